Background: an optimization exercise with open tools, aiming at small area. Do not read the settings as production practice.
At most, simulation tests tie the RTL to the original design; equivalence was not proved.
Order is by start time. A run may have started before the one above it ended, and the first run may already hold edits.
Not every run is shown, and edits may drop behaviour that the tests do not exercise.
The RTL of run 5 was laid out without a check of its function.

--- flow/run.sh ---
#!/bin/bash
# synth_recipe.tcl (not shown) runs the flow's synth.tcl, then flattens the netlist and writes it again
# the make line also repeats each setting of config.mk as NAME=value (left out here)
make -C /OpenROAD-flow-scripts/flow DESIGN_CONFIG=/design/flow/config.mk WORK_HOME=/design/flow/orfs CLKGATE_MAP_FILE= SYNTH_SCRIPT=/design/flow/synth_recipe.tcl finish
--- flow/design.v ---
module col_ycc2rgb (
    input  wire        clk,
    input  wire        rst,
    input  wire        in_valid,
    input  wire [1:0]  depth,
    input  wire        full_range,
    input  wire        yc2020,
    input  wire [15:0] y,
    input  wire [15:0] cb,
    input  wire [15:0] cr,
    output reg         out_valid,
    output reg  [15:0] out_r,
    output reg  [15:0] out_g,
    output reg  [15:0] out_b
);
    reg        v1_q;
    reg [3:0]  fmt_q;
    reg [15:0] y_q, cb_q, cr_q;
    always @(posedge clk) begin
        if (rst) v1_q <= 1'b0;
        else     v1_q <= in_valid;
        fmt_q <= {yc2020, full_range, depth};
        y_q   <= y;
        cb_q  <= cb;
        cr_q  <= cr;
    end
    reg signed [18:0] m00, m01, m02, m10, m11, m12, m20, m21, m22;
    reg signed [35:0] o0, o1, o2;
    always @(*) begin
        m00 = 19'sd0; m01 = 19'sd0; m02 = 19'sd0;
        m10 = 19'sd0; m11 = 19'sd0; m12 = 19'sd0;
        m20 = 19'sd0; m21 = 19'sd0; m22 = 19'sd0;
        o0  = 36'sd0; o1  = 36'sd0; o2  = 36'sd0;
        case (fmt_q)
            4'b0000: begin
                m00 = 19'sd76309; m01 = 19'sd0; m02 = 19'sd117489;
                m10 = 19'sd76309; m11 = -19'sd13975; m12 = -19'sd34925;
                m20 = 19'sd76309; m21 = 19'sd138438; m22 = 19'sd0;
                o0 = -36'sd4178703515; o1 = 36'sd1294838431; o2 = -36'sd4867851180;
            end
            4'b0001: begin
                m00 = 19'sd76533; m01 = 19'sd0; m02 = 19'sd117833;
                m10 = 19'sd76533; m11 = -19'sd14016; m12 = -19'sd35027;
                m20 = 19'sd76533; m21 = 19'sd138844; m22 = 19'sd0;
                o0 = -36'sd4178707709; o1 = 36'sd1294834237; o2 = -36'sd4867855374;
            end
            4'b0010, 4'b0011: begin
                m00 = 19'sd76589; m01 = 19'sd0; m02 = 19'sd117919;
                m10 = 19'sd76589; m11 = -19'sd14027; m12 = -19'sd35053;
                m20 = 19'sd76589; m21 = 19'sd138945; m22 = 19'sd0;
                o0 = -36'sd4178707362; o1 = 36'sd1294834584; o2 = -36'sd4867855027;
            end
            4'b0100: begin
                m00 = 19'sd65536; m01 = 19'sd0; m02 = 19'sd103612;
                m10 = 19'sd65536; m11 = -19'sd12325; m12 = -19'sd30800;
                m20 = 19'sd65536; m21 = 19'sd122087; m22 = 19'sd0;
                o0 = -36'sd3408434037; o1 = 36'sd1418626577; o2 = -36'sd4016186308;
            end
            4'b0101: begin
                m00 = 19'sd65536; m01 = 19'sd0; m02 = 19'sd103309;
                m10 = 19'sd65536; m11 = -19'sd12289; m12 = -19'sd30709;
                m20 = 19'sd65536; m21 = 19'sd121729; m22 = 19'sd0;
                o0 = -36'sd3388520702; o1 = 36'sd1410338435; o2 = -36'sd3992722260;
            end
            4'b0110, 4'b0111: begin
                m00 = 19'sd65536; m01 = 19'sd0; m02 = 19'sd103233;
                m10 = 19'sd65536; m11 = -19'sd12280; m12 = -19'sd30687;
                m20 = 19'sd65536; m21 = 19'sd121640; m22 = 19'sd0;
                o0 = -36'sd3383560605; o1 = 36'sd1408273989; o2 = -36'sd3986877736;
            end
            4'b1000: begin
                m00 = 19'sd76309; m01 = 19'sd0; m02 = 19'sd110014;
                m10 = 19'sd76309; m11 = -19'sd12277; m12 = -19'sd42626;
                m20 = 19'sd76309; m21 = 19'sd140363; m22 = 19'sd0;
                o0 = -36'sd3932789711; o1 = 36'sd1492300117; o2 = -36'sd4931170303;
            end
            4'b1001: begin
                m00 = 19'sd76533; m01 = 19'sd0; m02 = 19'sd110336;
                m10 = 19'sd76533; m11 = -19'sd12313; m12 = -19'sd42751;
                m20 = 19'sd76533; m21 = 19'sd140774; m22 = 19'sd0;
                o0 = -36'sd3932793905; o1 = 36'sd1492295923; o2 = -36'sd4931174497;
            end
            4'b1010, 4'b1011: begin
                m00 = 19'sd76589; m01 = 19'sd0; m02 = 19'sd110416;
                m10 = 19'sd76589; m11 = -19'sd12322; m12 = -19'sd42782;
                m20 = 19'sd76589; m21 = 19'sd140877; m22 = 19'sd0;
                o0 = -36'sd3932793558; o1 = 36'sd1492296270; o2 = -36'sd4931174150;
            end
            4'b1100: begin
                m00 = 19'sd65536; m01 = 19'sd0; m02 = 19'sd97020;
                m10 = 19'sd65536; m11 = -19'sd10827; m12 = -19'sd37592;
                m20 = 19'sd65536; m21 = 19'sd123785; m22 = 19'sd0;
                o0 = -36'sd3191565171; o1 = 36'sd1592766017; o2 = -36'sd4072026795;
            end
            4'b1101: begin
                m00 = 19'sd65536; m01 = 19'sd0; m02 = 19'sd96735;
                m10 = 19'sd65536; m11 = -19'sd10795; m12 = -19'sd37481;
                m20 = 19'sd65536; m21 = 19'sd123422; m22 = 19'sd0;
                o0 = -36'sd3172918864; o1 = 36'sd1583460487; o2 = -36'sd4048236506;
            end
            4'b1110, 4'b1111: begin
                m00 = 19'sd65536; m01 = 19'sd0; m02 = 19'sd96664;
                m10 = 19'sd65536; m11 = -19'sd10787; m12 = -19'sd37454;
                m20 = 19'sd65536; m21 = 19'sd123331; m22 = 19'sd0;
                o0 = -36'sd3168274363; o1 = 36'sd1581142627; o2 = -36'sd4042310720;
            end
        endcase
    end
    wire signed [16:0] in0 = {1'b0, y_q};
    wire signed [16:0] in1 = {1'b0, cb_q};
    wire signed [16:0] in2 = {1'b0, cr_q};
    wire signed [37:0] acc0 = m00 * in0 + m01 * in1 + m02 * in2 + o0 + 38'sd32768;
    wire signed [37:0] acc1 = m10 * in0 + m11 * in1 + m12 * in2 + o1 + 38'sd32768;
    wire signed [37:0] acc2 = m20 * in0 + m21 * in1 + m22 * in2 + o2 + 38'sd32768;
    wire signed [21:0] q0 = acc0[37:16];
    wire signed [21:0] q1 = acc1[37:16];
    wire signed [21:0] q2 = acc2[37:16];
    wire [15:0] c0 = (q0 < 0) ? 16'd0 : (q0 > 22'sd65535) ? 16'hffff : q0[15:0];
    wire [15:0] c1 = (q1 < 0) ? 16'd0 : (q1 > 22'sd65535) ? 16'hffff : q1[15:0];
    wire [15:0] c2 = (q2 < 0) ? 16'd0 : (q2 > 22'sd65535) ? 16'hffff : q2[15:0];
    always @(posedge clk) begin
        if (rst) out_valid <= 1'b0;
        else     out_valid <= v1_q;
        out_r <= c0;
        out_g <= c1;
        out_b <= c2;
    end
endmodule
--- flow/constraint.sdc ---
create_clock -name core_clock -period 12.0 [get_ports {clk}]
set_input_delay 2.4000 -clock core_clock [delete_from_list [all_inputs] [get_ports {clk}]]
set_output_delay 2.4000 -clock core_clock [all_outputs]
set_load 0.01 [all_outputs]
--- flow/config.mk ---
export PLATFORM = sky130hd
export DESIGN_NAME = col_ycc2rgb
export DESIGN_NICKNAME = col_ycc2rgb
export VERILOG_FILES = /design/flow/design.v
export SDC_FILE = /design/flow/constraint.sdc
export NUM_CORES = 4
export LEC_CHECK = 0
export CAP_MARGIN = 20
export CORE_MARGIN = 2
export CORE_UTILIZATION = 40
export SLEW_MARGIN = 20
==> results of run 1 <==
## layout make-up
class | count | area [sq um]
multi-input cells | 4178 | 51400
well taps | 2160 | 2700
clock buffers | 44 | 1000
repair buffers | 156 | 1420
clock inverters | 20 | 253
flip-flops and latches | 235 | 4710
fillers | 15700 | 91300
inverters | 2037 | 7650
diodes | 2 | 5.00
## worst max-delay path by stage
stage,from,endpoint,slack [ns],cells after the start
after floorplan,cr_q[4],out_g[10],3.75,29
after global placement,o2[31],out_g[14],2.11,27
after detailed placement,o2[31],out_g[14],2.03,27
after CTS,o2[31],out_g[4],2.02,27
after global routing,o2[31],out_g[9],1.74,27
final,o2[31],out_g[4],1.91,27
## metal layers
layer / vias to the layer above / wire (um)
li1: 19200 / -
met1: 23000 / 86600
met2: 1647 / 92700
met3: 395 / 15300
met4: 10 / 8490
met5: - / 73
## state kept, by name (all words and copies together), names as in the netlist
signal     flops
m12           12
cb_q          16
m21           14
m11           12
out_g         16
o2            30
cr_q          16
v1_q           1
o1            27
y_q           16
m02            9
out_valid      1
out_b         16
m20            4
o0            29
out_r         16
## per-stage QoR
| step | util | setup WS, ns |
|---|---|---|
| global placement | 0.423 | 2.11 |
| global route | 0.431 | 1.74 |
| CTS | 0.431 | 2.02 |
| detailed placement | 0.423 | 2.03 |
| finish | 0.431 | 1.91 |
| floorplan | - | 3.75 |
## kinds of logic after synthesis
family,count (synthesis)
fa+ha+maj,2361
xor+xnor,68
buf+inv,2236
mux,4
flops,235
compound gates,407
simple gates,1338
## Yosys cell counts, types with 29 or more instances
library cell and instances:
o21a_1 29, a21oi_1 158, o21ai_0 76, and2_1 586, a21o_1 45, xnor2_1 38, nand2_1 515, dfxtp_1 235
fa_1 1575, clkbuf_1 185, nor2_1 108, inv_1 2031, ha_1 786, xor2_1 29
## worst max-delay path, stage by stage (launching register included)
cell and delay (ns):
dfxtp_2 0.93, buf_4 0.43, nand2_1 0.08, buf_4 0.25, inv_1 0.48, ha_1 0.37, fa_1 0.71, fa_1 0.52
fa_1 0.52, inv_1 0.07, fa_1 0.40, fa_1 0.55, inv_1 0.05, fa_1 0.49, fa_1 0.51, inv_1 0.05
fa_1 0.47, inv_1 0.04, ha_1 0.46, a21oi_1 0.33, o21a_1 0.19, o2bb2ai_1 0.10, o31ai_2 0.53, a211oi_1 0.19
a2111oi_0 0.41, a21oi_1 0.08, a211o_1 0.50, o21a_1 0.27
==> flow_summary_export.csv, run 1 <==
group,metric,value,unit
route,drc,0,
timing,fin_crit,10.09,ns
synth,synth_comb_area_leader,"adder cells",
timing,maxSlewViolCount,0,
route,vias,44300,
die,num_rows,147,
placed_design,dp.final_hpwl,176000,um
synth,yosysTopAreaCellShare,0.489,
timing,setup_tns,0,ns
synth,yosysTopAreaCell,"fa_1",
timing,rsz0062_at_grt,"false",
critical_path,path_max_fanout,29,
run,cap_violations,0,
synth,synth_cells,6649,
synth,ys_warn_count,1,
synth,async_flop_share,0,
grt,grtUsageMet2,0.413,
route,viasPerCell,5.02,
placed_design,placed_cells,8766,
clock_tree,htreeDepth,2,
clock_tree,numCtsBuffers,36,
clock_tree,ctsHoldBuffers,0,
critical_path,path_class,"flip-flop to flip-flop",
placed_design,place_congestion,0.997,
placed_design,port_buffers,103,
die,die_h,406,um
worst_hold_path,hp-class,"flip-flop to flip-flop",
route,wl,203000,um
die,die_w,406,um
critical_path,r2r_cells,27,
synth,avgSynthCellArea,9.70,sq um
critical_path,rrSetupSlack,1.91,ns
critical_path,cp-start-kind,"flip-flop",
clock_tree,clockRootBuffer,"clkbuf_16",
clock_tree,cts_resized,0,
synth,synth_area_leaders,"fa_1, ha_1, inv_1",
clock_tree,cts_buffer_depth,3,
synth,yosysUniqueCellTypes,73,
finish,drive_gt1_frac,0.0225,
worst_hold_path,holdPathEnd,"out_valid",
grt,gr-max-usage-layer,"met2",
grt,grt_pass1_vias,49200,
synth,yosysSeqAreaShare,0.0730,
route,drtPass1Iterations,5,
synth,synth_xor_xnor_area_share,0.00935,
status,outcome,"timing/DRC/antenna clean",
grt,grt.overflow.total,0,
die,dieArea,0.164,sq mm
synth,synth_edf_count,0,
grt,grt_pass1_wl,311000,um
grt,grt_util_met3,0.0477,
route,postRouteAntennaNets,0,
finish,area_growth,7.16,%
critical_path,r2r_end,"out_g[4]",
synth,synth_mux_area_frac,0.000660,
grt,antenna_found_initial,15,
grt,grt_util_all_layers,0.257,
critical_path,worstPathRequired,12.52,ns
clock_tree,clkTransAtPathRegs,0.07,ns
timing,hold_viol_final,0,
grt,met1_usage,0.350,
timing,fin_skew,0.0666,ns
critical_path,arrival,10.61,ns
grt,grt_max_degree,59,
clock_tree,cts_tree,"built",
die,start_util,0.402,
worst_hold_path,hold_path_startpoint,"v1_q",
clock_tree,cts.sinks,235,
route,avgRoutedWirePerCell,23.0,um
finish,fin_nets,9060,
synth,synth_compound_area_frac,0.0394,
worst_hold_path,hold-path-cell-count,1,
synth,synthFlopType,"dfxtp_1",
finish,final_common_cell,"inv_1",
timing,final.period_utilization,0.841,
finish,final_cell_area,0.0691,sq mm
finish,final_cell_mix,"inv_1, fa_1, ha_1, and2_1, nand2_1",
timing,worst_pin_slew,1.18,ns
synth,ys_ff_latch,235,
placed_design,place_area,0.0678,sq mm
finish,fin_cells,8832,
critical_path,reg2reg_from,"o2[31]",
die,io-pin-count,104,
clock_tree,insertion_delay,0.66,ns
clock_tree,post_cts_buffers,0,
synth,synthAdderAreaFrac,0.641,
synth,syn_area,0.0645,sq mm
synth,synthSimpleGateAreaFrac,0.105,
die,core,0.160,sq mm
timing,setup_viol_count_final,0,
critical_path,cp-end-kind,"flip-flop",
timing,hold_ws,0.456,ns
timing,max_slew_margin,0.209,
timing,fmax,0.0991,GHz
route,drt_iter0_drc,3477,
Power of run 1 is not shown: default switching activity piles up to over one toggle a cycle in this logic, so the estimate is an artifact.
--- run 2: outline of the changes from run 1 ---
flow/design.v: 128 -> 5312 lines; modules unchanged: 0
  col_ycc2rgb: edited, 128 -> 5304 lines, shown in part
  fa: new, 4 lines
  ha: new, 4 lines
==> module col_ycc2rgb as of run 2, first 105 of 5304 lines <==
module col_ycc2rgb (
    input  wire        clk,
    input  wire        rst,
    input  wire        in_valid,
    input  wire [1:0]  depth,
    input  wire        full_range,
    input  wire        yc2020,
    input  wire [15:0] y,
    input  wire [15:0] cb,
    input  wire [15:0] cr,
    output reg         out_valid,
    output reg  [15:0] out_r,
    output reg  [15:0] out_g,
    output reg  [15:0] out_b
);
    wire [3:0] fmt = {yc2020, full_range, depth};
    wire a1_0;
    wire pp1;
    wire pp2;
    wire pp3;
    wire pp4;
    wire pp5;
    wire pp6;
    wire pp7;
    wire pp8;
    wire pp9;
    wire pp10;
    wire pp11;
    wire pp12;
    wire pp13;
    wire pp14;
    wire pp15;
    wire pp16;
    wire a1_17;
    wire pp18;
    wire pp19;
    wire pp20;
    wire pp21;
    wire pp22;
    wire pp23;
    wire pp24;
    wire pp25;
    wire pp26;
    wire pp27;
    wire pp28;
    wire pp29;
    wire pp30;
    wire pp31;
    wire pp32;
    wire pp33;
    wire sg34;
    wire a1_35;
    wire a2_36;
    wire pp37;
    wire pp38;
    wire pp39;
    wire pp40;
    wire pp41;
    wire pp42;
    wire pp43;
    wire pp44;
    wire pp45;
    wire pp46;
    wire pp47;
    wire pp48;
    wire pp49;
    wire pp50;
    wire pp51;
    wire pp52;
    wire pp53;
    wire a1_54;
    wire pp55;
    wire pp56;
    wire pp57;
    wire pp58;
    wire pp59;
    wire pp60;
    wire pp61;
    wire pp62;
    wire pp63;
    wire pp64;
    wire pp65;
    wire pp66;
    wire pp67;
    wire pp68;
    wire pp69;
    wire pp70;
    wire a1_71;
    wire pp72;
    wire pp73;
    wire pp74;
    wire pp75;
    wire pp76;
    wire pp77;
    wire pp78;
    wire pp79;
    wire pp80;
    wire pp81;
    wire pp82;
    wire pp83;
    wire pp84;
    wire pp85;
    wire pp86;
    wire pp87;
    wire a1_88;
==> module fa as of run 2 <==
module fa (input wire a, input wire b, input wire c, output wire s, output wire co);
    assign s  = a ^ b ^ c;
    assign co = (a & b) | (a & c) | (b & c);
endmodule
==> module ha as of run 2 <==
module ha (input wire a, input wire b, output wire s, output wire co);
    assign s  = a ^ b;
    assign co = a & b;
endmodule
--- a/flow/config.mk
+++ b/flow/config.mk
@@ -9,3 +9,4 @@
 export CORE_MARGIN = 2
 export CORE_UTILIZATION = 40
 export SLEW_MARGIN = 20
+export SYNTH_HIERARCHICAL = 1
==> run 2 against run 1 <==
Effect of this change:
- area after synthesis down 54%
- via count down 41%
- non-clock buffer count up 93
- routed wire length down 39%
- critical path type is now input port to flip-flop
==> flow_summary_export.csv, run 2 <==
group,metric,value,unit
synth,synthFlopType,"dfxtp_1",
critical_path,worstPathRequired,12.19,ns
route,drt_iter0_drc,3729,
grt,met1_usage,0.445,
placed_design,placed_cells,4079,
clock_tree,post_cts_buffers,0,
clock_tree,cts_tree,"built",
die,core,0.0728,sq mm
timing,rsz0062_at_grt,"false",
grt,grt.overflow.total,0,
critical_path,cp-startpoint,"cr[11]",
die,num_rows,99,
finish,fin_cells,4088,
grt,grt_max_degree,120,
synth,syn_area,0.0294,sq mm
timing,fin_crit,11.31,ns
synth,yosysUniqueCellTypes,65,
synth,async_flop_share,0,
synth,synthTopCellsByCount,"fa_1, nor2_1, nand2_1",
clock_tree,cts_resized,0,
timing,hold_ws,2.63,ns
synth,ys_warn_count,7,
placed_design,place_congestion,1.01,
timing,maxSlewViolCount,0,
critical_path,crit_end,"out_r[1]",
grt,grt_util_met3,0.0758,
timing,hold_viol_final,0,
timing,fmax,0.0884,GHz
critical_path,path_max_fanout,16,
clock_tree,clockRootBuffer,"clkbuf_16",
die,io-pin-count,104,
grt,grtUsageMet2,0.510,
status,outcome,"timing/DRC/antenna clean",
grt,grt_pass1_wl,183000,um
critical_path,cp-start-kind,"input port",
clock_tree,clkTransAtPathRegs,0.07,ns
timing,worst_pin_slew,1.10,ns
timing,max_slew_margin,0.257,
route,postRouteAntennaNets,0,
synth,avgSynthCellArea,9.41,sq um
die,dieArea,0.0757,sq mm
synth,yosysTopAreaCell,"fa_1",
route,vias,26200,
route,drtPass1Iterations,6,
grt,grt_pass1_vias,26600,
route,drc,0,
die,die_h,275,um
finish,utilization,0.438,
route,avgRoutedWirePerCell,30.5,um
finish,final_common_cell,"fa_1",
synth,synth_area_leaders,"fa_1, nor2_1, o21ai_0",
route,viasPerCell,6.40,
clock_tree,ctsHoldBuffers,0,
clock_tree,htreeDepth,2,
synth,synth_most_common_cell,"fa_1",
synth,yosysTopAreaCellShare,0.552,
finish,fin_nets,4069,
worst_hold_path,hp-class,"input port to flip-flop",
critical_path,cp-end-kind,"flip-flop",
timing,final.period_utilization,0.942,
clock_tree,numCtsBuffers,5,
critical_path,path_class,"input port to flip-flop",
synth,yosysSeqAreaShare,0.0333,
finish,final_cell_mix,"fa_1, nor2_1, nand2_1, o21ai_0, a21oi_1",
finish,drive_gt1_frac,0.0604,
grt,grt_util_all_layers,0.335,
clock_tree,cts_buffer_depth,2,
placed_design,port_buffers,103,
route,wl,125000,um
critical_path,arrival,11.50,ns
placed_design,dp.final_hpwl,102000,um
timing,setup_tns,0,ns
die,die_w,275,um
grt,gr-max-usage-layer,"met2",
synth,synth_cells,3126,
timing,setup_viol_count_final,0,
synth,ys_ff_latch,49,
grt,antenna_found_initial,3,
run,cap_violations,0,
clock_tree,cts.sinks,49,
finish,area_growth,8.37,%
die,start_util,0.404,
synth,synth_edf_count,0,
-- run 2: critical path, cell delays in order --
cell	delay, ns
clkdlybuf4s50_1	0.50
clkinv_1	0.32
nand2_1	0.24
nand2_1	0.18
a221oi_1	0.33
o21ai_0	0.18
fa_1	0.49
fa_1	0.45
fa_1	0.45
fa_1	0.44
fa_1	0.44
fa_1	0.48
fa_1	0.44
fa_1	0.39
fa_1	0.39
fa_1	0.39
fa_1	0.39
fa_1	0.39
fa_1	0.38
fa_1	0.37
ha_1	0.32
nand2_1	0.06
o41ai_1	0.34
ha_1	0.48
a21oi_1	0.20
nor2_1	0.07
-- run 2: Yosys stat by module, one instance, submodules excluded --
module	cells	flops+latches	copies in the design
fa	1	0	811
col_ycc2rgb	2266	49	1
ha	1	0	49
-- run 2: cells by family after synthesis --
group / after synthesis / synth area share
AOI/OAI and AO/OA: 800 / 0.172
other: 1 / 0.000127
buffers and inverters: 343 / 0.0493
xor gates and xnor gates: 70 / 0.0208
muxes: 1 / 0.000340
adders and majority gates: 887 / 0.584
DFF: 49 / 0.0333
and+or+nand+nor: 975 / 0.140
-- run 2: worst min-delay path by stage --
stage / startpoint / to / slack, ns / cells after the start
4_1_cts: rst / out_valid / 2.63 / 2
3_5_place_dp: rst / out_valid / 2.94 / 2
2_1_floorplan: rst / out_valid / 2.47 / 1
5_1_grt: rst / out_valid / 2.64 / 2
6_report: rst / out_valid / 2.63 / 2
3_3_place_gp: rst / out_valid / 2.92 / 2
-- run 2: final cells by class --
class / instances / area (sq um)
Sequential cell: 49 / 981
Multi-Input combinational cell: 2742 / 27000
Timing Repair Buffer: 249 / 2210
Clock buffer: 6 / 129
Antenna cell: 1 / 2.50
Tap cell: 959 / 1200
Fill cell: 7197 / 41000
Inverter: 80 / 303
Clock inverter: 2 / 15.0
-- run 2: per-stage QoR --
| step | setup slack, ns | instance area (sq um) |
|---|---|---|
| 2_1_floorplan | 1.07 | 29400 |
| 5_1_grt | 0.242 | 31900 |
| 4_1_cts | 0.780 | 31900 |
| 6_report | 0.692 | 31900 |
| 3_5_place_dp | 0.422 | 31700 |
| 3_3_place_gp | 0.550 | 31700 |
-- run 2: layer usage --
layer	vias up	part of all wire
li1	10600	-
met3	386	0.11
met4	2	0.072
met1	13500	0.37
met2	1745	0.44
met5	-	0.000096
Power of run 2 is left out for the same reason.
==> run 3: changes to the inputs <==
--- a/flow/config.mk
+++ b/flow/config.mk
@@ -5,8 +5,9 @@
 export SDC_FILE = /design/flow/constraint.sdc
 export NUM_CORES = 4
 export LEC_CHECK = 0
+export ABC_AREA = 1
 export CAP_MARGIN = 20
 export CORE_MARGIN = 2
-export CORE_UTILIZATION = 40
+export CORE_UTILIZATION = 65
 export SLEW_MARGIN = 20
 export SYNTH_HIERARCHICAL = 1
==> run 3 against run 2 <==
Effect of this change:
- still clean on timing, DRC and antenna
- core utilization is 27 points higher
- via count is 17% lower
- critical path depth is 7 higher
- cell count is 22% lower
- routed wire length is 22% lower
- sequential share of layout area is 0.32 points higher
- global-route usage is 13 points higher
- synthesized cell count is 17% lower
- critical path type unchanged
==> flow_summary_export.csv, run 3 <==
group,metric,value,unit
status,outcome,"timing/DRC/antenna clean",
run,cap_violations,0,
die,io-pin-count,104,
clock_tree,ctsHoldBuffers,0,
die,dieArea,0.0429,sq mm
die,die_h,207,um
die,start_util,0.658,
synth,syn_area,0.0268,sq mm
timing,fin_crit,11.50,ns
grt,grt.overflow.total,0,
clock_tree,numCtsBuffers,5,
route,drtPass1Iterations,9,
clock_tree,cts.sinks,49,
finish,drive_gt1_frac,0.0736,
critical_path,path_common_cell,"fa_1",
worst_hold_path,hp-class,"input port to flip-flop",
placed_design,dp.final_hpwl,80400,um
grt,grt_util_all_layers,0.467,
grt,grt_max_degree,59,
timing,hold_viol_final,0,
placed_design,port_buffers,103,
synth,synthFlopType,"dfxtp_1",
finish,final_cell_mix,"fa_1, nor2_1, nand2_1, o22ai_1",
critical_path,cp-start-kind,"input port",
critical_path,path_max_fanout,18,
worst_hold_path,hold_path_startpoint,"rst",
synth,synth_edf_count,0,
die,core,0.0407,sq mm
critical_path,path_class,"input port to flip-flop",
placed_design,placed_cells,3200,
route,wl,96700,um
critical_path,cp-end-kind,"flip-flop",
finish,area_growth,7.81,%
synth,yosysSeqAreaShare,0.0366,
clock_tree,clockRootBuffer,"clkbuf_16",
critical_path,worstPathRequired,12.20,ns
synth,async_flop_share,0,
placed_design,place_congestion,1.06,
finish,fin_nets,3617,
die,num_rows,74,
clock_tree,cts_resized,0,
synth,ys_ff_latch,49,
synth,synth_most_common_cell,"fa_1",
clock_tree,htreeDepth,2,
critical_path,cp-startpoint,"depth[0]",
timing,max_slew_margin,0.207,
grt,grt_pass1_vias,23300,
synth,yosysTopAreaCell,"fa_1",
synth,avgSynthCellArea,10.3,sq um
timing,worst_pin_slew,1.19,ns
synth,ys_warn_count,7,
route,drt_iter0_drc,3077,
synth,yosysTopAreaCellShare,0.606,
critical_path,critPathSlowestCell,"clkdlybuf4s50_1",
clock_tree,clkTransAtPathRegs,0.08,ns
timing,maxSlewViolCount,0,
clock_tree,cts_tree,"built",
route,viasPerCell,6.76,
timing,fmax,0.0869,GHz
timing,setup_viol_count_final,0,
route,vias,21700,
finish,fin_cells,3209,
synth,synth_area_leaders,"fa_1, xor2_1, o22ai_1",
route,drc,0,
clock_tree,post_cts_buffers,0,
timing,final.period_utilization,0.959,
synth,synth_cells,2597,
grt,grt_pass1_wl,147000,um
synth,yosysUniqueCellTypes,46,
route,avgRoutedWirePerCell,30.1,um
critical_path,slowest_delay,0.60,ns
finish,final_common_cell,"fa_1",
synth,synthTopCellsByCount,"fa_1, nor2_1, nand2_1",
die,die_w,207,um
grt,antenna_found_initial,1,
critical_path,arrival,11.71,ns
clock_tree,cts_buffer_depth,2,
route,postRouteAntennaNets,0,
## run 3: cell count changes after synthesis, sizes merged, moves of 53 or more
cell	delta
buf	-81
xor2	+98
a21oi	-124
a31oi	-71
o22ai	+156
nor2	-116
a22oi	-73
and2	-53
inv	+126
o21ai	-144
## run 3: kinds of logic (layout without fill, tap and decap cells)
logic type	Yosys count	after routing	share of synthesized area
xor gates and xnor gates	218	218	0.0712
adders and majority gates	887	887	0.641
buffers and inverters	359	430	0.0555
AOI/OAI and AO/OA	389	389	0.0878
and+or+nand+nor	694	694	0.108
other	1	10	0.000140
DFF	49	49	0.0366
## run 3: area by class of cell
type	instances	area (sq um)
clock buffers	5	125
flip-flops and latches	49	981
inverters	194	736
multi-input cells	2197	24400
fillers	3065	11800
diodes	1	2.50
well taps	532	666
repair buffers	228	1960
clock inverters	3	50.0
## run 3: per-stage QoR
step,hold slack [ns],setup TNS [ns],setup WS [ns],utilization,cell area [sq um]
final,2.62,0,0.497,0.710,28900
after floorplan,2.47,0,1.33,-,26800
after global routing,2.62,-0.000616,-0.000616,0.709,28900
after CTS,2.61,0,0.402,0.709,28900
after global placement,2.92,0,0.342,0.705,28700
after detailed placement,2.92,0,0.0792,0.705,28700
## run 3: layer usage
metal  vias to the layer above  global-route usage  part of all wire
li1                       8406                   -                 -
met2                      1894               0.654              0.42
met5                         -                   0                 0
met1                     10900               0.611              0.33
met3                       525               0.137              0.14
met4                         0               0.378              0.11
## run 3: final timing paths
kind | end | slack, ns | cells after the start
setup / recovery | out_r[11] | 0.50 | 33
hold / removal | out_valid | 2.62 | 2
## run 3: per-module statistics from Yosys, one instance, submodules excluded
module | flip-flops and latches | cells | cell area (sq um)
col_ycc2rgb | 49 | 1737 | 9960
fa | 0 | 1 | 20.0
ha | 0 | 1 | 12.5
## run 3: critical path, delay by kind of cell
kind / cells / cell delay, ns
xor+xnor: 2 / 0.37
compound gates: 2 / 0.27
fa+ha+maj: 16 / 6.31
buf+inv: 6 / 1.31
simple gates: 7 / 1.05
Power of run 3 is left out for the same reason.
## Run 4: large edit since run 3, in outline
flow/design.v: 5312 -> 5137 lines; modules unchanged: 2
  col_ycc2rgb: edited, 5304 -> 5129 lines, shown in part
==> module col_ycc2rgb, changes in run 4, first 103 of 6154 lines <==
@@ -169,12 +169,12 @@
     wire pp152;
     wire pp153;
     wire pp154;
-    wire fs155;
-    wire fc155;
+    wire hs155;
+    wire hc155;
     wire fs156;
     wire fc156;
-    wire fs157;
-    wire fc157;
+    wire hs157;
+    wire hc157;
     wire fs158;
     wire fc158;
     wire fs159;
@@ -183,8 +183,8 @@
     wire fc160;
     wire fs161;
     wire fc161;
-    wire fs162;
-    wire fc162;
+    wire hs162;
+    wire hc162;
     wire fs163;
     wire fc163;
     wire fs164;
@@ -363,15 +363,21 @@
     wire fc250;
     wire fs251;
     wire fc251;
-    wire sg252;
-    wire a1_253;
-    wire a2_254;
-    wire pp255;
-    wire pp256;
-    wire pp257;
-    wire pp258;
-    wire pp259;
-    wire pp260;
+    wire fs252;
+    wire fc252;
+    wire fs253;
+    wire fc253;
+    wire fs254;
+    wire fc254;
+    wire fs255;
+    wire fc255;
+    wire fs256;
+    wire fc256;
+    wire fs257;
+    wire fc257;
+    wire sg258;
+    wire a1_259;
+    wire a2_260;
     wire pp261;
     wire pp262;
     wire pp263;
@@ -383,13 +389,13 @@
     wire pp269;
     wire pp270;
     wire pp271;
-    wire a1_272;
+    wire pp272;
     wire pp273;
     wire pp274;
     wire pp275;
     wire pp276;
     wire pp277;
-    wire pp278;
+    wire a1_278;
     wire pp279;
     wire pp280;
     wire pp281;
@@ -400,15 +406,15 @@
     wire pp286;
     wire pp287;
     wire pp288;
-    wire sg289;
-    wire a1_290;
-    wire a2_291;
+    wire pp289;
+    wire pp290;
+    wire pp291;
     wire pp292;
     wire pp293;
     wire pp294;
-    wire pp295;
-    wire pp296;
-    wire pp297;
+    wire sg295;
+    wire a1_296;
+    wire a2_297;
     wire pp298;
     wire pp299;
     wire pp300;
@@ -420,15 +426,15 @@
     wire pp306;
     wire pp307;
     wire pp308;
-    wire sg309;
-    wire a1_310;
==> run 4 against run 3 <==
Effect of this change:
- still clean
- cell count rose by 1.5%
- via count rose by 1.9%
- cell area decreased by 0.55%
- non-clock buffer count grew 11
- flip-flop and latch count did not move
- maximum frequency up 0.30%
- critical path depth rose by 1
- die area fell by 1.1%
- routed wire length grew 3.6%
- critical endpoint is now out_g[0]
==> flow_summary_export.csv, run 4 <==
group,metric,value,unit
die,core,0.0406,sq mm
grt,grt.overflow.total,0,
critical_path,arrival,11.63,ns
die,dieArea,0.0424,sq mm
route,vias,22100,
synth,avgSynthCellArea,10.1,sq um
clock_tree,cts_buffer_depth,2,
finish,final_cell_area,0.0287,sq mm
route,drc,0,
route,postRouteAntennaNets,0,
finish,final_cell_mix,"fa_1, nor2_1, nand2_1, o22ai_1, xor2_1",
critical_path,critPathSlowestCell,"nor3_2",
placed_design,place_area,0.0286,sq mm
die,io-pin-count,104,
critical_path,path_class,"input port to flip-flop",
synth,ys_ff_latch,49,
placed_design,placed_cells,3248,
route,drtPass1Iterations,9,
clock_tree,clockRootBuffer,"clkbuf_16",
grt,grt_max_degree,37,
clock_tree,ctsHoldBuffers,0,
clock_tree,cts_tree,"built",
finish,utilization,0.709,
finish,fill_cells,3032,
critical_path,path_common_cell,"fa_1",
die,start_util,0.654,
synth,synth_cells,2638,
clock_tree,clkTransAtPathRegs,0.07,ns
synth,yosysTopAreaCell,"fa_1",
grt,antenna_found_initial,1,
synth,ys_warn_count,7,
finish,multiInputGateArea,0.0241,sq mm
timing,rsz0062_at_grt,"false",
finish,seqCellArea,981,sq um
route,wl,100000,um
critical_path,path_max_fanout,19,
worst_hold_path,hp-class,"input port to flip-flop",
die,die_w,206,um
critical_path,slowest_delay,0.92,ns
grt,grt_pass1_vias,24000,
finish,fin_cells,3257,
critical_path,cp-end-kind,"flip-flop",
synth,synthTopCellsByCount,"fa_1, nor2_1, nand2_1",
clock_tree,numCtsBuffers,5,
placed_design,place_congestion,1.13,
finish,final_common_cell,"fa_1",
synth,async_flop_share,0,
critical_path,worstPathRequired,12.17,ns
critical_path,cp-start-kind,"input port",
grt,grt_pass1_wl,150000,um
clock_tree,cts.sinks,49,
timing,fmax,0.0872,GHz
finish,fin_nets,3652,
finish,area_growth,8.38,%
timing,setup_tns,0,ns
grt,grt_util_all_layers,0.497,
timing,maxSlewViolCount,0,
die,num_rows,74,
synth,yosysUniqueCellTypes,40,
run,cap_violations,0,
synth,synth_most_common_cell,"fa_1",
route,viasPerCell,6.78,
clock_tree,htreeDepth,2,
placed_design,port_buffers,103,
synth,synth_area_leaders,"fa_1, xor2_1, nor2_1",
synth,yosysSeqAreaShare,0.0370,
timing,hold_viol_final,0,
timing,final.period_utilization,0.956,
timing,setup_viol_count_final,0,
finish,drive_gt1_frac,0.0642,
placed_design,dp.final_hpwl,81400,um
route,avgRoutedWirePerCell,30.7,um
synth,syn_area,0.0265,sq mm
timing,fin_crit,11.47,ns
die,die_h,206,um
timing,max_slew_margin,0.199,
route,drt_iter0_drc,3046,
synth,synthFlopType,"dfxtp_1",
status,outcome,"timing/DRC/antenna clean",
synth,synth_edf_count,0,
timing,worst_pin_slew,1.20,ns
synth,yosysTopAreaCellShare,0.602,
==> run 4: path summary, 6_finish.rpt <==
path,from,end,slack (ns),depth (start not counted)
setup / recovery,depth[0],out_g[0],0.53,34
hold / removal,rst,out_valid,2.61,2
==> run 4: logic make-up (layout without fill, tap and decap cells) <==
logic type	Yosys count	in the layout	share of synthesized area
buffers and inverters	368	452	0.0546
DFF	49	49	0.0370
AOI/OAI and AO/OA	399	399	0.0881
other	1	4	0.000141
xor gates and xnor gates	224	224	0.0740
adders and majority gates	873	873	0.637
and+or+nand+nor	724	724	0.109
==> run 4: timing repair <==
action	4_1_cts	5_1_grt
endpoints found under the setup margin	0	27
gates resized for setup	0	5
setup buffers	0	0
==> run 4: worst max-delay path, delay by kind of cell <==
kind	cells	cell delay [ns]
AOI/OAI and AO/OA	2	0.24
buffers and inverters	4	1.48
xor gates and xnor gates	1	0.08
and+or+nand+nor	16	3.19
adders and majority gates	11	4.23
==> run 4: metal layers <==
metal,GRT usage,vias to the layer above,share of wire
met5,0,-,0
met2,0.693,1975,0.41
met1,0.618,11000,0.33
met4,0.398,0,0.10
li1,-,8555,-
met3,0.192,534,0.15
==> run 4: layout make-up <==
cell class	instances	share of cell area
repair buffers	239	0.0710
clock buffers	5	0.00435
multi-input cells	2223	0.839
inverters	206	0.0270
flip-flops and latches	49	0.0341
diodes	1	0.0000870
clock inverters	2	0.00135
well taps	532	0.0232
==> run 4: per-stage QoR <==
step / hold WS [ns] / worst slack, ns
floorplan: 2.47 / 1.05
global placement: 2.93 / 0.239
detailed placement: 2.93 / 0.0669
CTS: 2.61 / 0.317
global route: 2.63 / 0.0545
finish: 2.61 / 0.532
==> run 4: Yosys stat by module (local to each module, per instance) <==
module | cell area (sq um) | copies in the design | flip-flops and latches
fa | 20.0 | 797 | 0
ha | 12.5 | 44 | 0
col_ycc2rgb | 10000 | 1 | 49
Power of run 4 is left out for the same reason.
--- run 5: outline of the changes from run 4 ---
flow/design.v: 5137 -> 5491 lines; modules unchanged: 2
  col_ycc2rgb: edited, 5129 -> 5483 lines, shown in part
==> module col_ycc2rgb, changes in run 5, first 102 of 8779 lines <==
@@ -203,8 +203,8 @@
     wire fc170;
     wire fs171;
     wire fc171;
-    wire fs172;
-    wire fc172;
+    wire hs172;
+    wire hc172;
     wire fs173;
     wire fc173;
     wire fs174;
@@ -213,8 +213,8 @@
     wire fc175;
     wire fs176;
     wire fc176;
-    wire fs177;
-    wire fc177;
+    wire hs177;
+    wire hc177;
     wire fs178;
     wire fc178;
     wire fs179;
@@ -375,10 +375,13 @@
     wire fc256;
     wire fs257;
     wire fc257;
-    wire sg258;
-    wire a1_259;
-    wire a2_260;
-    wire pp261;
+    wire fs258;
+    wire fc258;
+    wire fs259;
+    wire fc259;
+    wire fs260;
+    wire fc260;
+    wire a1_261;
     wire pp262;
     wire pp263;
     wire pp264;
@@ -396,8 +399,8 @@
     wire pp276;
     wire pp277;
     wire a1_278;
-    wire pp279;
-    wire pp280;
+    wire a2_279;
+    wire a4_280;
     wire pp281;
     wire pp282;
     wire pp283;
@@ -412,13 +415,13 @@
     wire pp292;
     wire pp293;
     wire pp294;
-    wire sg295;
-    wire a1_296;
-    wire a2_297;
+    wire pp295;
+    wire pp296;
+    wire pp297;
     wire pp298;
-    wire pp299;
-    wire pp300;
-    wire pp301;
+    wire sg299;
+    wire a1_300;
+    wire a2_301;
     wire pp302;
     wire pp303;
     wire pp304;
@@ -432,11 +435,11 @@
     wire pp312;
     wire pp313;
     wire pp314;
-    wire sg315;
-    wire a1_316;
-    wire a2_317;
+    wire pp315;
+    wire pp316;
+    wire pp317;
     wire pp318;
-    wire pp319;
+    wire a1_319;
     wire pp320;
     wire pp321;
     wire pp322;
@@ -452,10 +455,10 @@
     wire pp332;
     wire pp333;
     wire pp334;
-    wire sg335;
-    wire a1_336;
-    wire a2_337;
-    wire pp338;
+    wire pp335;
+    wire sg336;
+    wire a1_337;
+    wire a2_338;
     wire pp339;
     wire pp340;
     wire pp341;
==> run 5 against run 4 <==
Effect of this change:
- now fails the layout checks on setup timing
- non-clock buffer count rose by 384
- die area fell by 3.5%
- core utilization rose by 10 points
- critical path type unchanged
- worst hold slack improved by 0.0034 ns
- highest routed layer is now met5
- maximum frequency fell by 12%
- global-route usage rose by 7.3 points
==> flow_summary_export.csv, run 5 <==
group,metric,value,unit
placed_design,placed_cells,3649,
clock_tree,numCtsBuffers,5,
grt,antenna_found_initial,2,
synth,synth_cells,2713,
synth,yosysTopAreaCell,"fa_1",
route,postRouteAntennaNets,0,
die,die_h,202,um
finish,fin_nets,3998,
clock_tree,cts.sinks,49,
finish,area_growth,22.9,%
synth,async_flop_share,0,
status,so_faults,"setup timing",
timing,fmax,0.0769,GHz
timing,maxSlewViolCount,0,
finish,fin_cells,3691,
synth,yosysTopAreaCellShare,0.557,
die,start_util,0.661,
synth,synth_edf_count,0,
synth,synth_area_leaders,"fa_1, o22ai_1, nand2_1",
die,dieArea,0.0410,sq mm
finish,final_cell_mix,"fa_1, buf_4, nand2_1, o22ai_1, nor2_1",
route,drt_iter0_drc,5048,
clock_tree,clkTransAtPathRegs,0.07,ns
synth,ys_ff_latch,49,
critical_path,path_class,"input port to flip-flop",
die,num_rows,72,
worst_hold_path,hp-class,"input port to flip-flop",
synth,ys_warn_count,7,
finish,seqCellArea,981,sq um
synth,yosysSeqAreaShare,0.0383,
clock_tree,htreeDepth,2,
route,drc,0,
route,vias,25900,
route,viasPerCell,7.01,
synth,avgSynthCellArea,9.43,sq um
timing,hold_viol_final,0,
status,outcome,"finished with violations",
finish,multiInputGateArea,0.0237,sq mm
die,die_w,202,um
grt,grt_util_all_layers,0.570,
critical_path,arrival,13.24,ns
synth,yosysUniqueCellTypes,51,
finish,final_common_cell,"fa_1",
finish,drive_gt1_frac,0.230,
timing,setup_viol_count_final,16,
timing,worst_pin_slew,0.905,ns
synth,syn_area,0.0256,sq mm
critical_path,cp-start-kind,"input port",
timing,fin_crit,13.01,ns
run,cap_violations,0,
critical_path,cp_top_family,"adder cells",
die,core,0.0387,sq mm
finish,fill_cells,2416,
route,drtPass1Iterations,17,
clock_tree,cts_tree,"built",
placed_design,port_buffers,103,
critical_path,cp-end-kind,"flip-flop",
timing,max_slew_margin,0.395,
critical_path,path_max_fanout,8,
clock_tree,cts_buffer_depth,2,
grt,grt_max_degree,36,
critical_path,slowest_delay,0.62,ns
timing,final.period_utilization,1.08,
placed_design,place_congestion,1.20,
grt,grt.overflow.total,0,
clock_tree,clockRootBuffer,"clkbuf_16",
critical_path,worstPathRequired,12.23,ns
timing,setup_ws,-1.01,ns
timing,rsz0062_at_grt,"true",
grt,grt_pass1_vias,26800,
clock_tree,ctsHoldBuffers,0,
synth,synthTopCellsByCount,"fa_1, nand2_1, nor2_1",
critical_path,path_common_cell,"fa_2",
placed_design,dp.final_hpwl,92300,um
synth,synth_most_common_cell,"fa_1",
route,avgRoutedWirePerCell,31.0,um
critical_path,path_buf_inv,2,
critical_path,critPathSlowestCell,"clkdlybuf4s50_1",
die,io-pin-count,104,
route,wl,114000,um
synth,synthFlopType,"dfxtp_1",
grt,grt_pass1_wl,167000,um
[run 5: cell types whose count changed after synthesis, moves of 18 or more]
cell      previous run  this run
a21oi_1             67       112
o221ai_1             0        39
o21ai_0             99       133
xor2_1             197       102
nor2_1             347       252
inv_2                8        26
inv_1              177       148
o22ai_1            199       239
fa_1               797       712
or2_2                0        34
nand2_1            278       359
nand3_1             66        89
[run 5: per-module statistics from Yosys (local to each module, per instance)]
| module | flip-flops and latches | cells | copies in the design | area, sq um |
|---|---|---|---|---|
| col_ycc2rgb | 49 | 1970 | 1 | 10900 |
| fa | 0 | 1 | 712 | 20.0 |
| ha | 0 | 1 | 31 | 12.5 |
[run 5: cell families (layout without fill, tap and decap cells)]
kind of cell | after synthesis | in the layout | share of synthesized area
AND/OR/NAND/NOR | 801 | 801 | 0.133
adder cells (fa/ha/maj) | 772 | 772 | 0.586
AO/OA/AOI/OAI | 592 | 592 | 0.141
buffers and inverters | 372 | 828 | 0.0581
XOR/XNOR | 126 | 127 | 0.0431
flip-flops | 49 | 49 | 0.0383
other | 1 | 4 | 0.000147
[run 5: metrics by stage]
step / util / hold slack (ns) / cell area, sq um / worst slack, ns / TNS [ns]
2_1_floorplan: - / 2.47 / 25900 / -0.936 / -13.92
3_3_place_gp: 0.790 / 2.92 / 30600 / -1.70 / -29.26
3_5_place_dp: 0.790 / 2.93 / 30600 / -1.94 / -37.00
4_1_cts: 0.804 / 2.61 / 31200 / -0.875 / -13.27
5_1_grt: 0.812 / 2.66 / 31400 / -1.20 / -19.72
6_report: 0.812 / 2.61 / 31400 / -1.01 / -15.48
[run 5: routing by layer]
layer  global-route usage  share of wire  wire [um]  vias up
li1                     -              -          -     9906
met1                0.668           0.30      34600    12300
met2                0.783           0.39      44900     2675
met3                0.277           0.17      19900      970
met4                0.482           0.13      14600       12
met5               0.0143         0.0028        315        -
[run 5: area by class of cell]
cell class                      count  share of cell area
Multi-Input combinational cell   2295               0.752
Timing Repair Buffer              623               0.164
Sequential cell                    49              0.0312
Inverter                          197              0.0251
Tap cell                          518              0.0206
Clock buffer                        5             0.00398
Clock inverter                      3             0.00219
Antenna cell                        1           0.0000796
[run 5: timing repair]
| item | 4_1_cts | 5_1_grt |
|---|---|---|
| pin swaps | 44 | 30 |
| setup endpoints to repair | 32 | 32 |
| gates resized for setup | 78 | 41 |
| gates cloned | 1 | 1 |
| setup buffers | 16 | 16 |
[run 5: path summary, 6_finish.rpt]
kind / from / to / slack (ns) / cells after the start
hold / removal: in_valid / out_valid / 2.61 / 3
setup / recovery: cb[4] / out_g[12] / -1.01 / 36
Power of run 5 is left out for the same reason.
## Run 6: large edit since run 5, in outline
flow/design.v: 5491 -> 5518 lines; modules unchanged: 2
  col_ycc2rgb: edited, 5483 -> 5510 lines, shown in part
==> module col_ycc2rgb, changes in run 6, first 102 of 5736 lines <==
@@ -235,8 +235,8 @@
     wire fc186;
     wire fs187;
     wire fc187;
-    wire fs188;
-    wire fc188;
+    wire hs188;
+    wire hc188;
     wire fs189;
     wire fc189;
     wire fs190;
@@ -381,9 +381,11 @@
     wire fc259;
     wire fs260;
     wire fc260;
-    wire a1_261;
-    wire pp262;
-    wire pp263;
+    wire fs261;
+    wire fc261;
+    wire fs262;
+    wire fc262;
+    wire a1_263;
     wire pp264;
     wire pp265;
     wire pp266;
@@ -398,11 +400,11 @@
     wire pp275;
     wire pp276;
     wire pp277;
-    wire a1_278;
-    wire a2_279;
-    wire a4_280;
-    wire pp281;
-    wire pp282;
+    wire pp278;
+    wire pp279;
+    wire a1_280;
+    wire a2_281;
+    wire a4_282;
     wire pp283;
     wire pp284;
     wire pp285;
@@ -419,11 +421,11 @@
     wire pp296;
     wire pp297;
     wire pp298;
-    wire sg299;
-    wire a1_300;
-    wire a2_301;
-    wire pp302;
-    wire pp303;
+    wire pp299;
+    wire pp300;
+    wire sg301;
+    wire a1_302;
+    wire a2_303;
     wire pp304;
     wire pp305;
     wire pp306;
@@ -439,9 +441,9 @@
     wire pp316;
     wire pp317;
     wire pp318;
-    wire a1_319;
+    wire pp319;
     wire pp320;
-    wire pp321;
+    wire a1_321;
     wire pp322;
     wire pp323;
     wire pp324;
@@ -456,11 +458,11 @@
     wire pp333;
     wire pp334;
     wire pp335;
-    wire sg336;
-    wire a1_337;
-    wire a2_338;
-    wire pp339;
-    wire pp340;
+    wire pp336;
+    wire pp337;
+    wire sg338;
+    wire a1_339;
+    wire a2_340;
     wire pp341;
     wire pp342;
     wire pp343;
@@ -476,11 +478,11 @@
     wire pp353;
     wire pp354;
     wire pp355;
-    wire sg356;
-    wire a2_357;
-    wire a4_358;
-    wire pp359;
-    wire pp360;
+    wire pp356;
+    wire pp357;
+    wire sg358;
+    wire a2_359;
removed: flow/run.sh
==> flow/flow/run.sh (new file) <==
#!/bin/bash
# The standard layout (standard.sh, unchanged synthesis), with each port
# buffer made from the smallest buffer cell instead of a delay buffer.
set -e
cd "$(dirname "$0")/.."
export BUFFER_PORTS_ARGS="-buffer_cell sky130_fd_sc_hd__buf_1"
bash standard.sh > standard.log 2>&1
==> flow/standard.sh (new file) <==
#!/bin/bash
# synth_recipe.tcl (not shown) runs the flow's synth.tcl, then flattens the netlist and writes it again
# the make line also repeats each setting of config.mk as NAME=value (left out here)
make -C /OpenROAD-flow-scripts/flow DESIGN_CONFIG=/design/flow/config.mk WORK_HOME=/design/flow/orfs CLKGATE_MAP_FILE= SYNTH_SCRIPT=/design/flow/synth_recipe.tcl "${@:-finish}"
--- a/flow/config.mk
+++ b/flow/config.mk
@@ -8,6 +8,6 @@
 export ABC_AREA = 1
 export CAP_MARGIN = 20
 export CORE_MARGIN = 2
-export CORE_UTILIZATION = 65
+export CORE_UTILIZATION = 50
 export SLEW_MARGIN = 20
 export SYNTH_HIERARCHICAL = 1
==> run 6 against run 5 <==
Effect of this change:
- via count is 11% lower
- worst hold slack worse by 0.38 ns
- highest routed layer unchanged
- largest cell class unchanged
- count of clock-buffer cells in the layout stayed put
- now clean on timing, DRC and antenna
- global-route usage is 14 points lower
- cell area is 12% lower
==> flow_summary_export.csv, run 6 <==
group,metric,value,unit
grt,grt_max_degree,39,
status,outcome,"timing/DRC/antenna clean",
grt,grt_util_all_layers,0.432,
route,drc,0,
critical_path,cp-end-kind,"flip-flop",
synth,synth_comb_area_leader,"adder cells",
critical_path,critPathSlowestCell,"nor2_1",
clock_tree,clockRootBuffer,"clkbuf_16",
placed_design,port_buffers,103,
timing,rsz0062_at_grt,"false",
route,wl,111000,um
finish,fill_cells,4699,
grt,grt_pass1_vias,23800,
placed_design,post-place-ws,0.191,ns
die,dieArea,0.0531,sq mm
synth,synthTopCellsByCount,"fa_1, nand2_1, o22ai_1",
placed_design,dp.final_hpwl,92300,um
critical_path,path_class,"input port to flip-flop",
synth,syn_area,0.0256,sq mm
die,die_w,230,um
finish,utilization,0.551,
synth,synth_xor_xnor_area_share,0.0427,
synth,synth_edf_count,0,
clock_tree,cts_tree,"built",
synth,ys_warn_count,7,
finish,drive_gt1_frac,0.104,
route,drt_iter0_drc,3278,
finish,final_common_cell,"fa_1",
timing,hold_viol_final,0,
die,io-pin-count,104,
die,core,0.0504,sq mm
grt,antenna_found_initial,3,
synth,yosysUniqueCellTypes,48,
route,drtPass1Iterations,8,
timing,worst_pin_slew,0.986,ns
clock_tree,cts_buffer_depth,2,
finish,area_growth,8.27,%
synth,yosysTopAreaCellShare,0.546,
clock_tree,clkTransAtPathRegs,0.08,ns
timing,setup_ws,0.480,ns
timing,fmax,0.0868,GHz
synth,synthSimpleGateAreaFrac,0.126,
finish,final_cell_mix,"fa_1, nand2_1, o22ai_1, nor2_1, buf_4",
die,die_h,230,um
timing,max_slew_margin,0.340,
timing,final.period_utilization,0.960,
grt,grt_pass1_wl,164000,um
route,avgRoutedWirePerCell,31.7,um
timing,setup_tns,0,ns
critical_path,path_max_fanout,32,
die,start_util,0.509,
worst_hold_path,hp-class,"input port to flip-flop",
timing,setup_viol_count_final,0,
synth,async_flop_share,0,
placed_design,place_congestion,1.01,
critical_path,slowest_delay,0.51,ns
route,vias,23000,
clock_tree,cts.sinks,49,
synth,synthAdderAreaFrac,0.589,
clock_tree,numCtsBuffers,5,
synth,synth_area_leaders,"fa_1, o22ai_1, nand2_1",
synth,synth_mux_area_frac,0,
clock_tree,cts_resized,0,
run,cap_violations,0,
synth,avgSynthCellArea,9.45,sq um
clock_tree,post_cts_buffers,0,
critical_path,arrival,11.71,ns
clock_tree,ctsHoldBuffers,0,
synth,ys_ff_latch,49,
die,num_rows,82,
timing,maxSlewViolCount,0,
synth,synth_compound_area_frac,0.145,
critical_path,path_common_cell,"fa_1",
synth,yosysTopAreaCell,"fa_1",
critical_path,worstPathRequired,12.19,ns
grt,grt.overflow.total,0,
synth,yosysSeqAreaShare,0.0383,
clock_tree,htreeDepth,2,
route,viasPerCell,6.56,
synth,synth_most_common_cell,"fa_1",
critical_path,cp-start-kind,"input port",
timing,fin_crit,11.52,ns
synth,synth_cells,2711,
route,postRouteAntennaNets,0,
finish,fin_nets,3676,
synth,synthFlopType,"dfxtp_1",
==> run 6: changes by cell type after synthesis, moves of 11 or more <==
cell | before | now
ha_1 | 60 | 87
o21ai_0 | 133 | 148
a21oi_1 | 112 | 97
fa_1 | 712 | 699
clkbuf_1 | 111 | 123
o21a_1 | 3 | 14
or2_0 | 12 | 0
inv_1 | 148 | 165
or2_2 | 34 | 48
nand2_1 | 359 | 342
nor2_1 | 252 | 222
==> run 6: layout make-up <==
cell class                      instances  area [sq um]  area share
Clock inverter                          3          43.8     0.00158
Tap cell                              672           841      0.0303
Antenna cell                            1          2.50   0.0000902
Timing Repair Buffer                  286          1780      0.0640
Multi-Input combinational cell       2281         23200       0.835
Sequential cell                        49           981      0.0354
Clock buffer                            5           125     0.00451
Inverter                              212           796      0.0287
==> run 6: modules after synthesis (local to each module, per instance) <==
module / cells / area, sq um / flip-flops and latches
col_ycc2rgb: 1957 / 10900 / 49
ha: 1 / 12.5 / 0
fa: 1 / 20.0 / 0
==> run 6: critical path: cells and delay by family <==
| kind | cells | cell delay (ns) |
|---|---|---|
| AOI/OAI and AO/OA | 5 | 0.84 |
| adders and majority gates | 12 | 5.09 |
| buffers and inverters | 6 | 1.37 |
| and+or+nand+nor | 9 | 1.95 |
==> run 6: routing by layer <==
metal	vias to the layer above	routed length, um	GRT usage
met5	-	39	0
met3	395	14600	0.133
met4	6	9350	0.278
met2	1770	46200	0.606
met1	11600	41200	0.581
li1	9271	-	-
==> run 6: path summary, 6_finish.rpt <==
| path | cells after the start | endpoint | slack, ns | startpoint |
|---|---|---|---|---|
| setup / recovery | 32 | out_r[3] | 0.48 | yc2020 |
| hold / removal | 2 | out_valid | 2.23 | rst |
==> run 6: metrics by stage <==
step           hold slack, ns  area, sq um  cells
6_report                 2.23        27700   3509
5_1_grt                  2.24        27700   3509
3_5_place_dp             2.56        27600   3499
3_3_place_gp             2.55        27600   3499
2_1_floorplan            2.47        25600   2713
4_1_cts                  2.22        27700   3507
==> run 6: cell families (layout without fill, tap and decap cells) <==
kind of cell / count (synthesis) / in the layout
flops: 49 / 49
compound gates: 606 / 606
fa+ha+maj: 786 / 786
xor+xnor: 125 / 125
buf+inv: 383 / 506
simple gates: 761 / 761
other cells: 1 / 4
Power of run 6 is left out for the same reason.
==> run 7: changes to the inputs <==
==> flow/run.sh (new file) <==
#!/bin/bash
# synth_recipe.tcl (not shown) runs the flow's synth.tcl, then flattens the netlist and writes it again
# the make line also repeats each setting of config.mk as NAME=value (left out here)
make -C /OpenROAD-flow-scripts/flow DESIGN_CONFIG=/design/flow/config.mk WORK_HOME=/design/flow/orfs CLKGATE_MAP_FILE= SYNTH_SCRIPT=/design/flow/synth_recipe.tcl finish
removed: flow/flow/run.sh
removed: flow/standard.sh
==> run 7 against run 6 <==
Effect of this change:
- still clean
- die area did not move
- worst hold slack improved by 0.38 ns
- worst setup slack improved by 0.15 ns
- global-route usage fell by 0.14 points
- critical path depth rose by 9
- non-clock buffer count rose by 10
- sequential share of layout area fell by 0.085 points
- flip-flop and latch count did not move
- via count barely moved
- highest routed layer unchanged
- core utilization rose by 1.4 points
==> flow_summary_export.csv, run 7 <==
group,metric,value,unit
status,outcome,"timing/DRC/antenna clean",
placed_design,place_area,0.0283,sq mm
finish,fin_nets,3686,
finish,area_growth,10.9,%
worst_hold_path,hold_path_startpoint,"in_valid",
route,drt_iter0_drc,3305,
placed_design,placed_cells,3510,
route,drc,0,
placed_design,place_congestion,1.06,
worst_hold_path,hold-path-cell-count,3,
timing,rsz0062_at_grt,"false",
critical_path,cp-start-kind,"input port",
timing,max_slew_margin,0.217,
timing,hold_ws,2.61,ns
route,wl,111000,um
grt,antenna_found_initial,1,
finish,fin_cells,3520,
die,dieArea,0.0531,sq mm
clock_tree,htreeDepth,2,
placed_design,dp.final_hpwl,91800,um
critical_path,cp-startpoint,"depth[0]",
synth,synth_area_leaders,"fa_1, o22ai_1, nand2_1",
synth,ys_warn_count,7,
critical_path,arrival,11.61,ns
worst_hold_path,hp-class,"input port to flip-flop",
synth,synthFlopType,"dfxtp_1",
route,avgRoutedWirePerCell,31.4,um
clock_tree,numCtsBuffers,5,
timing,setup_tns,0,ns
clock_tree,cts.sinks,49,
finish,final_cell_mix,"fa_1, nand2_1, o22ai_1, nor2_1, buf_4",
synth,synth_most_common_cell,"fa_1",
timing,worst_pin_slew,1.16,ns
grt,grt.overflow.total,0,
synth,yosysTopAreaCellShare,0.546,
synth,synthTopCellsByCount,"fa_1, nand2_1, o22ai_1",
synth,yosysTopAreaCell,"fa_1",
timing,final.period_utilization,0.948,
grt,grt_util_all_layers,0.431,
clock_tree,cts_tree,"built",
synth,ys_ff_latch,49,
critical_path,path_class,"input port to flip-flop",
critical_path,path_max_fanout,15,
clock_tree,cts_buffer_depth,2,
die,core,0.0504,sq mm
synth,synth_edf_count,0,
placed_design,port_buffers,103,
critical_path,critPathSlowestCell,"clkdlybuf4s50_1",
synth,yosysSeqAreaShare,0.0383,
synth,syn_area,0.0256,sq mm
critical_path,cp-end-kind,"flip-flop",
synth,synth_cells,2711,
timing,fmax,0.0879,GHz
timing,hold_viol_final,0,
die,start_util,0.509,
timing,maxSlewViolCount,0,
finish,final_common_cell,"fa_1",
finish,final_cell_area,0.0284,sq mm
clock_tree,ctsHoldBuffers,0,
timing,fin_crit,11.37,ns
route,postRouteAntennaNets,0,
clock_tree,clockRootBuffer,"clkbuf_16",
grt,grt_max_degree,42,
timing,setup_viol_count_final,0,
grt,grt_pass1_vias,24300,
die,io-pin-count,104,
route,vias,23000,
clock_tree,post_cts_buffers,0,
synth,avgSynthCellArea,9.45,sq um
synth,yosysUniqueCellTypes,48,
critical_path,worstPathRequired,12.24,ns
route,viasPerCell,6.54,
synth,async_flop_share,0,
grt,grt_pass1_wl,164000,um
die,die_w,230,um
finish,drive_gt1_frac,0.106,
critical_path,slowest_delay,0.58,ns
die,num_rows,82,
route,drtPass1Iterations,9,
run,cap_violations,0,
clock_tree,cts_resized,0,
clock_tree,clkTransAtPathRegs,0.07,ns
die,die_h,230,um
==> run 7: cell counts after synthesis <==
Identical to the previous run, type by type.
==> run 7: metrics by stage <==
step / worst slack (ns) / utilization
floorplan: 0.991 / -
global placement: 0.186 / 0.561
detailed placement: -0.140 / 0.561
CTS: 0.168 / 0.564
global route: 0.0573 / 0.564
finish: 0.627 / 0.564
==> run 7: logic make-up (layout without fill, tap and decap cells) <==
family,after synthesis,after routing,share of synthesized area
other,1,5,0.000146
AO/OA/AOI/OAI,606,606,0.145
XOR/XNOR,125,125,0.0427
buffers and inverters,383,516,0.0585
AND/OR/NAND/NOR,761,761,0.126
adder cells (fa/ha/maj),786,786,0.589
flip-flops,49,49,0.0383
==> run 7: worst max-delay path, delay by kind of cell <==
| family | cells | cell delay (ns) |
|---|---|---|
| AND/OR/NAND/NOR | 19 | 2.22 |
| AO/OA/AOI/OAI | 4 | 0.71 |
| adder cells (fa/ha/maj) | 12 | 4.63 |
| buffers and inverters | 5 | 1.41 |
| XOR/XNOR | 1 | 0.21 |
==> run 7: per-layer routing <==
layer / up-vias / track usage / wire [um]
met1: 11600 / 0.570 / 40800
met5: - / 0 / 12
met2: 1765 / 0.629 / 47400
met4: 2 / 0.254 / 8430
li1: 9304 / - / -
met3: 368 / 0.128 / 13900
==> run 7: path summary, 6_finish.rpt <==
kind               endpoint  slack (ns)
setup / recovery  out_g[12]        0.63
hold / removal    out_valid        2.61
==> run 7: Yosys stat by module (local to each module, per instance) <==
module	cells	flops+latches
col_ycc2rgb	1957	49
fa	1	0
ha	1	0
==> run 7: area by class of cell <==
type | instances | area (sq um)
clock inverter | 2 | 13.8
fill | 4630 | 21900
timing repair buffer | 296 | 2480
multi-input combinational | 2281 | 23200
clock buffer | 6 | 129
tap | 672 | 841
antenna | 2 | 5.00
sequential | 49 | 981
inverter | 212 | 796
Power of run 7 is left out for the same reason.
==> run 8: changes to the inputs <==
==> flow/flow/run.sh (new file) <==
#!/bin/bash
# The standard layout (standard.sh, unchanged synthesis), with each port
# buffer made from the smallest buffer cell instead of a delay buffer.
set -e
cd "$(dirname "$0")/.."
export BUFFER_PORTS_ARGS="-buffer_cell sky130_fd_sc_hd__buf_2"
bash standard.sh > standard.log 2>&1
==> flow/standard.sh (new file) <==
#!/bin/bash
# synth_recipe.tcl (not shown) runs the flow's synth.tcl, then flattens the netlist and writes it again
# the make line also repeats each setting of config.mk as NAME=value (left out here)
make -C /OpenROAD-flow-scripts/flow DESIGN_CONFIG=/design/flow/config.mk WORK_HOME=/design/flow/orfs CLKGATE_MAP_FILE= SYNTH_SCRIPT=/design/flow/synth_recipe.tcl "${@:-finish}"
removed: flow/run.sh
==> run 8 against run 7 <==
Effect of this change:
- routed wire length is 2.1% lower
- flip-flop and latch count stayed put
- maximum frequency is 0.36% lower
- critical path depth is 1 higher
- worst hold slack worse by 0.38 ns
- global-route usage is 1.0 points lower
- highest routed layer unchanged
==> flow_summary_export.csv, run 8 <==
group,metric,value,unit
critical_path,path_class,"input port to flip-flop",
critical_path,arrival,11.65,ns
clock_tree,post_cts_buffers,0,
clock_tree,numCtsBuffers,5,
synth,avgSynthCellArea,9.45,sq um
synth,yosysTopAreaCellShare,0.546,
synth,synth_most_common_cell,"fa_1",
synth,synthTopCellsByCount,"fa_1, nand2_1, o22ai_1",
timing,hold_viol_final,0,
placed_design,place_congestion,1.02,
grt,grt_max_degree,39,
synth,synthFlopType,"dfxtp_1",
critical_path,slowest_delay,0.54,ns
die,io-pin-count,104,
critical_path,path_common_cell,"fa_1",
critical_path,path_max_fanout,17,
timing,max_slew_margin,0.267,
clock_tree,clockRootBuffer,"clkbuf_16",
route,vias,22500,
clock_tree,clkTransAtPathRegs,0.08,ns
grt,grt_pass1_vias,23400,
synth,synth_edf_count,0,
route,postRouteAntennaNets,0,
route,viasPerCell,6.51,
grt,grt.overflow.total,0,
placed_design,dp.final_hpwl,90300,um
synth,async_flop_share,0,
die,start_util,0.509,
critical_path,critPathSlowestCell,"fa_1",
die,die_h,230,um
route,wl,108000,um
finish,drive_gt1_frac,0.124,
synth,yosysTopAreaCell,"fa_1",
clock_tree,htreeDepth,2,
route,drt_iter0_drc,3178,
finish,final_cell_mix,"fa_1, nand2_1, o22ai_1, nor2_1, inv_1",
die,dieArea,0.0531,sq mm
die,die_w,230,um
critical_path,cp-start-kind,"input port",
placed_design,post-place-ws,0.114,ns
worst_hold_path,hp-class,"input port to flip-flop",
synth,syn_area,0.0256,sq mm
grt,grt_util_all_layers,0.421,
finish,fin_nets,3625,
synth,ys_ff_latch,49,
timing,rsz0062_at_grt,"false",
grt,grt_pass1_wl,160000,um
finish,final_common_cell,"fa_1",
worst_hold_path,holdPathEnd,"out_valid",
status,outcome,"timing/DRC/antenna clean",
finish,area_growth,7.29,%
timing,setup_tns,0,ns
synth,synth_cells,2711,
worst_hold_path,hold_path_startpoint,"rst",
clock_tree,cts.sinks,49,
clock_tree,ctsHoldBuffers,0,
critical_path,worstPathRequired,12.23,ns
timing,maxSlewViolCount,0,
timing,setup_viol_count_final,0,
timing,setup_ws,0.586,ns
critical_path,cp-end-kind,"flip-flop",
die,core,0.0504,sq mm
worst_hold_path,hold-path-cell-count,2,
clock_tree,cts_tree,"built",
clock_tree,cts_resized,0,
route,drc,0,
clock_tree,cts_buffer_depth,2,
timing,fmax,0.0876,GHz
route,avgRoutedWirePerCell,31.3,um
run,cap_violations,0,
placed_design,port_buffers,103,
synth,ys_warn_count,7,
timing,worst_pin_slew,1.09,ns
timing,fin_crit,11.41,ns
die,num_rows,82,
synth,yosysUniqueCellTypes,48,
route,drtPass1Iterations,8,
synth,yosysSeqAreaShare,0.0383,
synth,synth_area_leaders,"fa_1, o22ai_1, nand2_1",
grt,antenna_found_initial,3,
timing,final.period_utilization,0.951,
run 8: worst max-delay path by stage:
| stage | slack (ns) | from | cells after the start | endpoint |
|---|---|---|---|---|
| after floorplan | 0.99 | full_range | 36 | out_b[5] |
| after global placement | 0.28 | full_range | 41 | out_g[0] |
| after detailed placement | 0.11 | full_range | 41 | out_g[0] |
| after CTS | 0.42 | full_range | 41 | out_g[0] |
| after global routing | 0.02 | depth[1] | 38 | out_b[15] |
| final | 0.59 | full_range | 42 | out_g[0] |
run 8: metal layers:
metal | up-vias | GRT usage | part of all wire
li1 | 9186 | - | -
met1 | 11400 | 0.554 | 0.37
met2 | 1648 | 0.607 | 0.43
met3 | 318 | 0.129 | 0.12
met4 | 2 | 0.264 | 0.078
met5 | - | 0 | 0.00010
run 8: layout make-up:
| class | instances | area, sq um |
|---|---|---|
| Clock buffer | 5 | 125 |
| Clock inverter | 3 | 43.8 |
| Fill cell | 4649 | 22900 |
| Inverter | 212 | 802 |
| Multi-Input combinational cell | 2281 | 23200 |
| Sequential cell | 49 | 981 |
| Antenna cell | 2 | 5.00 |
| Timing Repair Buffer | 235 | 1510 |
| Tap cell | 672 | 841 |
run 8: modules after synthesis (local to each module, per instance):
module	flops+latches	copies in the design	cell area, sq um	cells inside
col_ycc2rgb	49	1	10900	1957
fa	0	699	20.0	1
ha	0	55	12.5	1
run 8: kinds of logic (layout without fill, tap and decap cells):
| group | after synthesis | in the layout | share of synthesized area |
|---|---|---|---|
| flip-flops | 49 | 49 | 0.0383 |
| AO/OA/AOI/OAI | 606 | 606 | 0.145 |
| AND/OR/NAND/NOR | 761 | 761 | 0.126 |
| adder cells (fa/ha/maj) | 786 | 786 | 0.589 |
| buffers and inverters | 383 | 455 | 0.0585 |
| other | 1 | 5 | 0.000146 |
| XOR/XNOR | 125 | 125 | 0.0427 |
run 8: metrics by stage:
| stage | cells | hold slack, ns | cell area (sq um) | utilization |
|---|---|---|---|---|
| CTS | 3456 | 2.22 | 27500 | 0.545 |
| finish | 3459 | 2.23 | 27500 | 0.546 |
| global route | 3458 | 2.24 | 27500 | 0.546 |
| global placement | 3448 | 2.56 | 27300 | 0.542 |
| floorplan | 2713 | 2.47 | 25600 | - |
| detailed placement | 3448 | 2.56 | 27300 | 0.542 |
run 8: critical path, delay by kind of cell:
| family | cells | cell delay, ns |
|---|---|---|
| adders and majority gates | 12 | 4.71 |
| and+or+nand+nor | 17 | 2.03 |
| buffers and inverters | 6 | 1.24 |
| AOI/OAI and AO/OA | 6 | 0.70 |
| xor gates and xnor gates | 1 | 0.53 |
Power of run 8 is left out for the same reason.
==> run 9: changes to the inputs <==
==> flow/flow/run.sh (replaced) <==
#!/bin/bash
# The standard layout (standard.sh, unchanged synthesis), with each port
# buffer made from the smallest buffer cell instead of a delay buffer.
set -e
cd "$(dirname "$0")/.."
export BUFFER_PORTS_ARGS="-buffer_cell sky130_fd_sc_hd__buf_1"
bash standard.sh > standard.log 2>&1
--- a/flow/config.mk
+++ b/flow/config.mk
@@ -9,5 +9,6 @@
 export CAP_MARGIN = 20
 export CORE_MARGIN = 2
 export CORE_UTILIZATION = 50
+export GPL_TIMING_DRIVEN = 0
 export SLEW_MARGIN = 20
 export SYNTH_HIERARCHICAL = 1
==> run 9 against run 8 <==
Effect of this change:
- worst hold slack better by 0.012 ns
- via count is 5.7% higher
- cell area hardly changed
- critical endpoint unchanged
- worst setup slack worse by 0.17 ns
- area after synthesis stayed put
- count of clock-buffer cells in the layout is 1 higher
- global-route usage is 5.6 points higher
- non-clock buffer count is 51 higher
==> flow_summary_export.csv, run 9 <==
group,metric,value,unit
timing,setup_viol_count_final,0,
route,viasPerCell,6.78,
synth,yosysTopAreaCell,"fa_1",
route,drc,0,
critical_path,cp-startpoint,"full_range",
die,die_w,230,um
clock_tree,clkTransAtPathRegs,0.07,ns
die,dieArea,0.0531,sq mm
synth,synth_compound_area_frac,0.145,
synth,async_flop_share,0,
timing,max_slew_margin,0.183,
timing,fmax,0.0863,GHz
critical_path,arrival,11.82,ns
placed_design,dp.final_hpwl,103000,um
grt,grt_pass1_wl,177000,um
die,die_h,230,um
timing,maxSlewViolCount,0,
synth,ys_warn_count,7,
route,vias,23800,
worst_hold_path,hp-class,"input port to flip-flop",
clock_tree,cts.sinks,49,
synth,synthTopCellsByCount,"fa_1, nand2_1, o22ai_1",
clock_tree,htreeDepth,2,
die,core,0.0504,sq mm
synth,yosysTopAreaCellShare,0.546,
timing,hold_viol_final,0,
timing,final.period_utilization,0.965,
finish,drive_gt1_frac,0.0723,
grt,grt_pass1_vias,25000,
critical_path,cp-start-kind,"input port",
critical_path,path_class,"input port to flip-flop",
grt,antenna_found_initial,2,
die,io-pin-count,104,
clock_tree,cts_buffer_depth,2,
synth,syn_area,0.0256,sq mm
synth,synth_area_leaders,"fa_1, o22ai_1, nand2_1",
synth,avgSynthCellArea,9.45,sq um
critical_path,worstPathRequired,12.23,ns
synth,yosysSeqAreaShare,0.0383,
placed_design,place_congestion,1.07,
synth,synthAdderAreaFrac,0.589,
critical_path,critPathSlowestCell,"clkdlybuf4s15_1",
route,avgRoutedWirePerCell,35.0,um
worst_hold_path,hold_path_startpoint,"rst",
die,start_util,0.509,
placed_design,port_buffers,101,
route,drtPass1Iterations,10,
status,outcome,"timing/DRC/antenna clean",
synth,synth_mux_area_frac,0,
finish,fin_nets,3676,
grt,grt_max_degree,20,
run,cap_violations,0,
die,num_rows,82,
finish,final_cell_mix,"fa_1, nand2_1, o22ai_1, nor2_1, inv_1",
critical_path,path_max_fanout,11,
timing,hold_ws,2.24,ns
grt,grt_util_all_layers,0.477,
route,drt_iter0_drc,3724,
clock_tree,clockRootBuffer,"clkbuf_16",
synth,yosysUniqueCellTypes,48,
synth,synth_comb_area_leader,"adder cells",
clock_tree,cts_tree,"built",
finish,fill_cells,4652,
synth,ys_ff_latch,49,
synth,synthFlopType,"dfxtp_1",
timing,rsz0062_at_grt,"true",
synth,synthSimpleGateAreaFrac,0.126,
clock_tree,numCtsBuffers,5,
synth,synth_cells,2711,
timing,fin_crit,11.58,ns
grt,grt.overflow.total,0,
route,postRouteAntennaNets,0,
critical_path,cp-end-kind,"flip-flop",
synth,synth_xor_xnor_area_share,0.0427,
route,wl,123000,um
finish,area_growth,7.22,%
synth,synth_most_common_cell,"fa_1",
timing,worst_pin_slew,1.23,ns
finish,final_common_cell,"fa_1",
critical_path,slowest_delay,0.75,ns
worst_hold_path,hold-path-cell-count,2,
finish,multiInputGateArea,0.0234,sq mm
synth,synth_edf_count,0,
finish,seqCellArea,981,sq um
[run 9: cell families (layout without fill, tap and decap cells)]
| kind of cell | Yosys count | count (layout) |
|---|---|---|
| AND/OR/NAND/NOR | 761 | 761 |
| XOR/XNOR | 125 | 125 |
| adder cells (fa/ha/maj) | 786 | 786 |
| other | 1 | 5 |
| buffers and inverters | 383 | 506 |
| flip-flops | 49 | 49 |
| AO/OA/AOI/OAI | 606 | 606 |
[run 9: worst paths after layout]
path	slack, ns	to
max	0.42	out_g[0]
min	2.24	out_valid
[run 9: layout make-up]
class / count / share of cell area
Multi-Input combinational cell: 2281 / 0.850
Clock inverter: 2 / 0.00141
Sequential cell: 49 / 0.0357
Clock buffer: 6 / 0.00469
Antenna cell: 2 / 0.000182
Buffer: 168 / 0.0275
Inverter: 212 / 0.0297
Tap cell: 672 / 0.0306
Timing Repair Buffer: 118 / 0.0199
[run 9: timing repair]
| item | 4_1_cts | 5_1_grt |
|---|---|---|
| setup endpoints to repair | 32 | 42 |
| hold buffers | 0 | 0 |
| setup buffers | 1 | 11 |
| gates cloned | 0 | 0 |
| resized for setup | 14 | 84 |
| pin swaps | 1 | 4 |
[run 9: worst max-delay path: cells and delay by family]
kind	cells	cell delay [ns]
buffers and inverters	7	2.05
XOR/XNOR	1	0.22
AO/OA/AOI/OAI	3	0.65
adder cells (fa/ha/maj)	11	4.40
AND/OR/NAND/NOR	16	2.09
[run 9: through the flow]
| step | util | setup WS (ns) | setup TNS, ns | area (sq um) | std cells |
|---|---|---|---|---|---|
| global placement | 0.533 | -1.76 | -44.03 | 26900 | 3486 |
| global route | 0.545 | -0.0519 | -0.245 | 27500 | 3508 |
| detailed placement | 0.534 | -1.49 | -29.40 | 26900 | 3488 |
| CTS | 0.538 | 0.00728 | 0 | 27100 | 3495 |
| floorplan | - | 0.991 | 0 | 25600 | 2713 |
| finish | 0.545 | 0.415 | 0 | 27500 | 3510 |
[run 9: Yosys stat by module, one instance, submodules excluded]
| module | flops+latches | area, sq um | times used |
|---|---|---|---|
| ha | 0 | 12.5 | 55 |
| fa | 0 | 20.0 | 699 |
| col_ycc2rgb | 49 | 10900 | 1 |
[run 9: per-layer routing]
layer  share of wire  track usage  up-vias
met5         0.00022            0        -
met2            0.40        0.661     2100
met4           0.080        0.284        4
li1                -            -     9277
met3            0.16        0.206      465
met1            0.36        0.619    12000
Power of run 9 is left out for the same reason.
==> run 10: changes to the inputs <==
==> flow/flow/run.sh (replaced) <==
#!/bin/bash
# The standard layout (standard.sh, unchanged synthesis), with each port
# buffer made from the smallest buffer cell instead of a delay buffer.
set -e
cd "$(dirname "$0")/.."
export BUFFER_PORTS_ARGS="-buffer_cell sky130_fd_sc_hd__buf_2"
bash standard.sh > standard.log 2>&1
==> run 10 against run 9 <==
Effect of this change:
- sequential share of layout area hardly changed
- routed wire length fell by 1.4%
- area after synthesis stayed put
- flip-flop and latch count unchanged
- critical endpoint is now out_g[11]
- still clean
- via count down 0.13%
==> flow_summary_export.csv, run 10 <==
group,metric,value,unit
timing,final.period_utilization,0.978,
synth,synth_most_common_cell,"fa_1",
synth,ys_warn_count,7,
placed_design,place_congestion,1.10,
grt,grt_pass1_vias,24600,
clock_tree,cts.sinks,49,
route,wl,121000,um
finish,utilization,0.545,
synth,synth_cells,2711,
synth,synthTopCellsByCount,"fa_1, nand2_1, o22ai_1",
route,drc,0,
die,io-pin-count,104,
synth,yosysTopAreaCellShare,0.546,
clock_tree,clkTransAtPathRegs,0.07,ns
die,dieArea,0.0531,sq mm
route,drtPass1Iterations,9,
clock_tree,cts_tree,"built",
synth,syn_area,0.0256,sq mm
route,drt_iter0_drc,3444,
timing,worst_pin_slew,1.22,ns
timing,fin_crit,11.74,ns
synth,yosysTopAreaCell,"fa_1",
timing,fmax,0.0852,GHz
placed_design,dp.final_hpwl,101000,um
timing,setup_viol_count_final,0,
status,outcome,"timing/DRC/antenna clean",
grt,grt.overflow.total,0,
critical_path,crit_end,"out_g[11]",
synth,synthFlopType,"dfxtp_1",
synth,synth_area_leaders,"fa_1, o22ai_1, nand2_1",
grt,antenna_found_initial,3,
route,postRouteAntennaNets,0,
finish,fin_nets,3667,
die,die_h,230,um
critical_path,cp-end-kind,"flip-flop",
clock_tree,cts_buffer_depth,2,
finish,final_cell_mix,"fa_1, nand2_1, o22ai_1, nor2_1, inv_1",
route,viasPerCell,6.79,
critical_path,worstPathRequired,12.19,ns
finish,drive_gt1_frac,0.101,
critical_path,path_max_fanout,10,
synth,yosysUniqueCellTypes,48,
grt,grt_pass1_wl,174000,um
clock_tree,htreeDepth,2,
clock_tree,numCtsBuffers,5,
critical_path,cp-startpoint,"yc2020",
clock_tree,ctsHoldBuffers,0,
synth,async_flop_share,0,
clock_tree,clockRootBuffer,"clkbuf_16",
run,cap_violations,0,
critical_path,critPathSlowestCell,"buf_1",
finish,fill_cells,4715,
timing,hold_viol_final,0,
critical_path,arrival,11.92,ns
finish,area_growth,7.07,%
die,die_w,230,um
synth,yosysSeqAreaShare,0.0383,
synth,avgSynthCellArea,9.45,sq um
synth,ys_ff_latch,49,
grt,grt_max_degree,20,
finish,final_common_cell,"fa_1",
timing,maxSlewViolCount,0,
timing,max_slew_margin,0.185,
critical_path,cp-start-kind,"input port",
placed_design,port_buffers,101,
grt,grt_util_all_layers,0.467,
route,vias,23800,
worst_hold_path,hp-class,"input port to flip-flop",
critical_path,path_class,"input port to flip-flop",
die,start_util,0.509,
die,num_rows,82,
critical_path,slowest_delay,0.95,ns
synth,synth_edf_count,0,
route,avgRoutedWirePerCell,34.6,um
timing,hold_ws,2.25,ns
die,core,0.0504,sq mm
[run 10: cell counts after synthesis]
No cell type changed its count.
[run 10: kinds of logic (layout without fill, tap and decap cells)]
kind of cell | count (synthesis) | after routing | synth area share
adder cells (fa/ha/maj) | 786 | 786 | 0.589
AND/OR/NAND/NOR | 761 | 761 | 0.126
AO/OA/AOI/OAI | 606 | 606 | 0.145
buffers and inverters | 383 | 497 | 0.0585
XOR/XNOR | 125 | 125 | 0.0427
flip-flops | 49 | 49 | 0.0383
other | 1 | 4 | 0.000146
[run 10: metal layers]
metal | up-vias | global-route usage | share of wire
li1 | 9246 | - | -
met5 | - | 0 | 0.00026
met4 | 4 | 0.286 | 0.081
met2 | 2074 | 0.662 | 0.41
met1 | 12000 | 0.607 | 0.36
met3 | 477 | 0.174 | 0.14
[run 10: repair_timing]
action | 4_1_cts | 5_1_grt
gates resized for setup | 14 | 59
setup endpoints to repair | 32 | 42
setup buffers | 1 | 4
pin swaps | 1 | 2
[run 10: worst min-delay path by stage]
stage	startpoint	end	slack, ns	cells after the start
4_1_cts	rst	out_valid	2.24	2
6_report	rst	out_valid	2.25	2
5_1_grt	rst	out_valid	2.26	2
3_5_place_dp	rst	out_valid	2.56	2
2_1_floorplan	rst	out_valid	2.47	1
3_3_place_gp	rst	out_valid	2.56	2
[run 10: Yosys stat by module, one instance, submodules excluded]
module	times used	flip-flops and latches
col_ycc2rgb	1	49
fa	699	0
ha	55	0
[run 10: per-stage QoR]
step	TNS [ns]	setup WS (ns)	cell area (sq um)	instances
after floorplan	0	0.991	25600	2713
after global placement	-45.13	-1.87	27000	3486
after detailed placement	-30.92	-1.56	27000	3487
after CTS	0	0.00816	27200	3494
after global routing	-0.00564	-0.00564	27400	3499
final	0	0.262	27400	3500
[run 10: layout make-up]
| type | instances | area, sq um | area share |
|---|---|---|---|
| Antenna cell | 1 | 2.50 | 0.0000912 |
| Buffer | 169 | 729 | 0.0266 |
| Clock buffer | 5 | 125 | 0.00456 |
| Clock inverter | 3 | 21.3 | 0.000775 |
| Inverter | 212 | 815 | 0.0297 |
| Multi-Input combinational cell | 2281 | 23400 | 0.851 |
| Sequential cell | 49 | 981 | 0.0358 |
| Tap cell | 672 | 841 | 0.0306 |
| Timing Repair Buffer | 108 | 569 | 0.0208 |
[run 10: critical path, delay by kind of cell]
family,cells,cell delay (ns)
and+or+nand+nor,15,1.83
buffers and inverters,7,2.05
AOI/OAI and AO/OA,4,0.85
adders and majority gates,12,4.78
Power of run 10 is left out for the same reason.
==> run 11: changes to the inputs <==
==> flow/flow/run.sh (replaced) <==
#!/bin/bash
# The standard layout (standard.sh, unchanged synthesis), with each port
# buffer made from the smallest buffer cell instead of a delay buffer.
set -e
cd "$(dirname "$0")/.."
export BUFFER_PORTS_ARGS="-buffer_cell sky130_fd_sc_hd__buf_1"
bash standard.sh > standard.log 2>&1
--- a/flow/config.mk
+++ b/flow/config.mk
@@ -9,6 +9,7 @@
 export CAP_MARGIN = 20
 export CORE_MARGIN = 2
 export CORE_UTILIZATION = 50
+export CTS_BUF_LIST = sky130_fd_sc_hd__clkbuf_4 sky130_fd_sc_hd__clkbuf_8
 export GPL_TIMING_DRIVEN = 0
 export SLEW_MARGIN = 20
 export SYNTH_HIERARCHICAL = 1
==> run 11 against run 10 <==
Effect of this change:
- still clean
- maximum frequency grew 1.7%
- global-route usage rose by 0.95 points
- via count is 0.45% higher
- die area unchanged
- worst hold slack worse by 0.032 ns
- synthesized cell count unchanged
- worst setup slack improved by 0.20 ns
- core utilization down 0.052 points
- non-clock buffer count up 6
- first-iteration DRC count grew 4.4%
- critical path depth rose by 2
==> flow_summary_export.csv, run 11 <==
group,metric,value,unit
status,outcome,"timing/DRC/antenna clean",
run,cap_violations,0,
die,die_w,230,um
grt,grt_pass1_wl,177000,um
timing,maxSlewViolCount,0,
grt,grt.overflow.total,0,
finish,fin_nets,3673,
synth,async_flop_share,0,
die,start_util,0.509,
critical_path,path_common_cell,"fa_1",
placed_design,port_buffers,101,
worst_hold_path,hp-class,"input port to flip-flop",
timing,rsz0062_at_grt,"true",
critical_path,arrival,11.76,ns
finish,area_growth,6.97,%
synth,ys_ff_latch,49,
critical_path,critPathSlowestCell,"fa_1",
finish,drive_gt1_frac,0.0717,
grt,antenna_found_initial,1,
clock_tree,clkTransAtPathRegs,0.10,ns
synth,yosysUniqueCellTypes,48,
timing,fin_crit,11.54,ns
critical_path,cp-start-kind,"input port",
timing,setup_ws,0.462,ns
route,drt_iter0_drc,3597,
clock_tree,numCtsBuffers,5,
route,vias,23900,
die,num_rows,82,
synth,ys_warn_count,7,
route,wl,123000,um
die,io-pin-count,104,
finish,final_cell_mix,"fa_1, nand2_1, o22ai_1, nor2_1, inv_1",
clock_tree,cts.sinks,49,
route,drc,0,
timing,setup_tns,0,ns
timing,fmax,0.0867,GHz
route,avgRoutedWirePerCell,35.0,um
placed_design,dp.final_hpwl,103000,um
timing,max_slew_margin,0.124,
synth,synth_area_leaders,"fa_1, o22ai_1, nand2_1",
synth,synth_most_common_cell,"fa_1",
clock_tree,clockRootBuffer,"clkbuf_8",
clock_tree,htreeDepth,2,
timing,hold_viol_final,0,
finish,fill_cells,4657,
synth,synth_edf_count,0,
synth,yosysTopAreaCell,"fa_1",
synth,synthTopCellsByCount,"fa_1, nand2_1, o22ai_1",
die,core,0.0504,sq mm
finish,final_common_cell,"fa_1",
grt,grt_util_all_layers,0.476,
route,drtPass1Iterations,9,
route,viasPerCell,6.81,
critical_path,path_class,"input port to flip-flop",
synth,synth_cells,2711,
grt,grt_max_degree,20,
placed_design,place_congestion,1.07,
timing,final.period_utilization,0.962,
clock_tree,cts_tree,"built",
clock_tree,ctsHoldBuffers,0,
die,dieArea,0.0531,sq mm
critical_path,cp-end-kind,"flip-flop",
timing,worst_pin_slew,1.31,ns
clock_tree,cts_buffer_depth,2,
synth,syn_area,0.0256,sq mm
critical_path,path_max_fanout,10,
synth,yosysSeqAreaShare,0.0383,
placed_design,post-place-ws,-1.49,ns
placed_design,place_area,0.0269,sq mm
timing,setup_viol_count_final,0,
finish,final_cell_area,0.0274,sq mm
critical_path,slowest_delay,0.52,ns
critical_path,worstPathRequired,12.23,ns
synth,avgSynthCellArea,9.45,sq um
synth,synthFlopType,"dfxtp_1",
synth,yosysTopAreaCellShare,0.546,
finish,utilization,0.544,
grt,grt_pass1_vias,24900,
die,die_h,230,um
route,postRouteAntennaNets,0,
==> run 11: cell count changes in the layout (fill, tap and decap cells not counted), moves of 4 or more <==
cell / change
buf_2: -104
buf_1: +96
clkbuf_2: +6
clkbuf_16: -5
buf_6: +4
clkbuf_1: -4
clkbuf_8: +4
==> run 11: area by class of cell <==
class,instances,area (sq um),share of cell area
diodes,4,10.0,0.000365
plain buffers,168,763,0.0278
clock buffers,6,76.3,0.00278
clock inverters,2,38.8,0.00142
inverters,212,816,0.0298
multi-input cells,2281,23400,0.852
flip-flops and latches,49,981,0.0358
well taps,672,841,0.0307
repair buffers,115,522,0.0190
==> run 11: cell families (layout without fill, tap and decap cells) <==
group	after synthesis	count (layout)	share of synthesized area
adder cells (fa/ha/maj)	786	786	0.589
AND/OR/NAND/NOR	761	761	0.126
AO/OA/AOI/OAI	606	606	0.145
buffers and inverters	383	503	0.0585
XOR/XNOR	125	125	0.0427
flip-flops	49	49	0.0383
other	1	7	0.000146
==> run 11: worst paths after layout <==
check                     from        end  slack, ns  cells past startpoint
worst max-delay path  depth[1]  out_g[11]       0.46                     40
worst min-delay path       rst  out_valid       2.21                      2
==> run 11: stage by stage <==
stage               hold slack (ns)  cells
finish                         2.21   3509
floorplan                      2.47   2713
detailed placement             2.56   3488
global placement               2.56   3486
global route                   2.22   3505
CTS                            2.20   3495
==> run 11: repair_timing <==
| item | in CTS | in global routing |
|---|---|---|
| setup buffers | 1 | 9 |
| setup endpoints to repair | 32 | 42 |
| gates resized for setup | 13 | 84 |
| pin swaps | 1 | 3 |
==> run 11: critical path: cells and delay by family <==
family	cells	cell delay, ns
and+or+nand+nor	17	2.28
adders and majority gates	12	4.80
buffers and inverters	7	1.45
AOI/OAI and AO/OA	4	0.81
==> run 11: routing by layer <==
layer  track usage  vias to the layer above  share of wire
met4         0.274                        0          0.077
met3         0.202                      447           0.15
li1              -                     9274              -
met1         0.620                    12100           0.36
met5             0                        -              0
met2         0.665                     2082           0.41
==> run 11: Yosys stat by module, one instance, submodules excluded <==
module       area (sq um)  copies in the design  cells inside
fa                   20.0                   699             1
col_ycc2rgb         10900                     1          1957
ha                   12.5                    55             1
Power of run 11 is left out for the same reason.
==> run 12: changes to the inputs <==
--- a/flow/flow/run.sh
+++ b/flow/flow/run.sh
@@ -4,4 +4,5 @@
 set -e
 cd "$(dirname "$0")/.."
 export BUFFER_PORTS_ARGS="-buffer_cell sky130_fd_sc_hd__buf_1"
+export REMOVE_ABC_BUFFERS=1
 bash standard.sh > standard.log 2>&1
==> run 12 against run 11 <==
Effect of this change:
- maximum frequency is 0.59% lower
- critical path depth is 7 lower
- synthesized cell count stayed put
- sequential share of layout area hardly changed
- area after synthesis stayed put
- core utilization hardly changed
- global-route usage is 7.6 points lower
- flip-flop and latch count stayed put
- critical path type unchanged
==> flow_summary_export.csv, run 12 <==
group,metric,value,unit
status,outcome,"timing/DRC/antenna clean",
critical_path,path_class,"input port to flip-flop",
timing,maxSlewViolCount,0,
clock_tree,cts.sinks,49,
worst_hold_path,hp-class,"input port to flip-flop",
synth,synthTopCellsByCount,"fa_1, nand2_1, o22ai_1",
finish,area_growth,7.06,%
grt,grt_util_all_layers,0.400,
finish,utilization,0.545,
synth,yosysUniqueCellTypes,48,
placed_design,dp.final_hpwl,82000,um
synth,ys_ff_latch,49,
timing,setup_tns,0,ns
synth,yosysTopAreaCell,"fa_1",
timing,fmax,0.0862,GHz
route,drt_iter0_drc,2828,
clock_tree,cts_tree,"built",
die,start_util,0.509,
run,cap_violations,0,
critical_path,cp-end-kind,"flip-flop",
finish,seqCellArea,981,sq um
critical_path,path_max_fanout,30,
route,wl,104000,um
grt,grt_max_degree,43,
synth,synthFlopType,"dfxtp_1",
timing,final.period_utilization,0.967,
finish,final_common_cell,"fa_1",
route,postRouteAntennaNets,0,
finish,final_cell_mix,"fa_1, nand2_1, o22ai_1, nor2_1, inv_1",
route,drtPass1Iterations,8,
finish,drive_gt1_frac,0.0867,
timing,setup_viol_count_final,0,
critical_path,path_common_cell,"fa_1",
placed_design,port_buffers,103,
timing,worst_pin_slew,1.17,ns
route,drc,0,
clock_tree,clkTransAtPathRegs,0.11,ns
grt,grt_pass1_wl,153000,um
synth,async_flop_share,0,
clock_tree,cts_buffer_depth,2,
synth,avgSynthCellArea,9.45,sq um
finish,multiInputGateArea,0.0235,sq mm
critical_path,slowest_delay,0.51,ns
critical_path,arrival,11.90,ns
grt,grt.overflow.total,0,
synth,synth_edf_count,0,
die,io-pin-count,104,
timing,max_slew_margin,0.216,
die,core,0.0504,sq mm
grt,grt_pass1_vias,23000,
die,num_rows,82,
synth,yosysSeqAreaShare,0.0383,
die,die_w,230,um
critical_path,cp-start-kind,"input port",
route,vias,22400,
timing,hold_viol_final,0,
clock_tree,htreeDepth,2,
clock_tree,clockRootBuffer,"clkbuf_8",
route,viasPerCell,6.59,
route,avgRoutedWirePerCell,30.5,um
critical_path,critPathSlowestCell,"fa_1",
finish,fin_nets,3562,
synth,syn_area,0.0256,sq mm
synth,synth_cells,2711,
synth,synth_most_common_cell,"fa_1",
critical_path,worstPathRequired,12.29,ns
synth,yosysTopAreaCellShare,0.546,
grt,antenna_found_initial,3,
placed_design,place_congestion,0.995,
finish,fill_cells,4634,
synth,ys_warn_count,7,
timing,fin_crit,11.61,ns
synth,synth_area_leaders,"fa_1, o22ai_1, nand2_1",
die,dieArea,0.0531,sq mm
die,die_h,230,um
clock_tree,numCtsBuffers,5,
run 12: cell families after synthesis:
kind of cell | after synthesis | share of synthesized area
AOI/OAI and AO/OA | 606 | 0.145
xor gates and xnor gates | 125 | 0.0427
adders and majority gates | 786 | 0.589
buffers and inverters | 383 | 0.0585
DFF | 49 | 0.0383
other | 1 | 0.000146
and+or+nand+nor | 761 | 0.126
run 12: metal layers:
layer  GRT usage  share of wire  vias up
met5           0         0.0010        -
met4       0.242          0.077        4
met3       0.104           0.11      306
met2       0.589           0.43     1632
met1       0.533           0.37    11400
li1            -              -     9068
run 12: final timing paths:
check,cells after the start,from,end
hold / removal,2,rst,out_valid
setup / recovery,33,full_range,out_r[5]
run 12: metrics by stage:
stage | std cells | hold WS [ns] | worst slack, ns | area, sq um
after floorplan | 2542 | 2.47 | -0.891 | 24900
after global placement | 3317 | 2.56 | -8.46 | 26200
after detailed placement | 3336 | 2.56 | -2.25 | 26500
after CTS | 3359 | 2.17 | 0.0448 | 26900
after global routing | 3395 | 2.18 | -0.0156 | 27400
final | 3397 | 2.19 | 0.393 | 27400
run 12: cell type report:
type,instances,share of cell area
multi-input cells,2283,0.857
repair buffers,168,0.0402
flip-flops and latches,49,0.0358
inverters,212,0.0319
well taps,672,0.0306
clock buffers,5,0.00251
clock inverters,3,0.00105
repair inverters,2,0.000365
diodes,3,0.000274
run 12: worst max-delay path: cells and delay by family:
kind                     cells  cell delay (ns)
buffers and inverters        7             1.49
XOR/XNOR                     1             0.41
AND/OR/NAND/NOR             10             2.06
AO/OA/AOI/OAI                3             0.60
adder cells (fa/ha/maj)     12             4.86
run 12: what timing repair did:
item | 4_1_cts | 5_1_grt
cloned | 2 | 2
setup endpoints to repair | 48 | 48
gates resized for setup | 43 | 50
setup buffers | 13 | 31
hold endpoints to repair | 0 | 0
hold buffers | 0 | 0
pin swaps | 5 | 12
run 12: Yosys stat by module, one instance, submodules excluded:
module	flip-flops and latches	area [sq um]	copies in the design	cells inside
ha	0	12.5	55	1
col_ycc2rgb	49	10900	1	1957
fa	0	20.0	699	1
Power of run 12 is left out for the same reason.
==> run 13: changes to the inputs <==
--- a/flow/config.mk
+++ b/flow/config.mk
@@ -6,10 +6,10 @@
 export NUM_CORES = 4
 export LEC_CHECK = 0
 export ABC_AREA = 1
-export CAP_MARGIN = 20
+export CAP_MARGIN = 0
 export CORE_MARGIN = 2
 export CORE_UTILIZATION = 50
 export CTS_BUF_LIST = sky130_fd_sc_hd__clkbuf_4 sky130_fd_sc_hd__clkbuf_8
 export GPL_TIMING_DRIVEN = 0
-export SLEW_MARGIN = 20
+export SLEW_MARGIN = 0
 export SYNTH_HIERARCHICAL = 1
==> run 13 against run 12 <==
Effect of this change:
- worst setup slack got worse by 0.10 ns
- cell count decreased by 0.24%
- count of clock-buffer cells in the layout unchanged
- area after synthesis unchanged
- die area unchanged
- sequential share of layout area about the same
- critical path depth decreased by 2
- first-iteration DRC count increased by 7.2%
- critical path type unchanged
==> flow_summary_export.csv, run 13 <==
group,metric,value,unit
clock_tree,cts_tree,"built",
route,avgRoutedWirePerCell,30.6,um
finish,multiInputGateArea,0.0235,sq mm
timing,fmax,0.0854,GHz
synth,synthTopCellsByCount,"fa_1, nand2_1, o22ai_1",
timing,max_slew_margin,0.154,
status,outcome,"timing/DRC/antenna clean",
synth,synth_most_common_cell,"fa_1",
synth,avgSynthCellArea,9.45,sq um
synth,yosysUniqueCellTypes,48,
critical_path,path_common_cell,"fa_1",
synth,ys_ff_latch,49,
clock_tree,clockRootBuffer,"clkbuf_8",
die,start_util,0.509,
clock_tree,numCtsBuffers,5,
synth,async_flop_share,0,
clock_tree,clkTransAtPathRegs,0.11,ns
synth,synth_edf_count,0,
clock_tree,cts.sinks,49,
timing,rsz0062_at_grt,"true",
worst_hold_path,hp-class,"input port to flip-flop",
route,vias,22300,
run,cap_violations,0,
synth,yosysSeqAreaShare,0.0383,
route,drc,0,
finish,seqCellArea,981,sq um
grt,grt.overflow.total,0,
grt,antenna_found_initial,4,
synth,syn_area,0.0256,sq mm
finish,fin_nets,3555,
die,core,0.0504,sq mm
route,postRouteAntennaNets,0,
clock_tree,htreeDepth,2,
timing,maxSlewViolCount,0,
die,io-pin-count,104,
finish,area_growth,6.44,%
synth,synthFlopType,"dfxtp_1",
placed_design,placed_cells,3328,
finish,drive_gt1_frac,0.0829,
die,die_w,230,um
clock_tree,cts_buffer_depth,2,
finish,fin_cells,3389,
route,viasPerCell,6.59,
placed_design,place_congestion,0.995,
critical_path,path_class,"input port to flip-flop",
grt,grt_max_degree,43,
finish,fill_cells,4678,
synth,yosysTopAreaCellShare,0.546,
critical_path,critPathSlowestCell,"nor2_4",
critical_path,arrival,12.00,ns
critical_path,cp-end-kind,"flip-flop",
synth,ys_warn_count,7,
timing,fin_crit,11.71,ns
finish,final_common_cell,"fa_1",
placed_design,dp.final_hpwl,81300,um
finish,utilization,0.541,
timing,hold_viol_final,0,
grt,grt_util_all_layers,0.398,
timing,final.period_utilization,0.976,
synth,yosysTopAreaCell,"fa_1",
die,die_h,230,um
route,drt_iter0_drc,3031,
synth,synth_area_leaders,"fa_1, o22ai_1, nand2_1",
critical_path,path_max_fanout,42,
grt,grt_pass1_wl,153000,um
route,wl,104000,um
grt,grt_pass1_vias,22900,
critical_path,worstPathRequired,12.29,ns
synth,synth_cells,2711,
finish,final_cell_mix,"fa_1, nand2_1, o22ai_1, nor2_1, inv_1",
die,num_rows,82,
die,dieArea,0.0531,sq mm
critical_path,slowest_delay,0.62,ns
timing,setup_viol_count_final,0,
critical_path,cp-start-kind,"input port",
route,drtPass1Iterations,8,
placed_design,port_buffers,103,
timing,worst_pin_slew,1.26,ns
-- run 13: cell counts after synthesis --
No cell type changed its count.
-- run 13: path summary, 6_finish.rpt --
kind | startpoint | end | slack (ns) | cells after the start
worst max-delay path | full_range | out_r[5] | 0.29 | 31
worst min-delay path | rst | out_valid | 2.19 | 2
-- run 13: per-layer routing --
metal	routed length, um	GRT usage	up-vias
met1	37900	0.521	11400
met3	12700	0.118	293
met4	7680	0.231	2
met2	45200	0.591	1643
met5	13	0.00919	-
li1	-	-	9039
-- run 13: area by class of cell --
class | count | share of cell area
inverter | 212 | 0.0321
sequential | 49 | 0.0360
timing repair inverter | 2 | 0.000367
timing repair buffer | 160 | 0.0341
multi-input combinational | 2284 | 0.863
clock buffer | 5 | 0.00252
tap | 672 | 0.0308
clock inverter | 3 | 0.00106
antenna | 2 | 0.000184
-- run 13: cell families after synthesis --
logic type / count (synthesis) / share of synthesized area
buffers and inverters: 383 / 0.0585
other: 1 / 0.000146
AO/OA/AOI/OAI: 606 / 0.145
adder cells (fa/ha/maj): 786 / 0.589
flip-flops: 49 / 0.0383
AND/OR/NAND/NOR: 761 / 0.126
XOR/XNOR: 125 / 0.0427
-- run 13: repair_timing --
item                                    CTS  global route
endpoints found under the setup margin   48            48
pin swaps                                 6            12
setup buffers                            11            35
endpoints found under the hold margin     0             0
gates resized for setup                  62            50
hold buffers                              0             0
cloned                                    2             3
-- run 13: critical path: cells and delay by family --
kind	cells	cell delay (ns)
adder cells (fa/ha/maj)	12	4.78
AND/OR/NAND/NOR	10	2.36
buffers and inverters	6	1.59
XOR/XNOR	1	0.42
AO/OA/AOI/OAI	2	0.37
-- run 13: per-module statistics from Yosys, one instance, submodules excluded --
module       copies in the design  cells inside
col_ycc2rgb                     1          1957
fa                            699             1
ha                             55             1
-- run 13: per-stage QoR --
stage	instance area [sq um]	worst slack, ns	hold slack [ns]	setup TNS (ns)
3_5_place_dp	26300	-3.24	2.55	-139.94
5_1_grt	27300	-0.0403	2.18	-0.162
4_1_cts	26800	0.0273	2.16	0
6_report	27300	0.291	2.19	0
2_1_floorplan	24900	-0.891	2.47	-13.54
3_3_place_gp	26200	-8.46	2.56	-356.91
Power of run 13 is left out for the same reason.

==> port drivers added, routing unchanged <==
How much do the figures lean on ideal ports? The routed layouts below were timed once more, with nothing changed but the port constraints. Step 1 sets driving cells, clkbuf_16 on the clock port and buf_2 on the other inputs (assumed; they add their load-dependent delay and slew). Step 2 also shifts input and output timing later by t, the mid clock arrival at the registers, as if the neighbouring blocks saw the same clock. a / b / c = ideal ports / drivers / drivers and shift; a / b = the first two.
| run | t (ns) | slack for setup (ns) | worst setup path after step 2 | pins driven straight from the clock port |
|---|---|---|---|---|
| run 1 | 0.718 | 1.907 / 1.907 / 1.907 | register to register | 1 |
| run 2 | 0.334 | 0.692 / 0.707 / 0.374 | input to register | 1 |
| run 3 | 0.346 | 0.497 / 0.516 / 0.170 | input to register | 1 |
| run 4 | 0.350 | 0.532 / 0.549 / 0.198 | input to register | 1 |
| run 5 | 0.352 | -1.008 / -0.988 / -1.340 | input to register | 1 |
| run 6 | 0.348 | 0.480 / 0.414 / 0.066 | input to register | 1 |
| run 7 | 0.354 | 0.627 / 0.638 / 0.284 | input to register | 1 |
| run 8 | 0.349 | 0.586 / 0.609 / 0.260 | input to register | 1 |
| run 9 | 0.342 | 0.415 / 0.426 / 0.084 | input to register | 1 |
| run 10 | 0.334 | 0.262 / 0.276 / -0.058 | input to register | 1 |
| run 11 | 0.357 | 0.462 / 0.479 / 0.122 | input to register | 1 |
| run 12 | 0.391 | 0.393 / 0.418 / 0.027 | input to register | 1 |
| run 13 | 0.393 | 0.291 / 0.293 / -0.100 | input to register | 1 |
With both steps, setup timing fails in run 10 and run 13, where it was met with ideal ports. The setup slack of run 6, which loses most, moves by -0.066 ns with the drivers and by -0.414 ns with both steps.
